From an optimization exercise on the open Yosys and OpenROAD flow, aimed at small area, a short achievable clock period and few clock cycles; shortcuts taken in it are not production practice.
Where RTL was checked, it was by simulation tests only, not by an equivalence proof against the original.
The runs stand in the order in which they began. Some may have run side by side, so a run need not build on the results above it, and the first need not be the original design.
The series may have gaps, and a smaller design here may also do less where the tests do not look.
The RTL of runs 1 to 3 was laid out without a check of its function.
Power and IR drop assume default switching activity.

==> design/flow/design.v <==
module clp_core (
    input  wire        clk,
    input  wire        rst,           
    input  wire        start,         
    output wire        ready,
    output wire        done,          
    output wire        err,           
    input  wire [31:0] tick,          
    input  wire [3:0]  sys_bits,      
    output wire [17:0] imem_addr,
    input  wire [31:0] imem_rdata,
    output wire [15:0] d_addr,
    input  wire        i_bit,
    input  wire [1:0]  i_bit_q,
    input  wire [31:0] iw_data,
    input  wire [1:0]  iw_q,
    input  wire        q_bit,
    input  wire [31:0] qw_data,
    output reg         q_we,
    output reg         q_wbit,
    output reg         qw_we,
    output reg  [31:0] qw_wdata
);
    localparam OP_NOP   = 6'h00, OP_LD    = 6'h01, OP_AND   = 6'h02, OP_OR    = 6'h03,
               OP_XOR   = 6'h04, OP_NOT   = 6'h05, OP_BOPEN = 6'h06, OP_BCLOSE= 6'h07,
               OP_ST    = 6'h08, OP_SET   = 6'h09, OP_RST   = 6'h0A, OP_PEDGE = 6'h0B,
               OP_NEDGE = 6'h0C,
               OP_TON   = 6'h10, OP_TOF   = 6'h11, OP_TP    = 6'h12, OP_TPRE  = 6'h13,
               OP_TRST  = 6'h14, OP_CTU   = 6'h15, OP_CTD   = 6'h16, OP_CRST  = 6'h17,
               OP_CLD   = 6'h18, OP_CPRE  = 6'h19,
               OP_LDW   = 6'h20, OP_LDKH  = 6'h21, OP_STW   = 6'h22, OP_STWC  = 6'h23,
               OP_ADD   = 6'h24, OP_SUB   = 6'h25, OP_MUL   = 6'h26, OP_DIV   = 6'h27,
               OP_ANDW  = 6'h28, OP_ORW   = 6'h29, OP_XORW  = 6'h2A, OP_SHL   = 6'h2B,
               OP_SHR   = 6'h2C, OP_CMP   = 6'h2D,
               OP_JMP   = 6'h3C, OP_JC    = 6'h3D, OP_JNC   = 6'h3E, OP_END   = 6'h3F;
    localparam SP_I = 4'd0, SP_Q = 4'd1, SP_M = 4'd2, SP_T = 4'd3, SP_C = 4'd4,
               SP_IW = 4'd5, SP_QW = 4'd6, SP_DW = 4'd7, SP_SB = 4'd8, SP_K = 4'd9,
               SP_IQ = 4'd10, SP_WQ = 4'd11;
    localparam ST_IDLE = 2'd0, ST_FETCH = 2'd1, ST_EXEC = 2'd2, ST_DIV = 2'd3;
    localparam NM = 64;    
    localparam NDW = 16;   
    localparam NT = 4;     
    localparam NC = 4;     
    reg [1:0]  state;
    reg [17:0] pc;
    reg [31:0] ir;
    reg        ba;
    reg [31:0] wa;
    reg        err_r;
    reg [31:0] s_tick;
    reg [3:0]  sb;
    reg [2:0]  stk [0:15];    
    reg [4:0]  sp;
    reg [NM-1:0] m;
    reg [31:0]   dw [0:NDW-1];
    reg          t_run   [0:NT-1];
    reg [31:0]   t_start [0:NT-1];
    reg          t_q     [0:NT-1];
    reg [31:0]   t_et    [0:NT-1];
    reg [30:0]   t_pt    [0:NT-1];
    reg          t_last  [0:NT-1];
    reg [31:0]   c_cv    [0:NC-1];
    reg [31:0]   c_pv    [0:NC-1];
    reg          c_lu    [0:NC-1];
    reg          c_ld    [0:NC-1];
    reg [31:0] div_q;
    reg [31:0] div_r;
    reg [31:0] div_d;
    reg [5:0]  div_n;
    reg        div_neg;
    assign ready     = (state == ST_IDLE);
    assign done      = (state == ST_EXEC) && (ir[31:26] == OP_END);
    assign err       = err_r;
    assign imem_addr = pc;
    wire [5:0]  op    = ir[31:26];
    wire [3:0]  space = ir[25:22];
    wire        n     = ir[21];
    wire [4:0]  sub   = ir[20:16];
    wire [15:0] a     = ir[15:0];
    wire [17:0] tgt   = ir[17:0];
    assign d_addr = a;
    wire [5:0] ma = a[5:0];
    wire [3:0] wi = a[3:0];
    wire [1:0] ti = a[1:0];
    wire [1:0] ci = a[1:0];
    reg bit_raw;
    always @(*) begin
        case (space)
            SP_I:  bit_raw = i_bit;
            SP_Q:  bit_raw = q_bit;
            SP_M:  bit_raw = m[ma];
            SP_T:  bit_raw = t_q[ti];
            SP_C:  bit_raw = ($signed(c_cv[ci]) >= $signed(c_pv[ci]));
            SP_SB: begin
                case (a[2:0])
                    3'd0: bit_raw = sb[0];
                    3'd1: bit_raw = sb[1];
                    3'd2: bit_raw = sb[2];
                    3'd3: bit_raw = err_r;
                    3'd4: bit_raw = sb[3];
                    default: bit_raw = 1'b0;
                endcase
            end
            SP_IQ: bit_raw = sub[{1'b0, i_bit_q}];
            SP_WQ: bit_raw = sub[{1'b0, iw_q}];
            default: bit_raw = 1'b0;
        endcase
    end
    wire b = bit_raw ^ n;
    reg [31:0] w;
    always @(*) begin
        case (space)
            SP_IW: w = iw_data;
            SP_QW: w = qw_data;
            SP_DW: w = dw[wi];
            SP_T:  w = t_et[ti];
            SP_C:  w = c_cv[ci];
            SP_K:  w = {{16{a[15]}}, a};
            default: w = 32'd0;
        endcase
    end
    wire eq = (wa == w);
    wire lt = ($signed(wa) < $signed(w));
    reg  rel;
    always @(*) begin
        case (sub[2:0])
            3'd0: rel = eq;
            3'd1: rel = !eq;
            3'd2: rel = !lt && !eq;
            3'd3: rel = !lt;
            3'd4: rel = lt;
            3'd5: rel = lt || eq;
            default: rel = 1'b0;
        endcase
    end
    wire [31:0] prod = wa * w;
    reg        tn_run, tn_q, tn_last;
    reg [31:0] tn_start, tn_et;
    reg [31:0] t_diff;
    always @(*) begin
        tn_run   = t_run[ti];
        tn_start = t_start[ti];
        tn_q     = t_q[ti];
        tn_et    = t_et[ti];
        tn_last  = t_last[ti];
        case (op)
            OP_TON: begin
                if (!ba) begin
                    tn_run = 1'b0; tn_q = 1'b0; tn_et = 32'd0;
                end else begin
                    if (!tn_run) begin tn_run = 1'b1; tn_start = s_tick; end
                    tn_q = ({1'b0, s_tick - tn_start} >= {t_pt[ti], 2'b00});
                end
            end
            OP_TOF: begin
                if (ba) begin
                    tn_run = 1'b0; tn_q = 1'b1; tn_et = 32'd0;
                end else if (tn_q) begin
                    if (!tn_run) begin tn_run = 1'b1; tn_start = s_tick; end
                    if ({1'b0, s_tick - tn_start} >= {t_pt[ti], 2'b00}) begin
                        tn_q = 1'b0; tn_run = 1'b0;
                    end
                end
            end
            default: begin  
                if (!tn_run && ba && !tn_last) begin
                    tn_run = 1'b1; tn_start = s_tick; tn_q = 1'b1;
                end
                if (tn_run && ({1'b0, s_tick - tn_start} >= {t_pt[ti], 2'b00})) begin
                    tn_q = 1'b0; tn_run = 1'b0;
                end
                tn_last = ba;
            end
        endcase
        t_diff = s_tick - tn_start;
        if (tn_run)
            tn_et = ((t_diff >> 2) < {1'b0, t_pt[ti]}) ? (t_diff >> 2) : {1'b0, t_pt[ti]};
    end
    always @(*) begin
        q_we     = 1'b0;
        q_wbit   = 1'b0;
        qw_we    = 1'b0;
        qw_wdata = wa;
        if (state == ST_EXEC && space == SP_Q) begin
            case (op)
                OP_ST:  begin q_we = 1'b1; q_wbit = ba ^ n; end
                OP_SET: begin q_we = ba;   q_wbit = 1'b1;   end
                OP_RST: begin q_we = ba;   q_wbit = 1'b0;   end
                default: ;
            endcase
        end
        if (state == ST_EXEC && space == SP_QW) begin
            case (op)
                OP_STW:  qw_we = 1'b1;
                OP_STWC: qw_we = ba;
                default: ;
            endcase
        end
    end
    integer i;
    always @(posedge clk) begin
        if (rst) begin
            state  <= ST_IDLE;
            pc     <= 18'd0;
            ir     <= 32'd0;
            ba     <= 1'b1;
            wa     <= 32'd0;
            err_r  <= 1'b0;
            s_tick <= 32'd0;
            sb     <= 4'd0;
            sp     <= 5'd0;
            m      <= {NM{1'b0}};
            for (i = 0; i < 16; i = i + 1)
                stk[i] <= 3'd0;
            for (i = 0; i < NDW; i = i + 1)
                dw[i] <= 32'd0;
            for (i = 0; i < NT; i = i + 1) begin
                t_run[i]   <= 1'b0;
                t_start[i] <= 32'd0;
                t_q[i]     <= 1'b0;
                t_et[i]    <= 32'd0;
                t_pt[i]    <= 31'd0;
                t_last[i]  <= 1'b0;
            end
            for (i = 0; i < NC; i = i + 1) begin
                c_cv[i] <= 32'd0;
                c_pv[i] <= 32'd0;
                c_lu[i] <= 1'b0;
                c_ld[i] <= 1'b0;
            end
            div_q   <= 32'd0;
            div_r   <= 32'd0;
            div_d   <= 32'd0;
            div_n   <= 6'd0;
            div_neg <= 1'b0;
        end else begin
            case (state)
                ST_IDLE: begin
                    if (start) begin
                        pc     <= 18'd0;
                        ba     <= 1'b1;
                        wa     <= 32'd0;
                        sp     <= 5'd0;
                        err_r  <= 1'b0;
                        s_tick <= tick;
                        sb     <= sys_bits;
                        state  <= ST_FETCH;
                    end
                end
                ST_FETCH: begin
                    ir    <= imem_rdata;
                    state <= ST_EXEC;
                end
                ST_EXEC: begin
                    pc    <= pc + 18'd1;
                    state <= ST_FETCH;
                    case (op)
                        OP_LD:  ba <= b;
                        OP_AND: ba <= ba & b;
                        OP_OR:  ba <= ba | b;
                        OP_XOR: ba <= ba ^ b;
                        OP_NOT: ba <= ~ba;
                        OP_BOPEN: begin
                            stk[sp[3:0]] <= {sub[1:0], ba};
                            sp <= sp + 5'd1;
                            ba <= (sub[1:0] == 2'd0);
                        end
                        OP_BCLOSE: begin
                            sp <= sp - 5'd1;
                            case (stk[sp[3:0] - 4'd1][2:1])
                                2'd0:    ba <= stk[sp[3:0] - 4'd1][0] & ba;
                                2'd1:    ba <= stk[sp[3:0] - 4'd1][0] | ba;
                                default: ba <= stk[sp[3:0] - 4'd1][0] ^ ba;
                            endcase
                        end
                        OP_ST:  if (space == SP_M) m[ma] <= ba ^ n;
                        OP_SET: if (space == SP_M && ba) m[ma] <= 1'b1;
                        OP_RST: if (space == SP_M && ba) m[ma] <= 1'b0;
                        OP_PEDGE: begin
                            ba    <= ba & ~m[ma];
                            m[ma] <= ba;
                        end
                        OP_NEDGE: begin
                            ba    <= ~ba & m[ma];
                            m[ma] <= ba;
                        end
                        OP_TON, OP_TOF, OP_TP: begin
                            t_run[ti]   <= tn_run;
                            t_start[ti] <= tn_start;
                            t_q[ti]     <= tn_q;
                            t_et[ti]    <= tn_et;
                            t_last[ti]  <= tn_last;
                            ba          <= tn_q;
                        end
                        OP_TPRE: if (ba) t_pt[ti] <= wa[31] ? 31'd0 : wa[30:0];
                        OP_TRST: if (ba) begin
                            t_run[ti] <= 1'b0;
                            t_q[ti]   <= 1'b0;
                            t_et[ti]  <= 32'd0;
                        end
                        OP_CTU: begin
                            if (ba && !c_lu[ci] && c_cv[ci] != 32'h7FFF_FFFF)
                                c_cv[ci] <= c_cv[ci] + 32'd1;
                            c_lu[ci] <= ba;
                        end
                        OP_CTD: begin
                            if (ba && !c_ld[ci] && c_cv[ci] != 32'h8000_0000)
                                c_cv[ci] <= c_cv[ci] - 32'd1;
                            c_ld[ci] <= ba;
                        end
                        OP_CRST: if (ba) c_cv[ci] <= 32'd0;
                        OP_CLD:  if (ba) c_cv[ci] <= wa;
                        OP_CPRE: if (ba) c_pv[ci] <= wa;
                        OP_LDW:  wa <= w;
                        OP_LDKH: wa <= {a, wa[15:0]};
                        OP_STW:  if (space == SP_DW) dw[wi] <= wa;
                        OP_STWC: if (space == SP_DW && ba) dw[wi] <= wa;
                        OP_ADD:  wa <= wa + w;
                        OP_SUB:  wa <= wa - w;
                        OP_MUL:  wa <= prod;
                        OP_DIV: begin
                            if (w == 32'd0) begin
                                wa    <= 32'd0;
                                err_r <= 1'b1;
                            end else if (wa == 32'h8000_0000 && w == 32'hFFFF_FFFF) begin
                                wa    <= 32'h8000_0000;
                                err_r <= 1'b1;
                            end else begin
                                div_q   <= wa[31] ? -wa : wa;
                                div_d   <= w[31] ? -w : w;
                                div_r   <= 32'd0;
                                div_n   <= 6'd32;
                                div_neg <= wa[31] ^ w[31];
                                state   <= ST_DIV;
                            end
                        end
                        OP_ANDW: wa <= wa & w;
                        OP_ORW:  wa <= wa | w;
                        OP_XORW: wa <= wa ^ w;
                        OP_SHL:  wa <= wa << sub;
                        OP_SHR:  wa <= wa >> sub;
                        OP_CMP:  ba <= rel ^ n;
                        OP_JMP:  pc <= tgt;
                        OP_JC:   if (ba)  pc <= tgt;
                        OP_JNC:  if (!ba) pc <= tgt;
                        OP_END:  state <= ST_IDLE;
                        default: ;
                    endcase
                end
                ST_DIV: begin
                    if (div_n != 6'd0) begin
                        if ({div_r[30:0], div_q[31]} >= div_d) begin
                            div_r <= {div_r[30:0], div_q[31]} - div_d;
                            div_q <= {div_q[30:0], 1'b1};
                        end else begin
                            div_r <= {div_r[30:0], div_q[31]};
                            div_q <= {div_q[30:0], 1'b0};
                        end
                        div_n <= div_n - 6'd1;
                    end else begin
                        wa    <= div_neg ? -div_q : div_q;
                        state <= ST_FETCH;
                    end
                end
            endcase
        end
    end
endmodule
==> design/flow/run.sh <==
#!/bin/bash
# synth_recipe.tcl (not shown) runs the flow's synth.tcl, then flattens the netlist and writes it again
# the make line also repeats each setting of config.mk as NAME=value (left out here)
make -C /OpenROAD-flow-scripts/flow DESIGN_CONFIG=/design/flow/config.mk WORK_HOME=/design/flow/orfs CLKGATE_MAP_FILE= SYNTH_SCRIPT=/design/flow/synth_recipe.tcl finish
==> design/flow/config.mk <==
export PLATFORM = sky130hd
export DESIGN_NAME = clp_core
export DESIGN_NICKNAME = clp_core
export VERILOG_FILES = /design/flow/design.v
export SDC_FILE = /design/flow/constraint.sdc
export NUM_CORES = 4
export LEC_CHECK = 0
export CAP_MARGIN = 20
export CORE_MARGIN = 2
export CORE_UTILIZATION = 40
export SLEW_MARGIN = 20
==> design/flow/constraint.sdc <==
create_clock -name core_clock -period 15.0 [get_ports {clk}]
set_input_delay 3.0000 -clock core_clock [delete_from_list [all_inputs] [get_ports {clk}]]
set_output_delay 3.0000 -clock core_clock [all_outputs]
set_load 0.01 [all_outputs]
==> results of run 1 <==
-- power by group through the flow --
stage	registers, mW	logic [mW]	clock network [mW]
CTS	4.88	6.90	4.35
global placement	4.96	6.82	0
finish	4.88	7.09	4.30
global route	4.90	7.41	4.50
detailed placement	4.97	6.86	0
floorplan	4.87	4.18	0
-- tightest hold or removal path, delay by kind of cell (launching register included) --
kind | cells | cell delay, ns
AOI/OAI and AO/OA | 1 | 0.05
DFF | 1 | 0.32
and+or+nand+nor | 1 | 0.06
-- metrics by stage --
stage               setup WS (ns)  hold WS (ns)  std cells   util
floorplan                    4.21         0.432      10299      -
CTS                          3.31         0.470      13692  0.447
global placement             2.45         0.447      13388  0.425
global route                 2.93         0.496      13698  0.447
finish                       3.05         0.468      13708  0.447
detailed placement           2.48         0.463      13388  0.425
-- Yosys cell counts (all sizes together) (50+ instances only) --
library cell	number	area [um2]
and2	53	332
a221oi	51	459
nand3	112	561
buf	156	895
xor2	63	552
mux4	313	7050
o211ai	50	380
a22oi	154	1160
nand4	85	532
xnor2	249	2180
nand2b	108	676
dfxtp	296	5930
nor3	770	3870
mux2i	325	3250
or3	52	325
fa	412	8250
a21oi	431	2170
clkbuf	653	2450
nand2	863	3240
ha	498	6230
a21o	110	826
o21ai	398	2000
a211oi	78	673
nor4	56	372
inv	803	3010
edfxtp	1216	36500
nor2	1187	4460
-- layout make-up --
| cell class | count | area share |
|---|---|---|
| Sequential cell | 1512 | 0.366 |
| Tap cell | 3402 | 0.0367 |
| Clock inverter | 65 | 0.00678 |
| Antenna cell | 15 | 0.000323 |
| Multi-Input combinational cell | 7147 | 0.485 |
| Inverter | 831 | 0.0269 |
| Clock buffer | 239 | 0.0416 |
| Timing Repair Buffer | 497 | 0.0373 |
-- flip-flops by register name, summed over array words and instances (netlist names), 48 cells and up, named ones only --
signal / flops
stk: 48
t_pt: 124
dw: 512
m: 64
t_et: 128
c_cv: 128
c_pv: 128
t_start: 128
-- cell families after synthesis --
logic type	count (synthesis)	share of synthesized area
AOI/OAI and AO/OA	1742	0.111
adders and majority gates	910	0.139
buffers and inverters	1640	0.0618
muxes	686	0.104
and+or+nand+nor	3492	0.152
DFF	1512	0.406
xor gates and xnor gates	317	0.0272
-- worst min path at each step --
| stage | start | endpoint | slack [ns] | depth (start not counted) |
|---|---|---|---|---|
| 4_1_cts | div_n[0] | div_n[0] | 0.47 | 2 |
| 2_1_floorplan | div_r[30] | div_r[30] | 0.43 | 2 |
| 3_3_place_gp | div_r[30] | div_r[30] | 0.45 | 2 |
| 6_report | div_n[0] | div_n[0] | 0.47 | 2 |
| 5_1_grt | m[37] | m[37] | 0.50 | 2 |
| 3_5_place_dp | div_n[0] | div_n[0] | 0.46 | 2 |
-- metal layers --
| metal | GRT usage | routed length (um) |
|---|---|---|
| met4 | 0.212 | 34500 |
| met1 | 0.402 | 162000 |
| met2 | 0.489 | 190000 |
| met3 | 0.0599 | 40700 |
| met5 | 0.00256 | 161 |
==> reports/qor.yml, run 1 <==
wirelength_mm: 427
clk_latency_ns: 0.92
crit_cells: 28
cts_sinks: 1512
hold_buffers: 0
die_h_um: 515
synth_edf_count: 1216
syn2layout_area_growth_pct: 11.1
reg2reg_slack_ns: 3.24
cap_violations: 0
clockBufferDepth: 4
ant_nets: 0
crit_type: "input pin to flop"
cts.htree.levels: 4
post-dp-hpwl_mm: 301
worst-path-buf-inv: 4
p_sw_frac: 0.425
grt_first_pass_wirelength_mm: 609
port_buffers: 212
synthCells: 10299
dr.pass1.iters: 9
cp-end-kind: "flop"
power_frac_comb: 0.436
yosysUniqueCellTypes: 112
placed_area_um2: 110000
final.period_utilization: 0.796
slowest_stage: "clkinv_1"
syn_avg_cell_area_um2: 10.1
fin_skew_ns: 0.143
synth-async-reset-ratio: 0
groute.usage.overall: 0.316
internal_power_mw: 9.36
path_delay_family: "adder cells"
dr_total_vias: 85482
final_cell_mix: "1216 x edfxtp_1, 1181 x nor2_1, 853 x nand2_1"
cts_resized: 0
drc: 0
timing.setup.tns_ns: 0
cts_made_buffers: 174
hold_viol: 0
maxSlewHeadroom: 0.154
cp_max_fo: 14
grt_overflow: 0
min_path_type: "flop to flop"
critPathLaunchType: "input pin"
wl_per_cell_um: 31.2
rr_worst_depth: 32
drt_iter0_drc: 10456
fillers: 24386
max_slew.worst_pin.slew_ns: 1.27
clk_pin_slew_ns: 0.06
fmax_mhz: 83.7
clockRootBuffer: "clkbuf_16"
core_um2: 260000
power_mw: 16.3
p_leak_nw: 43.2
gp_congestion: 1.02
fin_crit_ns: 11.95
critPathLaunch: "iw_data[18]"
max_stage_delay_ns: 0.77
p_sw_mw: 6.92
yosysWarnings: 1
clockPowerShare: 0.264
ios: 213
die_w_um: 515
drive_above_1_share: 0.107
cts_tree: "done"
slew_viol_final: 0
stdcell_area_um2: 116000
synthesis.area_um2: 105000
path_common_cell: "xnor2_1"
grt_max_degree: 105
pwr-share-seq: 0.300
timing.rr.start: "ir[24]"
cp-endpoint: "wa[31]"
rsz0062_at_grt: "false"
setup-violations-final: 0
mostFrequentLayoutCell: "edfxtp_1"
status: "complete, no violations"
ys_ff_latch: 1512
cp.arrival_ns: 12.66
cts_setup_buffers: 0
synth_ff_type: "edfxtp_1"
syn_nets: 11350
viasPerCell: 6.24
die-area_um2: 265000
required_ns: 15.71
ir_drop_mv: 0.113
num_rows: 187
grt_pass1_vias: 83992
r2r_end: "wa[31]"
multiInputGateArea_um2: 56300
seq_area_frac_synth: 0.406
finalNetCount: 11214
p_per_area_nw_per_um2: 140
antenna_found_initial: 21
start_util: 0.402
seq_area_um2: 42500
==> inputs of run 2 (changes only) <==
--- a/design/flow/design.v
+++ b/design/flow/design.v
@@ -37,11 +37,11 @@
                SP_IW = 4'd5, SP_QW = 4'd6, SP_DW = 4'd7, SP_SB = 4'd8, SP_K = 4'd9,
                SP_IQ = 4'd10, SP_WQ = 4'd11;
-    localparam ST_IDLE = 2'd0, ST_FETCH = 2'd1, ST_EXEC = 2'd2, ST_DIV = 2'd3;
+    localparam MD_IDLE = 2'd0, MD_MUL = 2'd1, MD_NORM = 2'd2, MD_DIV = 2'd3;
     localparam NM = 64;    
     localparam NDW = 16;   
     localparam NT = 4;     
     localparam NC = 4;     
-    reg [1:0]  state;
-    reg [17:0] pc;
+    reg        running;
+    reg [17:0] pc;            
     reg [31:0] ir;
     reg        ba;
@@ -51,5 +51,5 @@
     reg [3:0]  sb;
     reg [2:0]  stk [0:15];    
-    reg [4:0]  sp;
+    reg [3:0]  sp;
     reg [NM-1:0] m;
     reg [31:0]   dw [0:NDW-1];
@@ -57,5 +57,5 @@
     reg [31:0]   t_start [0:NT-1];
     reg          t_q     [0:NT-1];
-    reg [31:0]   t_et    [0:NT-1];
+    reg [29:0]   t_et    [0:NT-1];    
     reg [30:0]   t_pt    [0:NT-1];
     reg          t_last  [0:NT-1];
@@ -64,13 +64,11 @@
     reg          c_lu    [0:NC-1];
     reg          c_ld    [0:NC-1];
-    reg [31:0] div_q;
-    reg [31:0] div_r;
-    reg [31:0] div_d;
-    reg [5:0]  div_n;
-    reg        div_neg;
-    assign ready     = (state == ST_IDLE);
-    assign done      = (state == ST_EXEC) && (ir[31:26] == OP_END);
-    assign err       = err_r;
-    assign imem_addr = pc;
+    reg [1:0]  md;
+    reg [31:0] xr;            
+    reg [31:0] yr;            
+    reg [4:0]  cnt;
+    reg        neg;
+    assign ready = !running;
+    assign err   = err_r;
     wire [5:0]  op    = ir[31:26];
     wire [3:0]  space = ir[25:22];
@@ -80,8 +78,11 @@
     wire [17:0] tgt   = ir[17:0];
     assign d_addr = a;
+    assign done   = running && (op == OP_END);
     wire [5:0] ma = a[5:0];
     wire [3:0] wi = a[3:0];
     wire [1:0] ti = a[1:0];
     wire [1:0] ci = a[1:0];
+    wire [31:0] cv_i = c_cv[ci];
+    wire [31:0] pv_i = c_pv[ci];
     reg bit_raw;
     always @(*) begin
@@ -91,5 +92,5 @@
             SP_M:  bit_raw = m[ma];
             SP_T:  bit_raw = t_q[ti];
-            SP_C:  bit_raw = ($signed(c_cv[ci]) >= $signed(c_pv[ci]));
+            SP_C:  bit_raw = ($signed(cv_i) >= $signed(pv_i));
             SP_SB: begin
                 case (a[2:0])
@@ -114,6 +115,6 @@
             SP_QW: w = qw_data;
             SP_DW: w = dw[wi];
-            SP_T:  w = t_et[ti];
-            SP_C:  w = c_cv[ci];
+            SP_T:  w = {2'b00, t_et[ti]};
+            SP_C:  w = cv_i;
             SP_K:  w = {{16{a[15]}}, a};
             default: w = 32'd0;
@@ -134,8 +135,10 @@
         endcase
     end
-    wire [31:0] prod = wa * w;
+    wire [31:0] addsub = (op == OP_SUB) ? wa - w : wa + w;
     reg        tn_run, tn_q, tn_last;
-    reg [31:0] tn_start, tn_et;
+    reg [31:0] tn_start;
+    reg [29:0] tn_et;
     reg [31:0] t_diff;
+    wire [30:0] pt_i = t_pt[ti];
     always @(*) begin
         tn_run   = t_run[ti];
@@ -147,16 +150,16 @@
             OP_TON: begin
                 if (!ba) begin
-                    tn_run = 1'b0; tn_q = 1'b0; tn_et = 32'd0;
+                    tn_run = 1'b0; tn_q = 1'b0; tn_et = 30'd0;
                 end else begin
                     if (!tn_run) begin tn_run = 1'b1; tn_start = s_tick; end
-                    tn_q = ({1'b0, s_tick - tn_start} >= {t_pt[ti], 2'b00});
+                    tn_q = ({1'b0, s_tick - tn_start} >= {pt_i, 2'b00});
                 end
             end
             OP_TOF: begin
                 if (ba) begin
-                    tn_run = 1'b0; tn_q = 1'b1; tn_et = 32'd0;
+                    tn_run = 1'b0; tn_q = 1'b1; tn_et = 30'd0;
                 end else if (tn_q) begin
                     if (!tn_run) begin tn_run = 1'b1; tn_start = s_tick; end
-                    if ({1'b0, s_tick - tn_start} >= {t_pt[ti], 2'b00}) begin
+                    if ({1'b0, s_tick - tn_start} >= {pt_i, 2'b00}) begin
                         tn_q = 1'b0; tn_run = 1'b0;
                     end
@@ -167,5 +170,5 @@
                     tn_run = 1'b1; tn_start = s_tick; tn_q = 1'b1;
                 end
-                if (tn_run && ({1'b0, s_tick - tn_start} >= {t_pt[ti], 2'b00})) begin
+                if (tn_run && ({1'b0, s_tick - tn_start} >= {pt_i, 2'b00})) begin
                     tn_q = 1'b0; tn_run = 1'b0;
                 end
@@ -175,6 +178,41 @@
         t_diff = s_tick - tn_start;
         if (tn_run)
-            tn_et = ((t_diff >> 2) < {1'b0, t_pt[ti]}) ? (t_diff >> 2) : {1'b0, t_pt[ti]};
+            tn_et = ((t_diff >> 2) < {1'b0, pt_i}) ? t_diff[31:2] : pt_i[29:0];
     end
+    wire [31:0] mul_acc = wa + xr * yr[7:0];
+    wire [31:0] n_abs = wa[31] ? -wa : wa;
+    wire [31:0] d_abs = xr[31] ? -xr : xr;
+    reg  [5:0]  lz_n, lz_d;
+    integer j;
+    always @(*) begin
+        lz_n = 6'd32;
+        lz_d = 6'd32;
+        for (j = 0; j < 32; j = j + 1) begin
+            if (n_abs[j]) lz_n = 6'd31 - j[5:0];
+            if (d_abs[j]) lz_d = 6'd31 - j[5:0];
+        end
+    end
+    wire [6:0]  kdiff = {1'b0, lz_d} - {1'b0, lz_n};
+    wire [31:0] d_al  = d_abs << kdiff[4:0];
+    wire [32:0] rem_t = {1'b0, yr} - {1'b0, xr};
+    wire        qbit  = !rem_t[32];
+    wire [31:0] q_nx  = {wa[30:0], qbit};
+    wire is_mul = (op == OP_MUL);
+    wire is_div = (op == OP_DIV);
+    wire w_zero = (w == 32'd0);
+    wire div_ovf = (wa == 32'h8000_0000) && (w == 32'hFFFF_FFFF);
+    reg stall;
+    always @(*) begin
+        case (md)
+            MD_IDLE: stall = (is_mul || is_div) && !w_zero && !(is_div && div_ovf);
+            MD_MUL:  stall = (yr[31:8] != 24'd0);
+            MD_NORM: stall = !kdiff[6];
+            default: stall = (cnt != 5'd0);
+        endcase
+    end
+    wire taken = (op == OP_JMP) || (op == OP_JC && ba) || (op == OP_JNC && !ba);
+    wire [17:0] npc = taken ? tgt : pc + 18'd1;
+    assign imem_addr = running ? npc : 18'd0;
+    wire exec = running && (md == MD_IDLE);
     always @(*) begin
         q_we     = 1'b0;
@@ -182,5 +220,5 @@
         qw_we    = 1'b0;
         qw_wdata = wa;
-        if (state == ST_EXEC && space == SP_Q) begin
+        if (running && space == SP_Q) begin
             case (op)
                 OP_ST:  begin q_we = 1'b1; q_wbit = ba ^ n; end
@@ -190,5 +228,5 @@
             endcase
         end
-        if (state == ST_EXEC && space == SP_QW) begin
+        if (running && space == SP_QW) begin
             case (op)
                 OP_STW:  qw_we = 1'b1;
@@ -201,5 +239,5 @@
     always @(posedge clk) begin
         if (rst) begin
-            state  <= ST_IDLE;
+            running <= 1'b0;
             pc     <= 18'd0;
             ir     <= 32'd0;
@@ -209,5 +247,5 @@
             s_tick <= 32'd0;
             sb     <= 4'd0;
-            sp     <= 5'd0;
+            sp     <= 4'd0;
             m      <= {NM{1'b0}};
             for (i = 0; i < 16; i = i + 1)
@@ -219,5 +257,5 @@
                 t_start[i] <= 32'd0;
                 t_q[i]     <= 1'b0;
-                t_et[i]    <= 32'd0;
+                t_et[i]    <= 30'd0;
                 t_pt[i]    <= 31'd0;
                 t_last[i]  <= 1'b0;
@@ -229,30 +267,58 @@
                 c_ld[i] <= 1'b0;
             end
-            div_q   <= 32'd0;
-            div_r   <= 32'd0;
-            div_d   <= 32'd0;
-            div_n   <= 6'd0;
-            div_neg <= 1'b0;
+            md  <= MD_IDLE;
+            xr  <= 32'd0;
+            yr  <= 32'd0;
+            cnt <= 5'd0;
+            neg <= 1'b0;
+        end else if (!running) begin
+            if (start) begin
+                running <= 1'b1;
+                pc     <= 18'd0;
+                ir     <= imem_rdata;
+                ba     <= 1'b1;
+                wa     <= 32'd0;
+                sp     <= 4'd0;
+                err_r  <= 1'b0;
+                s_tick <= tick;
+                sb     <= sys_bits;
+            end
         end else begin
-            case (state)
-                ST_IDLE: begin
-                    if (start) begin
-                        pc     <= 18'd0;
-                        ba     <= 1'b1;
-                        wa     <= 32'd0;
-                        sp     <= 5'd0;
-                        err_r  <= 1'b0;
-                        s_tick <= tick;
-                        sb     <= sys_bits;
-                        state  <= ST_FETCH;
+            if (!stall) begin
+                pc <= npc;
+                ir <= imem_rdata;
+            end
+            case (md)
+                MD_MUL: begin
+                    wa <= mul_acc;
+                    xr <= {xr[23:0], 8'd0};
+                    yr <= {8'd0, yr[31:8]};
+                    if (!stall) md <= MD_IDLE;
+                end
+                MD_NORM: begin
+                    if (kdiff[6]) begin
+                        wa <= 32'd0;
+                        md <= MD_IDLE;
+                    end else begin
+                        xr  <= d_al;
+                        yr  <= n_abs;
+                        wa  <= 32'd0;
+                        cnt <= kdiff[4:0];
+                        neg <= wa[31] ^ xr[31];
+                        md  <= MD_DIV;
                     end
                 end
-                ST_FETCH: begin
-                    ir    <= imem_rdata;
-                    state <= ST_EXEC;
+                MD_DIV: begin
+                    if (qbit) yr <= rem_t[31:0];
+                    xr  <= {1'b0, xr[31:1]};
+                    cnt <= cnt - 5'd1;
+                    if (stall) begin
+                        wa <= q_nx;
+                    end else begin
+                        wa <= neg ? -q_nx : q_nx;
+                        md <= MD_IDLE;
+                    end
                 end
-                ST_EXEC: begin
-                    pc    <= pc + 18'd1;
-                    state <= ST_FETCH;
+                default: begin
                     case (op)
                         OP_LD:  ba <= b;
@@ -262,14 +328,14 @@
                         OP_NOT: ba <= ~ba;
                         OP_BOPEN: begin
-                            stk[sp[3:0]] <= {sub[1:0], ba};
-                            sp <= sp + 5'd1;
+                            stk[sp] <= {sub[1:0], ba};
+                            sp <= sp + 4'd1;
                             ba <= (sub[1:0] == 2'd0);
                         end
                         OP_BCLOSE: begin
-                            sp <= sp - 5'd1;
-                            case (stk[sp[3:0] - 4'd1][2:1])
-                                2'd0:    ba <= stk[sp[3:0] - 4'd1][0] & ba;
-                                2'd1:    ba <= stk[sp[3:0] - 4'd1][0] | ba;
-                                default: ba <= stk[sp[3:0] - 4'd1][0] ^ ba;
+                            sp <= sp - 4'd1;
+                            case (stk[sp - 4'd1][2:1])
+                                2'd0:    ba <= stk[sp - 4'd1][0] & ba;
+                                2'd1:    ba <= stk[sp - 4'd1][0] | ba;
+                                default: ba <= stk[sp - 4'd1][0] ^ ba;
                             endcase
                         end
@@ -297,14 +363,14 @@
                             t_run[ti] <= 1'b0;
                             t_q[ti]   <= 1'b0;
-                            t_et[ti]  <= 32'd0;
+                            t_et[ti]  <= 30'd0;
                         end
                         OP_CTU: begin
-                            if (ba && !c_lu[ci] && c_cv[ci] != 32'h7FFF_FFFF)
-                                c_cv[ci] <= c_cv[ci] + 32'd1;
+                            if (ba && !c_lu[ci] && cv_i != 32'h7FFF_FFFF)
+                                c_cv[ci] <= cv_i + 32'd1;
                             c_lu[ci] <= ba;
                         end
                         OP_CTD: begin
-                            if (ba && !c_ld[ci] && c_cv[ci] != 32'h8000_0000)
-                                c_cv[ci] <= c_cv[ci] - 32'd1;
+                            if (ba && !c_ld[ci] && cv_i != 32'h8000_0000)
+                                c_cv[ci] <= cv_i - 32'd1;
                             c_ld[ci] <= ba;
                         end
@@ -316,21 +382,20 @@
                         OP_STW:  if (space == SP_DW) dw[wi] <= wa;
                         OP_STWC: if (space == SP_DW && ba) dw[wi] <= wa;
-                        OP_ADD:  wa <= wa + w;
-                        OP_SUB:  wa <= wa - w;
-                        OP_MUL:  wa <= prod;
+                        OP_ADD, OP_SUB: wa <= addsub;
+                        OP_MUL: begin
+                            xr <= wa;
+                            yr <= w;
+                            wa <= 32'd0;
+                            if (!w_zero) md <= MD_MUL;
+                        end
                         OP_DIV: begin
-                            if (w == 32'd0) begin
+                            if (w_zero) begin
                                 wa    <= 32'd0;
                                 err_r <= 1'b1;
-                            end else if (wa == 32'h8000_0000 && w == 32'hFFFF_FFFF) begin
-                                wa    <= 32'h8000_0000;
+                            end else if (div_ovf) begin
                                 err_r <= 1'b1;
                             end else begin
-                                div_q   <= wa[31] ? -wa : wa;
-                                div_d   <= w[31] ? -w : w;
-                                div_r   <= 32'd0;
-                                div_n   <= 6'd32;
-                                div_neg <= wa[31] ^ w[31];
-                                state   <= ST_DIV;
+                                xr <= w;
+                                md <= MD_NORM;
                             end
                         end
@@ -341,26 +406,8 @@
                         OP_SHR:  wa <= wa >> sub;
                         OP_CMP:  ba <= rel ^ n;
-                        OP_JMP:  pc <= tgt;
-                        OP_JC:   if (ba)  pc <= tgt;
-                        OP_JNC:  if (!ba) pc <= tgt;
-                        OP_END:  state <= ST_IDLE;
+                        OP_END:  running <= 1'b0;
                         default: ;
                     endcase
                 end
-                ST_DIV: begin
-                    if (div_n != 6'd0) begin
-                        if ({div_r[30:0], div_q[31]} >= div_d) begin
-                            div_r <= {div_r[30:0], div_q[31]} - div_d;
-                            div_q <= {div_q[30:0], 1'b1};
-                        end else begin
-                            div_r <= {div_r[30:0], div_q[31]};
-                            div_q <= {div_q[30:0], 1'b0};
-                        end
-                        div_n <= div_n - 6'd1;
-                    end else begin
-                        wa    <= div_neg ? -div_q : div_q;
-                        state <= ST_FETCH;
-                    end
-                end
             endcase
         end
==> reports/qor.yml, run 2 <==
synth_edf_count: 1208  # -0.66%
wl_per_cell_um: 30.7  # -1.7%
synth_xor_area_frac: 0.0272  # about the same
rsz0062_at_grt: "false"
grt_overflow: 0  # unchanged
grt_pass1_vias: 81066  # -3.5%
wirelength_mm: 404  # -5.5%
ys_ff_latch: 1473  # -2.6%
yosysTopAreaCellShare: 0.367  # +0.0177
synth.area.top_cells: "edfxtp_1 37%, mux4_2 7.2%, ha_1 5.7%"
syn_avg_cell_area_um2: 9.94  # -2.1%
die-area_um2: 251000  # -5.4%
ir_drop_mv: 0.119  # +5.5%
synth_common_cells: "1208 x edfxtp_1, 1116 x nor2_1, 840 x nand2_1"
num_rows: 182  # -2.7%
cp.arrival_ns: 10.23  # -2.43 ns
start_util: 0.402  # about the same
die_h_um: 501  # -2.7%
die_w_um: 501  # -2.7%
finalNetCount: 10609  # -5.4%
ant_nets: 0  # unchanged
fin_skew_ns: 0.0756  # -0.0674 ns
critPathLaunchType: "flop"
synthesis.area_um2: 98800  # -5.4%
p_per_area_nw_per_um2: 107  # -24%
timing.setup.tns_ns: 0  # unchanged
synth_top_cell_by_area: "edfxtp_1"
cap_violations: 0  # unchanged
max_slew.worst_pin.slew_ns: 1.27  # -0.00339 ns
largest_reg_flops: 512  # unchanged
drt_iter0_drc: 10485  # +0.28%
fin_util: 0.449  # +0.00192
yosysUniqueCellTypes: 86  # -23%
antenna_found_initial: 21  # unchanged
clockRootBuffer: "clkbuf_16"
fin_crit_ns: 9.65  # -2.30 ns
regMostFlops: "dw"
viasPerCell: 6.34  # +1.6%
setup-violations-final: 0  # unchanged
syn_nets: 10729  # -5.5%
seq_area_frac_synth: 0.421  # +0.0147
final.period_utilization: 0.643  # -0.153
required_ns: 15.58  # -0.13 ns
synthCells: 9943  # -3.5%
synth_ff_type: "edfxtp_1"
core_um2: 246000  # -5.4%
fmax_mhz: 104  # +24%
clk_pin_slew_ns: 0.06  # about the same
cts_tree: "done"
maxSlewHeadroom: 0.148  # -0.00553
mostFrequentLayoutCell: "edfxtp_1"
cts.htree.levels: 4  # unchanged
synth_comb_area_leader: "simple AND/OR/NAND/NOR gates"
synthAdderAreaFrac: 0.0962  # -0.0424
slew_viol_final: 0  # unchanged
synth_compound_gate_area_share: 0.135  # +0.0234
port_buffers: 212  # unchanged
dr_total_vias: 83489  # -2.3%
status: "complete, no violations"
cp-end-kind: "flop"
cts_setup_buffers: 0  # unchanged
cts_sinks: 1473  # -2.6%
synth.most_common_cell: "edfxtp_1"
yosysWarnings: 1  # unchanged
slowest_stage: "dfxtp_4"
synth_mux_area_frac: 0.111  # +0.00692
syn2layout_area_growth_pct: 11.6
post-dp-hpwl_mm: 286  # -5.0%
hold_viol: 0  # unchanged
crit_type: "flop to flop"
clk_latency_ns: 0.89  # -0.03 ns
ios: 213  # unchanged
min_path_type: "flop to flop"
dr.pass1.iters: 10  # +1
hold_buffers: 0  # unchanged
cts_resized: 0  # unchanged
grt_first_pass_wirelength_mm: 579  # -5.0%
drive_above_1_share: 0.104  # -0.00385
synth-simple-area-share: 0.157  # +0.00577
grt_max_degree: 120  # +14%
synth-async-reset-ratio: 0  # unchanged
max_stage_delay_ns: 0.75  # -0.02 ns
groute.usage.overall: 0.315  # -0.000956
gp_congestion: 1.02  # -0.45%
clockBufferDepth: 3  # -1
p_leak_nw: 40.6  # -6.2%
cp_max_fo: 33  # +19
final_cell_mix: "1208 x edfxtp_1, 1111 x nor2_1, 830 x nand2_1"
cts_made_buffers: 161  # -7.5%
path_common_cell: "a21o_1"
drc: 0  # unchanged
power_mw: 11.8  # -28%
## run 2: cell count changes after synthesis, sizes merged, moves of 55 or more
cell    change
o21ai      +63
and2       +85
inv       -255
nor2       -71
nor4       +55
fa        -221
a21oi      +98
a211oi     +55
## run 2: routing by layer
layer / track usage / routed length (um) / part of all wire
met5: 0 / 99 / 0.00025
met4: 0.205 / 30400 / 0.075
met3: 0.0656 / 37800 / 0.093
met2: 0.485 / 180000 / 0.45
met1: 0.402 / 156000 / 0.39
## run 2: final cells by class
cell class / count / area (um2)
Multi-Input combinational cell: 7101 / 52700
Sequential cell: 1473 / 41600
Timing Repair Buffer: 528 / 4570
Tap cell: 3220 / 4030
Inverter: 558 / 2100
Clock buffer: 207 / 4290
Clock inverter: 82 / 992
Antenna cell: 9 / 22.5
Fill cell: 22945 / 135000
## run 2: stage by stage
| stage | std cells | setup WS, ns | area [um2] | hold WS, ns |
|---|---|---|---|---|
| CTS | 13169 | 5.37 | 110000 | 0.463 |
| global placement | 12879 | 5.56 | 105000 | 0.456 |
| detailed placement | 12880 | 5.36 | 105000 | 0.455 |
| floorplan | 9943 | 5.77 | 98800 | 0.436 |
| global route | 13170 | 4.75 | 110000 | 0.486 |
| finish | 13178 | 5.35 | 110000 | 0.468 |
## run 2: cells by family (layout without fill, tap and decap cells)
family	Yosys count	in the layout
compound gates	2039	2039
xor+xnor	307	307
fa+ha+maj	645	645
buf+inv	1369	1375
flops	1473	1473
mux	693	693
other cells	0	9
simple gates	3417	3417
## run 2: where the power goes
part / switching [mW] / internal [mW] / total, mW / leakage (nW)
logic: 2.12 / 1.03 / 3.15 / 23.4
registers: 0.0770 / 4.54 / 4.62 / 14.6
clock network: 1.77 / 2.24 / 4.01 / 2.53
total: 3.98 / 7.81 / 11.8 / 40.6
## run 2: path summary, 6_finish.rpt
| kind | startpoint | end | slack (ns) | cells after the start |
|---|---|---|---|---|
| worst min-delay path | sb[0] | sb[0] | 0.47 | 2 |
| worst max register to register | flop | t_et[0][22] | 5.35 | 32 |
| worst min register to register | sb[0] | sb[0] | 0.47 | 2 |
| worst max-delay path | flop | t_et[0][22] | 5.35 | 32 |
## run 2: worst max-delay path, delay by kind of cell (launching register included)
kind                       cells  cell delay [ns]
AOI/OAI and AO/OA             17             3.90
buffers and inverters          5             2.05
muxes                          2             0.96
DFF                            1             0.75
adders and majority gates      2             0.70
and+or+nand+nor                5             0.58
xor gates and xnor gates       1             0.29
==> inputs of run 3 (changes only) <==
==> design/flow/design.v (replaced) <==
module clp_core (
    input  wire        clk,
    input  wire        rst,           
    input  wire        start,         
    output wire        ready,
    output wire        done,          
    output wire        err,           
    input  wire [31:0] tick,          
    input  wire [3:0]  sys_bits,      
    output wire [17:0] imem_addr,
    input  wire [31:0] imem_rdata,
    output wire [15:0] d_addr,
    input  wire        i_bit,
    input  wire [1:0]  i_bit_q,
    input  wire [31:0] iw_data,
    input  wire [1:0]  iw_q,
    input  wire        q_bit,
    input  wire [31:0] qw_data,
    output wire        q_we,
    output wire        q_wbit,
    output wire        qw_we,
    output wire [31:0] qw_wdata
);
    localparam OP_NOP   = 6'h00, OP_LD    = 6'h01, OP_AND   = 6'h02, OP_OR    = 6'h03,
               OP_XOR   = 6'h04, OP_NOT   = 6'h05, OP_BOPEN = 6'h06, OP_BCLOSE= 6'h07,
               OP_ST    = 6'h08, OP_SET   = 6'h09, OP_RST   = 6'h0A, OP_PEDGE = 6'h0B,
               OP_NEDGE = 6'h0C,
               OP_TON   = 6'h10, OP_TOF   = 6'h11, OP_TP    = 6'h12, OP_TPRE  = 6'h13,
               OP_TRST  = 6'h14, OP_CTU   = 6'h15, OP_CTD   = 6'h16, OP_CRST  = 6'h17,
               OP_CLD   = 6'h18, OP_CPRE  = 6'h19,
               OP_LDW   = 6'h20, OP_LDKH  = 6'h21, OP_STW   = 6'h22, OP_STWC  = 6'h23,
               OP_ADD   = 6'h24, OP_SUB   = 6'h25, OP_MUL   = 6'h26, OP_DIV   = 6'h27,
               OP_ANDW  = 6'h28, OP_ORW   = 6'h29, OP_XORW  = 6'h2A, OP_SHL   = 6'h2B,
               OP_SHR   = 6'h2C, OP_CMP   = 6'h2D,
               OP_JMP   = 6'h3C, OP_JC    = 6'h3D, OP_JNC   = 6'h3E, OP_END   = 6'h3F;
    localparam SP_I = 4'd0, SP_Q = 4'd1, SP_M = 4'd2, SP_T = 4'd3, SP_C = 4'd4,
               SP_IW = 4'd5, SP_QW = 4'd6, SP_DW = 4'd7, SP_SB = 4'd8, SP_K = 4'd9,
               SP_IQ = 4'd10, SP_WQ = 4'd11;
    localparam MD_IDLE = 2'd0, MD_MUL = 2'd1, MD_NORM = 2'd2, MD_DIV = 2'd3;
    localparam NM = 64;    
    localparam NDW = 16;   
    localparam NT = 4;     
    localparam NC = 4;     
    reg        running;
    reg [17:0] pc;            
    reg [31:0] ir;
    reg        ba;
    reg [31:0] wa;
    reg        err_r;
    reg [31:0] s_tick;
    reg [3:0]  sb;
    reg [2:0]  stk [0:15];    
    reg [3:0]  sp;
    reg [NM-1:0] m;
    reg [31:0]   dw [0:NDW-1];
    reg [NT-1:0] t_run, t_q, t_last;
    reg [31:0]   t_start [0:NT-1];    
    reg [29:0]   t_et    [0:NT-1];    
    reg [30:0]   t_pt    [0:NT-1];
    reg [31:0]   c_cv    [0:NC-1];
    reg [31:0]   c_pv    [0:NC-1];
    reg [NC-1:0] c_lu, c_ld;
    reg [1:0]  md;
    reg [31:0] xr;            
    reg [31:0] yr;            
    reg [4:0]  cnt;
    reg        neg;
    assign ready = !running;
    assign err   = err_r;
    wire [5:0]  op    = ir[31:26];
    wire [3:0]  space = ir[25:22];
    wire        n     = ir[21];
    wire [4:0]  sub   = ir[20:16];
    wire [15:0] a     = ir[15:0];
    wire [17:0] tgt   = ir[17:0];
    assign d_addr = a;
    assign done   = running && (op == OP_END);
    wire [5:0] ma = a[5:0];
    wire [3:0] wi = a[3:0];
    wire [1:0] ti = a[1:0];
    wire [1:0] ci = a[1:0];
    wire ex = running && (md == MD_IDLE);
    wire [31:0] cv_i    = c_cv[ci];
    wire [31:0] pv_i    = c_pv[ci];
    wire [31:0] start_i = t_start[ti];
    wire [29:0] et_i    = t_et[ti];
    wire [30:0] pt_i    = t_pt[ti];
    wire        run_i   = t_run[ti];
    wire        q_i     = t_q[ti];
    wire        last_i  = t_last[ti];
    wire        lu_i    = c_lu[ci];
    wire        ld_i    = c_ld[ci];
    reg bit_raw;
    always @(*) begin
        case (space)
            SP_I:  bit_raw = i_bit;
            SP_Q:  bit_raw = q_bit;
            SP_M:  bit_raw = m[ma];
            SP_T:  bit_raw = q_i;
            SP_C:  bit_raw = ($signed(cv_i) >= $signed(pv_i));
            SP_SB: begin
                case (a[2:0])
                    3'd0: bit_raw = sb[0];
                    3'd1: bit_raw = sb[1];
                    3'd2: bit_raw = sb[2];
                    3'd3: bit_raw = err_r;
                    3'd4: bit_raw = sb[3];
                    default: bit_raw = 1'b0;
                endcase
            end
            SP_IQ: bit_raw = sub[{1'b0, i_bit_q}];
            SP_WQ: bit_raw = sub[{1'b0, iw_q}];
            default: bit_raw = 1'b0;
        endcase
    end
    wire b = bit_raw ^ n;
    reg [31:0] w;
    always @(*) begin
        case (space)
            SP_IW: w = iw_data;
            SP_QW: w = qw_data;
            SP_DW: w = dw[wi];
            SP_T:  w = {2'b00, et_i};
            SP_C:  w = cv_i;
            SP_K:  w = {{16{a[15]}}, a};
            default: w = 32'd0;
        endcase
    end
    wire eq = (wa == w);
    wire lt = ($signed(wa) < $signed(w));
    reg  rel;
    always @(*) begin
        case (sub[2:0])
            3'd0: rel = eq;
            3'd1: rel = !eq;
            3'd2: rel = !lt && !eq;
            3'd3: rel = !lt;
            3'd4: rel = lt;
            3'd5: rel = lt || eq;
            default: rel = 1'b0;
        endcase
    end
    wire [31:0] addsub = (op == OP_SUB) ? wa - w : wa + w;
    wire [31:0] mul_acc = wa + xr * yr[7:0];
    wire [31:0] n_abs = wa[31] ? -wa : wa;
    wire [31:0] d_abs = xr[31] ? -xr : xr;
    reg  [5:0]  lz_n, lz_d;
    integer j;
    always @(*) begin
        lz_n = 6'd32;
        lz_d = 6'd32;
        for (j = 0; j < 32; j = j + 1) begin
            if (n_abs[j]) lz_n = 6'd31 - j[5:0];
            if (d_abs[j]) lz_d = 6'd31 - j[5:0];
        end
    end
    wire [6:0]  kdiff = {1'b0, lz_d} - {1'b0, lz_n};
    wire [31:0] d_al  = d_abs << kdiff[4:0];
    wire [32:0] rem_t = {1'b0, yr} - {1'b0, xr};
    wire        qbit  = !rem_t[32];
    wire [31:0] q_nx  = {wa[30:0], qbit};
    wire is_mul  = (op == OP_MUL);
    wire is_div  = (op == OP_DIV);
    wire w_zero  = (w == 32'd0);
    wire div_ovf = (wa == 32'h8000_0000) && (w == 32'hFFFF_FFFF);
    reg stall;
    always @(*) begin
        case (md)
            MD_IDLE: stall = (is_mul || is_div) && !w_zero && !(is_div && div_ovf);
            MD_MUL:  stall = (yr[31:8] != 24'd0);
            MD_NORM: stall = !kdiff[6];
            default: stall = (cnt != 5'd0);
        endcase
    end
    reg        wa_we;
    reg [31:0] wa_nx;
    always @(*) begin
        wa_we = 1'b1;
        wa_nx = 32'd0;
        case (md)
            MD_MUL:  wa_nx = mul_acc;
            MD_NORM: wa_nx = 32'd0;
            MD_DIV:  wa_nx = stall ? q_nx : (neg ? -q_nx : q_nx);
            default: begin
                case (op)
                    OP_LDW:  wa_nx = w;
                    OP_LDKH: wa_nx = {a, wa[15:0]};
                    OP_ADD, OP_SUB: wa_nx = addsub;
                    OP_MUL:  wa_nx = 32'd0;
                    OP_DIV:  begin
                        wa_nx = 32'd0;
                        wa_we = w_zero;
                    end
                    OP_ANDW: wa_nx = wa & w;
                    OP_ORW:  wa_nx = wa | w;
                    OP_XORW: wa_nx = wa ^ w;
                    OP_SHL:  wa_nx = wa << sub;
                    OP_SHR:  wa_nx = wa >> sub;
                    default: wa_we = 1'b0;
                endcase
                if (!running) wa_we = 1'b0;
            end
        endcase
    end
    wire is_ton = (op == OP_TON);
    wire is_tof = (op == OP_TOF);
    wire is_tp  = (op == OP_TP);
    wire t_op   = is_ton || is_tof || is_tp;
    wire t_started = (is_ton && ba && !run_i) ||
                     (is_tof && !ba && q_i && !run_i) ||
                     (is_tp && ba && !run_i && !last_i);
    wire [31:0] t_el  = s_tick - start_i;
    wire        t_ge  = t_started ? (pt_i == 31'd0)
                                  : ({1'b0, t_el} >= {pt_i, 2'b00});
    reg tn_run, tn_q;
    always @(*) begin
        tn_run = run_i;
        tn_q   = q_i;
        if (is_ton) begin
            tn_run = ba;
            tn_q   = ba && t_ge;
        end else if (is_tof) begin
            if (ba) begin
                tn_run = 1'b0; tn_q = 1'b1;
            end else if (q_i) begin
                tn_run = !t_ge; tn_q = !t_ge;
            end
        end else begin
            if (t_started) begin
                tn_run = 1'b1; tn_q = 1'b1;
            end
            if ((run_i || t_started) && t_ge) begin
                tn_run = 1'b0; tn_q = 1'b0;
            end
        end
    end
    wire [29:0] t_el4 = t_started ? 30'd0 : t_el[31:2];
    wire        t_clr = (is_ton && !ba) || (is_tof && ba) || (op == OP_TRST && ba);
    wire [29:0] et_nx = tn_run ? (t_ge ? pt_i[29:0] : t_el4) : et_i;
    wire is_ctu = (op == OP_CTU);
    wire is_ctd = (op == OP_CTD);
    wire c_step = ba && (is_ctu ? (!lu_i && cv_i != 32'h7FFF_FFFF)
                                : (!ld_i && cv_i != 32'h8000_0000));
    wire [31:0] cv_step = cv_i + (is_ctu ? 32'd1 : 32'hFFFF_FFFF);
    wire taken = (op == OP_JMP) || (op == OP_JC && ba) || (op == OP_JNC && !ba);
    wire [17:0] npc = taken ? tgt : pc + 18'd1;
    assign imem_addr = running ? npc : 18'd0;
    wire st_bit = (op == OP_ST) || ((op == OP_SET || op == OP_RST) && ba);
    wire st_val = (op == OP_ST) ? (ba ^ n) : (op == OP_SET);
    wire st_wrd = (op == OP_STW) || (op == OP_STWC && ba);
    assign q_we     = running && space == SP_Q && st_bit;
    assign q_wbit   = st_val;
    assign qw_we    = running && space == SP_QW && st_wrd;
    assign qw_wdata = wa;
    wire m_edge = (op == OP_PEDGE) || (op == OP_NEDGE);
    wire m_wen  = ex && ((space == SP_M && st_bit) || m_edge);
    wire m_wd   = (m_edge ? ba : st_val) && !rst;
    genvar g;
    generate
        for (g = 0; g < NM; g = g + 1) begin : mf
            always @(posedge clk)
                if (rst || (m_wen && ma == g)) m[g] <= m_wd;
        end
    endgenerate
    wire        dw_wen = ex && space == SP_DW && st_wrd;
    wire [31:0] dw_wd  = wa & {32{!rst}};
    generate
        for (g = 0; g < NDW; g = g + 1) begin : dwf
            always @(posedge clk)
                if (rst || (dw_wen && wi == g)) dw[g] <= dw_wd;
        end
    endgenerate
    wire        tpre_wen  = ex && op == OP_TPRE && ba;
    wire [30:0] pt_wd     = (wa[31] ? 31'd0 : wa[30:0]) & {31{!rst}};
    wire        tst_wen   = ex && (t_op || (op == OP_TRST && ba));
    wire [29:0] et_wd     = (t_clr ? 30'd0 : et_nx) & {30{!rst}};
    wire        start_wen = ex && t_started;
    generate
        for (g = 0; g < NT; g = g + 1) begin : tf
            always @(posedge clk) begin
                if (rst || (tpre_wen && ti == g)) t_pt[g] <= pt_wd;
                if (rst || (tst_wen && ti == g)) begin
                    t_et[g]  <= et_wd;
                    t_run[g] <= tn_run && t_op && !rst;
                    t_q[g]   <= tn_q && t_op && !rst;
                end
                if (rst || (tst_wen && t_op && ti == g))
                    t_last[g] <= (is_tp ? ba : last_i) && !rst;
                if (start_wen && ti == g)
                    t_start[g] <= s_tick;
            end
        end
    endgenerate
    wire        cv_wen = ex && ((is_ctu || is_ctd) ? c_step
                                 : ((op == OP_CRST || op == OP_CLD) && ba));
    wire [31:0] cv_wd  = ((is_ctu || is_ctd) ? cv_step : (op == OP_CLD ? wa : 32'd0))
                         & {32{!rst}};
    wire        pv_wen = ex && op == OP_CPRE && ba;
    wire [31:0] pv_wd  = wa & {32{!rst}};
    generate
        for (g = 0; g < NC; g = g + 1) begin : cf
            always @(posedge clk) begin
                if (rst || (cv_wen && ci == g)) c_cv[g] <= cv_wd;
                if (rst || (pv_wen && ci == g)) c_pv[g] <= pv_wd;
                if (rst || (ex && is_ctu && ci == g)) c_lu[g] <= ba && !rst;
                if (rst || (ex && is_ctd && ci == g)) c_ld[g] <= ba && !rst;
            end
        end
    endgenerate
    wire stk_wen = ex && op == OP_BOPEN;
    generate
        for (g = 0; g < 16; g = g + 1) begin : sf
            always @(posedge clk)
                if (stk_wen && sp == g) stk[g] <= {sub[1:0], ba};
        end
    endgenerate
    wire [2:0] stk_top = stk[sp - 4'd1];
    reg ba_nx;
    always @(*) begin
        case (op)
            OP_LD:     ba_nx = b;
            OP_AND:    ba_nx = ba & b;
            OP_OR:     ba_nx = ba | b;
            OP_XOR:    ba_nx = ba ^ b;
            OP_NOT:    ba_nx = ~ba;
            OP_BOPEN:  ba_nx = (sub[1:0] == 2'd0);
            OP_BCLOSE: begin
                case (stk_top[2:1])
                    2'd0:    ba_nx = stk_top[0] & ba;
                    2'd1:    ba_nx = stk_top[0] | ba;
                    default: ba_nx = stk_top[0] ^ ba;
                endcase
            end
            OP_PEDGE:  ba_nx = ba & ~m[ma];
            OP_NEDGE:  ba_nx = ~ba & m[ma];
            OP_TON, OP_TOF, OP_TP: ba_nx = tn_q;
            OP_CMP:    ba_nx = rel ^ n;
            default:   ba_nx = ba;
        endcase
    end
    always @(posedge clk) begin
        if (rst) begin
            running <= 1'b0;
            pc     <= 18'd0;
            ir     <= 32'd0;
            ba     <= 1'b1;
            wa     <= 32'd0;
            err_r  <= 1'b0;
            s_tick <= 32'd0;
            sb     <= 4'd0;
            sp     <= 4'd0;
            md     <= MD_IDLE;
            xr     <= 32'd0;
            yr     <= 32'd0;
            cnt    <= 5'd0;
            neg    <= 1'b0;
        end else if (!running) begin
            if (start) begin
                running <= 1'b1;
                pc     <= 18'd0;
                ir     <= imem_rdata;
                ba     <= 1'b1;
                wa     <= 32'd0;
                sp     <= 4'd0;
                err_r  <= 1'b0;
                s_tick <= tick;
                sb     <= sys_bits;
            end
        end else begin
            if (!stall) begin
                pc <= npc;
                ir <= imem_rdata;
            end
            if (wa_we) wa <= wa_nx;
            case (md)
                MD_MUL: begin
                    xr <= {xr[23:0], 8'd0};
                    yr <= {8'd0, yr[31:8]};
                    if (!stall) md <= MD_IDLE;
                end
                MD_NORM: begin
                    xr  <= d_al;
                    yr  <= n_abs;
                    cnt <= kdiff[4:0];
                    neg <= wa[31] ^ xr[31];
                    md  <= stall ? MD_DIV : MD_IDLE;
                end
                MD_DIV: begin
                    if (qbit) yr <= rem_t[31:0];
                    xr  <= {1'b0, xr[31:1]};
                    cnt <= cnt - 5'd1;
                    if (!stall) md <= MD_IDLE;
                end
                default: begin
                    ba <= ba_nx;
                    case (op)
                        OP_BOPEN:  sp <= sp + 4'd1;
                        OP_BCLOSE: sp <= sp - 4'd1;
                        OP_MUL: begin
                            xr <= wa;
                            yr <= w;
                            if (!w_zero) md <= MD_MUL;
                        end
                        OP_DIV: begin
                            if (w_zero || div_ovf)
                                err_r <= 1'b1;
                            else begin
                                xr <= w;
                                md <= MD_NORM;
                            end
                        end
                        OP_END:  running <= 1'b0;
                        default: ;
                    endcase
                end
            endcase
        end
    end
endmodule
==> reports/qor.yml, run 3 <==
p_leak_nw: 36.6  # -9.8%
reg2reg_slack_ns: 6.39  # +1.03 ns
crit_type: "flop to flop"
grt_overflow: 0  # unchanged
grt_use_met2: 0.489  # +0.00464
antenna_found_initial: 35  # +67%
die_h_um: 477  # -4.7%
path_delay_family: "compound AO/OA/AOI/OAI gates"
viasPerCell: 6.52  # +2.9%
dr_total_vias: 73404  # -12%
worst_hold_slack_ns: 0.457  # -0.0113 ns
critPathLaunchType: "flop"
dr.pass1.iters: 8  # -2
synth_xor_area_frac: 0.0254  # -0.00180
regMostFlops: "dw"
yosysWarnings: 8  # +7
use_met1: 0.430  # +0.0285
placed_area_um2: 96200  # -8.4%
wirelength_mm: 383  # -5.1%
cts_sinks: 1469  # -0.27%
cp.arrival_ns: 9.32  # -0.91 ns
synth_common_cells: "1272 x edfxtp_1, 727 x nand2_1, 543 x nor2_1"
drt_iter0_drc: 10311  # -1.7%
num_rows: 173  # -4.9%
yosysTopAreaCellShare: 0.426  # +0.0592
slew_viol_final: 0  # unchanged
cts.htree.levels: 4  # unchanged
core_um2: 223000  # -9.4%
synth-simple-area-share: 0.119  # -0.0387
final.period_utilization: 0.574  # -0.0689
cts_resized: 0  # unchanged
grtUsageMet3: 0.0796  # +0.0141
syn_nets: 8669  # -19%
synth_ff_type: "edfxtp_1"
syn2layout_area_growth_pct: 13.4
clockRootBuffer: "clkbuf_16"
clk_latency_ns: 0.86  # -0.03 ns
cts_tree: "done"
synth_compound_gate_area_share: 0.151  # +0.0160
rsz0062_at_grt: "false"
max_slew.worst_pin.slew_ns: 1.25  # -0.0120 ns
drive_above_1_share: 0.134  # +0.0307
synth_edf_count: 1272  # +5.3%
ys_ff_latch: 1469  # -0.27%
synthCells: 8015  # -19%
slowest_stage: "o31ai_1"
synth_mux_area_frac: 0.0988  # -0.0118
status: "complete, no violations"
path_common_cell: "buf_4"
crit_chain: "buf_4, buf_4, or2_2, buf_4, nor2_1, a222oi_1, o2111ai_1, a21oi_4, ha_1, inv_1, a221oi_1, o21ai_0, a221oi_1, nor4b_1, o211ai_1, nand3_1, a21oi_1, o31ai_1, xnor2_1, o21ai_1"
hold_viol: 0  # unchanged
seq_area_frac_synth: 0.470  # +0.0495
timing.setup.tns_ns: 0  # unchanged
fillers: 20573  # -10%
fin_skew_ns: 0.0585  # -0.0170 ns
seq_area_um2: 42200  # +1.4%
grt_busiest_layer: "met2"
ios: 213  # unchanged
synth-async-reset-ratio: 0  # unchanged
mostFrequentLayoutCell: "edfxtp_1"
fmax_mhz: 116  # +12%
cp-end-kind: "flop"
maxSlewHeadroom: 0.164  # +0.0158
hold_buffers: 0  # unchanged
ant_nets: 0  # unchanged
die-area_um2: 228000  # -9.2%
required_ns: 15.71  # +0.13 ns
synth.area.top_cells: "edfxtp_1 43%, mux4_2 7.0%, ha_1 4.5%"
finalNetCount: 8790  # -17%
synth.most_common_cell: "edfxtp_1"
start_util: 0.403  # +0.000525
synth_top_cell_by_area: "edfxtp_1"
p_per_area_nw_per_um2: 115  # +7.5%
port_buffers: 212  # unchanged
clockBufferDepth: 3  # unchanged
largest_reg_flops: 512  # unchanged
synthAdderAreaFrac: 0.0876  # -0.00854
setup-violations-final: 0  # unchanged
synth_comb_area_leader: "compound AO/OA/AOI/OAI gates"
max_stage_delay_ns: 0.98  # +0.23 ns
grt_pass1_vias: 69885  # -14%
min_path_type: "flop to flop"
wl_per_cell_um: 34.1  # +11%
post-dp-hpwl_mm: 271  # -5.2%
cts_setup_buffers: 0  # unchanged
synthesis.area_um2: 89600  # -9.3%
yosysUniqueCellTypes: 110  # +28%
die_w_um: 477  # -4.7%
groute.usage.overall: 0.328  # +0.0129
worst-path-buf-inv: 4  # -1
cap_violations: 0  # unchanged
stdcell_area_um2: 102000  # -7.8%
grt_max_degree: 106  # -12%
cts_made_buffers: 158  # -1.9%
cp_max_fo: 26  # -21%
syn_avg_cell_area_um2: 11.2  # +12%
fin_crit_ns: 8.61  # -1.03 ns
multiInputGateArea_um2: 43900  # -17%
drc: 0  # unchanged
gp_congestion: 1.04  # +2.5%
grt_first_pass_wirelength_mm: 536  # -7.3%
final_cell_mix: "1272 x edfxtp_1, 725 x nand2_1, 513 x nor2_1"
clk_pin_slew_ns: 0.06  # about the same
ir_drop_mv: 0.103  # -13%
## run 3: per-stage QoR
step	util	instances	worst slack (ns)	power, mW
6_report	0.457	11258	6.39	11.7
5_1_grt	0.457	11246	6.13	12.0
4_1_cts	0.456	11241	6.60	11.6
3_5_place_dp	0.432	10949	6.03	7.60
3_3_place_gp	0.432	10947	6.12	7.58
2_1_floorplan	-	8015	6.91	6.50
## run 3: report_power, final
| part | total, mW | switching (mW) | internal (mW) | leakage [nW] |
|---|---|---|---|---|
| registers | 4.80 | 0.101 | 4.70 | 14.6 |
| clock network | 4.06 | 1.75 | 2.32 | 2.57 |
| logic | 2.81 | 1.91 | 0.903 | 19.5 |
| total | 11.7 | 3.75 | 7.92 | 36.6 |
## run 3: cell type report
cell class,instances,share of cell area
timing repair buffer,539,0.0459
clock buffer,200,0.0420
multi-input combinational,5490,0.432
sequential,1469,0.415
tap,2975,0.0366
clock inverter,92,0.0105
antenna,15,0.000369
inverter,478,0.0177
## run 3: metal layers
metal / vias up / share of wire
met5: - / 0.00039
met4: 20 / 0.072
met3: 1023 / 0.11
met2: 4749 / 0.44
met1: 37138 / 0.38
li1: 30474 / -
## run 3: worst paths after layout
path / from / to / depth (start not counted)
max: ir[1] / ba / 20
min: sb[0] / sb[0] / 2
max reg2reg: ir[1] / ba / 20
min reg2reg: sb[0] / sb[0] / 2
## run 3: cell families after synthesis
kind of cell               count (synthesis)
AOI/OAI and AO/OA                       1959
DFF                                     1469
adders and majority gates                513
xor gates and xnor gates                 260
muxes                                    531
buffers and inverters                   1056
and+or+nand+nor                         2227
## run 3: worst register-to-register path, cell delays in order (launching register included)
cell	delay (ns)
dfxtp_4	0.87
buf_4	0.52
buf_4	0.54
or2_2	0.22
buf_4	0.42
nor2_1	0.41
a222oi_1	0.41
o2111ai_1	0.46
a21oi_4	0.70
ha_1	0.44
inv_1	0.15
a221oi_1	0.27
o21ai_0	0.25
a221oi_1	0.45
nor4b_1	0.66
o211ai_1	0.16
nand3_1	0.20
a21oi_1	0.06
o31ai_1	0.98
xnor2_1	0.22
o21ai_1	0.09
==> inputs of run 4 (changes only) <==
--- a/design/flow/design.v
+++ b/design/flow/design.v
@@ -43,6 +43,9 @@
     localparam NC = 4;     
     reg        running;
-    reg [17:0] pc;            
+    reg [17:0] pc1;           
     reg [31:0] ir;
+    reg        j_jmp, j_c, j_nc;    
+    reg [3:0]  t_sel;               
+    reg [3:0]  c_sel;               
     reg        ba;
     reg [31:0] wa;
@@ -81,14 +84,29 @@
     wire [1:0] ci = a[1:0];
     wire ex = running && (md == MD_IDLE);
-    wire [31:0] cv_i    = c_cv[ci];
-    wire [31:0] pv_i    = c_pv[ci];
-    wire [31:0] start_i = t_start[ti];
-    wire [29:0] et_i    = t_et[ti];
-    wire [30:0] pt_i    = t_pt[ti];
-    wire        run_i   = t_run[ti];
-    wire        q_i     = t_q[ti];
-    wire        last_i  = t_last[ti];
-    wire        lu_i    = c_lu[ci];
-    wire        ld_i    = c_ld[ci];
+    wire [31:0] cv_i = ({32{c_sel[0]}} & c_cv[0]) |
+                         ({32{c_sel[1]}} & c_cv[1]) |
+                         ({32{c_sel[2]}} & c_cv[2]) |
+                         ({32{c_sel[3]}} & c_cv[3]);
+    wire [31:0] pv_i = ({32{c_sel[0]}} & c_pv[0]) |
+                         ({32{c_sel[1]}} & c_pv[1]) |
+                         ({32{c_sel[2]}} & c_pv[2]) |
+                         ({32{c_sel[3]}} & c_pv[3]);
+    wire [31:0] start_i = ({32{t_sel[0]}} & t_start[0]) |
+                         ({32{t_sel[1]}} & t_start[1]) |
+                         ({32{t_sel[2]}} & t_start[2]) |
+                         ({32{t_sel[3]}} & t_start[3]);
+    wire [29:0] et_i = ({30{t_sel[0]}} & t_et[0]) |
+                         ({30{t_sel[1]}} & t_et[1]) |
+                         ({30{t_sel[2]}} & t_et[2]) |
+                         ({30{t_sel[3]}} & t_et[3]);
+    wire [30:0] pt_i = ({31{t_sel[0]}} & t_pt[0]) |
+                         ({31{t_sel[1]}} & t_pt[1]) |
+                         ({31{t_sel[2]}} & t_pt[2]) |
+                         ({31{t_sel[3]}} & t_pt[3]);
+    wire        run_i   = |(t_run & t_sel);
+    wire        q_i     = |(t_q & t_sel);
+    wire        last_i  = |(t_last & t_sel);
+    wire        lu_i    = |(c_lu & c_sel);
+    wire        ld_i    = |(c_ld & c_sel);
     reg bit_raw;
     always @(*) begin
@@ -210,7 +228,16 @@
                      (is_tof && !ba && q_i && !run_i) ||
                      (is_tp && ba && !run_i && !last_i);
-    wire [31:0] t_el  = s_tick - start_i;
-    wire        t_ge  = t_started ? (pt_i == 31'd0)
-                                  : ({1'b0, t_el} >= {pt_i, 2'b00});
+    wire [32:0] t_el33 = {1'b0, s_tick} - {1'b0, start_i};
+    wire [31:0] t_el   = t_el33[31:0];
+    wire        t_bw   = t_el33[32];
+    wire [34:0] x_a    = {3'b000, s_tick};
+    wire [34:0] x_b    = ~{3'b000, start_i};
+    wire [34:0] x_c    = ~{2'b00, pt_i, 2'b00};
+    wire [34:0] x_s    = x_a ^ x_b ^ x_c;
+    wire [34:0] x_k    = {(x_a[33:0] & x_b[33:0]) | (x_a[33:0] & x_c[33:0]) |
+                          (x_b[33:0] & x_c[33:0]), 1'b1};
+    wire [35:0] x_sum  = {x_s, 1'b1} + {x_k, 1'b1};       
+    wire [2:0]  x_top  = x_sum[35:33] + {2'b00, t_bw};
+    wire        t_ge   = t_started ? (pt_i == 31'd0) : !x_top[2];
     reg tn_run, tn_q;
     always @(*) begin
@@ -243,7 +270,6 @@
                                 : (!ld_i && cv_i != 32'h8000_0000));
     wire [31:0] cv_step = cv_i + (is_ctu ? 32'd1 : 32'hFFFF_FFFF);
-    wire taken = (op == OP_JMP) || (op == OP_JC && ba) || (op == OP_JNC && !ba);
-    wire [17:0] npc = taken ? tgt : pc + 18'd1;
-    assign imem_addr = running ? npc : 18'd0;
+    wire jsel = running && (j_jmp || (j_c && ba) || (j_nc && !ba));
+    assign imem_addr = jsel ? tgt : pc1;
     wire st_bit = (op == OP_ST) || ((op == OP_SET || op == OP_RST) && ba);
     wire st_val = (op == OP_ST) ? (ba ^ n) : (op == OP_SET);
@@ -279,13 +305,13 @@
         for (g = 0; g < NT; g = g + 1) begin : tf
             always @(posedge clk) begin
-                if (rst || (tpre_wen && ti == g)) t_pt[g] <= pt_wd;
-                if (rst || (tst_wen && ti == g)) begin
+                if (rst || (tpre_wen && t_sel[g])) t_pt[g] <= pt_wd;
+                if (rst || (tst_wen && t_sel[g])) begin
                     t_et[g]  <= et_wd;
                     t_run[g] <= tn_run && t_op && !rst;
                     t_q[g]   <= tn_q && t_op && !rst;
                 end
-                if (rst || (tst_wen && t_op && ti == g))
+                if (rst || (tst_wen && t_op && t_sel[g]))
                     t_last[g] <= (is_tp ? ba : last_i) && !rst;
-                if (start_wen && ti == g)
+                if (start_wen && t_sel[g])
                     t_start[g] <= s_tick;
             end
@@ -301,8 +327,8 @@
         for (g = 0; g < NC; g = g + 1) begin : cf
             always @(posedge clk) begin
-                if (rst || (cv_wen && ci == g)) c_cv[g] <= cv_wd;
-                if (rst || (pv_wen && ci == g)) c_pv[g] <= pv_wd;
-                if (rst || (ex && is_ctu && ci == g)) c_lu[g] <= ba && !rst;
-                if (rst || (ex && is_ctd && ci == g)) c_ld[g] <= ba && !rst;
+                if (rst || (cv_wen && c_sel[g])) c_cv[g] <= cv_wd;
+                if (rst || (pv_wen && c_sel[g])) c_pv[g] <= pv_wd;
+                if (rst || (ex && is_ctu && c_sel[g])) c_lu[g] <= ba && !rst;
+                if (rst || (ex && is_ctd && c_sel[g])) c_ld[g] <= ba && !rst;
             end
         end
@@ -339,9 +365,22 @@
         endcase
     end
+    wire [5:0] nx_op  = imem_rdata[31:26];
+    wire [3:0] nx_sp  = imem_rdata[25:22];
+    wire       nx_jmp = (nx_op == OP_JMP);
+    wire       nx_jc  = (nx_op == OP_JC);
+    wire       nx_jnc = (nx_op == OP_JNC);
+    wire       nx_t   = (nx_sp == SP_T) || (nx_op >= OP_TON && nx_op <= OP_TRST);
+    wire       nx_c   = (nx_sp == SP_C) || (nx_op >= OP_CTU && nx_op <= OP_CPRE);
+    wire [3:0] nx_sel = 4'd1 << imem_rdata[1:0];
     always @(posedge clk) begin
         if (rst) begin
             running <= 1'b0;
-            pc     <= 18'd0;
+            pc1    <= 18'd0;
             ir     <= 32'd0;
+            j_jmp  <= 1'b0;
+            j_c    <= 1'b0;
+            j_nc   <= 1'b0;
+            t_sel  <= 4'd0;
+            c_sel  <= 4'd0;
             ba     <= 1'b1;
             wa     <= 32'd0;
@@ -358,6 +397,11 @@
             if (start) begin
                 running <= 1'b1;
-                pc     <= 18'd0;
+                pc1    <= 18'd1;
                 ir     <= imem_rdata;
+                j_jmp  <= nx_jmp;
+                j_c    <= nx_jc;
+                j_nc   <= nx_jnc;
+                if (nx_t) t_sel <= nx_sel;
+                if (nx_c) c_sel <= nx_sel;
                 ba     <= 1'b1;
                 wa     <= 32'd0;
@@ -369,6 +413,11 @@
         end else begin
             if (!stall) begin
-                pc <= npc;
-                ir <= imem_rdata;
+                pc1   <= (op == OP_END) ? 18'd0 : imem_addr + 18'd1;
+                ir    <= imem_rdata;
+                j_jmp <= nx_jmp;
+                j_c   <= nx_jc;
+                j_nc  <= nx_jnc;
+                if (nx_t) t_sel <= nx_sel;
+                if (nx_c) c_sel <= nx_sel;
             end
             if (wa_we) wa <= wa_nx;
==> reports/qor.yml, run 4 <==
status: "complete, no violations"
cp_max_fo: 51  # +96%
place_ws_ns: 6.05  # +0.0186 ns
synth-async-reset-ratio: 0  # unchanged
dr_total_vias: 74116  # +0.97%
regMostFlops: "dw"
cts_made_buffers: 160  # +1.3%
fillers: 20625  # +0.25%
crit_type: "flop to flop"
p_leak_nw: 36.9  # +0.69%
cp-end-kind: "flop"
dr.pass1.iters: 7  # -1
wirelength_mm: 396  # +3.2%
die_w_um: 476  # -0.24%
hold_buffers: 0  # unchanged
fin_ws_ns: 6.72  # +0.332 ns
cts_tree: "done"
required_ns: 15.75  # +0.04 ns
critPathLaunchType: "flop"
grt_first_pass_wirelength_mm: 548  # +2.2%
synthCells: 8254  # +3.0%
cts_resized: 0  # unchanged
p_per_area_nw_per_um2: 110  # -3.8%
seq_area_frac_synth: 0.475  # +0.00477
groute.usage.overall: 0.338  # +0.00987
syn_avg_cell_area_um2: 10.8  # -3.4%
synthesis.area_um2: 89200  # -0.49%
synthAdderAreaFrac: 0.0952  # +0.00758
worst_hold_slack_ns: 0.449  # -0.00746 ns
clk_latency_ns: 0.85  # about the same
final.period_utilization: 0.552  # -0.0221
clockRootBuffer: "clkbuf_16"
start_util: 0.402  # -0.000789
maxSlewHeadroom: 0.0813  # -0.0827
antenna_found_initial: 31  # -11%
cap_violations: 0  # unchanged
core_um2: 222000  # -0.29%
synth_compound_gate_area_share: 0.183  # +0.0321
post-dp-hpwl_mm: 284  # +4.9%
max_slew.worst_pin.slew_ns: 1.38  # +0.124 ns
ys_ff_latch: 1480  # +0.75%
cp.arrival_ns: 9.03  # -0.29 ns
grt_overflow: 0  # unchanged
ios: 213  # unchanged
largest_reg_flops: 512  # unchanged
wl_per_cell_um: 34.5  # +1.1%
grt_pass1_vias: 70137  # +0.36%
ir_drop_mv: 0.107  # +3.6%
timing.setup.tns_ns: 0  # unchanged
port_buffers: 212  # unchanged
cts.htree.levels: 4  # unchanged
finalNetCount: 9052  # +3.0%
drc: 0  # unchanged
num_rows: 173  # unchanged
syn_nets: 8941  # +3.1%
synth.area.top_cells: "edfxtp_1 43%, fa_1 5.0%, dfxtp_1 4.7%"
yosysWarnings: 8  # unchanged
yosysTopAreaCellShare: 0.428  # +0.00209
synth-simple-area-share: 0.119  # +0.000440
drt_iter0_drc: 10467  # +1.5%
die_h_um: 476  # -0.24%
syn2layout_area_growth_pct: 12.9
synth_edf_count: 1272  # unchanged
setup-violations-final: 0  # unchanged
power_mw: 11.1  # -4.7%
drive_above_1_share: 0.103  # -0.0308
synth_top_cell_by_area: "edfxtp_1"
synth_ff_type: "edfxtp_1"
synth_mux_area_frac: 0.0576  # -0.0412
min_path_type: "flop to flop"
slew_viol_final: 0  # unchanged
synth_comb_area_leader: "compound AO/OA/AOI/OAI gates"
cts_setup_buffers: 0  # unchanged
final_cell_mix: "1272 x edfxtp_1, 797 x nand2_1, 495 x nor2_1"
ant_nets: 0  # unchanged
viasPerCell: 6.45  # -1.0%
fin_crit_ns: 8.28  # -0.332 ns
rsz0062_at_grt: "false"
mostFrequentLayoutCell: "edfxtp_1"
synth_common_cells: "1272 x edfxtp_1, 797 x nand2_1, 525 x nor2_1"
hold_viol: 0  # unchanged
yosysUniqueCellTypes: 115  # +4.5%
fin_skew_ns: 0.0492  # -0.00930 ns
cts_sinks: 1480  # +0.75%
synth_xor_area_frac: 0.0236  # -0.00184
gp_congestion: 1.01  # -2.9%
clockBufferDepth: 3  # unchanged
grt_max_degree: 126  # +19%
synth.most_common_cell: "edfxtp_1"
clk_pin_slew_ns: 0.07  # about the same
die-area_um2: 227000  # -0.48%
fmax_mhz: 121  # +4.0%
-- run 4: changes by cell type after synthesis, moves of 30 or more --
cell	change
a21oi_1	+70
mux2i_1	+91
a22o_1	+113
inv_1	-68
o22ai_1	+35
nand2_1	+70
a221oi_1	+95
fa_1	+30
a22oi_1	+69
buf_1	+34
mux4_2	-211
-- run 4: cell families after synthesis --
family          count (synthesis)
mux                           422
simple gates                 2222
buf+inv                      1017
xor+xnor                      240
fa+ha+maj                     546
compound gates               2327
flops                        1480
-- run 4: worst paths after layout --
kind                 from      end  slack (ns)  cells past startpoint
setup reg to reg    wa[0]   pc1[8]        6.72                     26
hold / removal    pc1[13]  pc1[13]        0.45                      2
hold reg to reg   pc1[13]  pc1[13]        0.45                      2
setup / recovery    wa[0]   pc1[8]        6.72                     26
-- run 4: layer usage --
metal  global-route usage  share of wire  vias to the layer above
met2                0.504           0.43                     4551
li1                     -              -                    31350
met4                0.210          0.071                       14
met5                    0        0.00020                        -
met3               0.0836           0.11                      909
met1                0.440           0.39                    37292
-- run 4: worst max-delay path, cell delays in order, from the launching register on --
cell,delay (ns)
dfxtp_1,0.31
inv_1,0.44
ha_1,0.36
nand2b_1,0.21
nor2_1,0.21
nand2_1,0.20
or4_1,0.69
or4_1,0.47
nand2_1,0.10
xnor2_1,0.18
nand2_1,0.13
or2_2,0.34
or2_2,0.31
ha_1,0.37
nor2b_1,0.16
o21ai_0,0.15
nand2b_1,0.08
and2_1,0.17
o21ai_0,0.15
a21oi_1,0.21
nor2b_1,0.24
inv_1,0.21
a21oi_2,0.77
nand2_4,0.36
buf_4,0.41
or4_1,0.62
a21oi_1,0.14
-- run 4: layout make-up --
cell class | instances | area (um2) | area share
inverters | 415 | 1560 | 0.0155
diodes | 14 | 35.0 | 0.000348
well taps | 2975 | 3720 | 0.0370
flip-flops and latches | 1480 | 42400 | 0.421
clock inverters | 82 | 783 | 0.00778
repair buffers | 551 | 4710 | 0.0468
clock buffers | 212 | 4280 | 0.0425
multi-input cells | 5757 | 43200 | 0.429
-- run 4: where the power goes --
part           leakage [nW]  internal (mW)  switching [mW]
clock network          2.45           2.15            1.74
registers              14.7           4.68           0.107
logic                  19.7          0.757            1.68
-- run 4: through the flow --
stage | utilization | instances | instance area, um2
after floorplan | - | 8254 | 89200
after global placement | 0.430 | 11167 | 95500
after detailed placement | 0.431 | 11172 | 95500
after CTS | 0.453 | 11466 | 101000
after global routing | 0.454 | 11474 | 101000
final | 0.454 | 11486 | 101000
Testbench counts for the RTL of run 4, summed over its fixed seeds: cycles 225,251.
==> inputs of run 5 (changes only) <==
==> design/flow/flow/run.sh (new file) <==
#!/bin/bash
# The standard layout, with ORFS's timing repair asked to leave 9 ns of
# setup slack at the design's 15 ns clock (the SDC is unchanged), so that
# repair_timing works the paths down towards 6 ns.
set -euo pipefail
cd "$(dirname "$0")/.."
bash standard.sh SETUP_SLACK_MARGIN=9 finish > flow_standard.log 2>&1
==> design/flow/standard.sh (new file) <==
#!/bin/bash
# synth_recipe.tcl (not shown) runs the flow's synth.tcl, then flattens the netlist and writes it again
# the make line also repeats each setting of config.mk as NAME=value (left out here)
make -C /OpenROAD-flow-scripts/flow DESIGN_CONFIG=/design/flow/config.mk WORK_HOME=/design/flow/orfs CLKGATE_MAP_FILE= SYNTH_SCRIPT=/design/flow/synth_recipe.tcl "${@:-finish}"
removed: design/flow/run.sh
==> reports/qor.yml, run 5 <==
ys_ff_latch: 1480  # unchanged
yosysWarnings: 8  # unchanged
numPlacedInstances: 11154  # -0.16%
drc: 0  # unchanged
hold_buffers: 0  # unchanged
drt_iter0_drc: 11194  # +6.9%
synth-async-reset-ratio: 0  # unchanged
clockBufferDepth: 3  # unchanged
grt_first_pass_wirelength_mm: 561  # +2.3%
cp_max_fo: 6  # -88%
hold_viol: 0  # unchanged
die_h_um: 476  # unchanged
status: "complete, no violations"
core_um2: 222000  # unchanged
synth_common_cells: "1272 x edfxtp_1, 797 x nand2_1, 525 x nor2_1"
grt_overflow: 0  # unchanged
slew_viol_final: 0  # unchanged
ant_nets: 0  # unchanged
regMostFlops: "dw"
ir_drop_mv: 0.103  # -3.1%
synth_ff_type: "edfxtp_1"
maxSlewHeadroom: 0.0892  # +0.00790
place_ws_ns: 6.30  # +0.254 ns
synth_xor_area_frac: 0.0236  # unchanged
fin_ws_ns: 8.40  # +1.68 ns
viasPerCell: 6.49  # +0.60%
grt_max_degree: 131  # +4.0%
die_w_um: 476  # unchanged
seq_area_frac_synth: 0.475  # unchanged
cts_tree: "done"
final_cell_mix: "1272 x edfxtp_1, 786 x nand2_1, 464 x nor2_1"
grt_pass1_vias: 71458  # +1.9%
ios: 213  # unchanged
required_ns: 15.74  # about the same
cts_made_buffers: 160  # unchanged
synth_compound_gate_area_share: 0.183  # unchanged
syn2layout_area_growth_pct: 21.1
antenna_found_initial: 27  # -13%
p_leak_nw: 39.6  # +7.6%
mostFrequentLayoutCell: "edfxtp_1"
dr.pass1.iters: 9  # +2
fmax_mhz: 152  # +25%
synth-simple-area-share: 0.119  # unchanged
final.period_utilization: 0.440  # -0.112
cts_sinks: 1480  # unchanged
port_buffers: 212  # unchanged
clockRootBuffer: "clkbuf_16"
synth_mux_area_frac: 0.0576  # unchanged
gp_congestion: 1.04  # +3.0%
crit_type: "input pin to flop"
synthCells: 8254  # unchanged
power_mw: 11.8  # +6.2%
p_per_area_nw_per_um2: 109  # -0.99%
fin_skew_ns: 0.0515  # +0.00229 ns
groute.usage.overall: 0.346  # +0.00854
cts.htree.levels: 4  # unchanged
fin_crit_ns: 6.60  # -1.68 ns
synth.most_common_cell: "edfxtp_1"
syn_nets: 8941  # unchanged
worst_hold_slack_ns: 0.456  # +0.00709 ns
cap_violations: 0  # unchanged
wirelength_mm: 411  # +3.8%
synth.area.top_cells: "edfxtp_1 43%, fa_1 5.0%, dfxtp_1 4.7%"
final_cells: 11761  # +2.4%
start_util: 0.402  # unchanged
synth_comb_area_leader: "compound AO/OA/AOI/OAI gates"
post-dp-hpwl_mm: 283  # -0.44%
hold_depth: 2  # unchanged
setup-violations-final: 0  # unchanged
wl_per_cell_um: 34.9  # +1.4%
cp-end-kind: "flop"
num_rows: 173  # unchanged
clk_latency_ns: 0.87  # +0.02 ns
synth_top_cell_by_area: "edfxtp_1"
yosysUniqueCellTypes: 115  # unchanged
synth_edf_count: 1272  # unchanged
synthesis.area_um2: 89200  # unchanged
rr_worst_depth: 17  # -35%
drive_above_1_share: 0.193  # +0.0898
min_path_type: "flop to flop"
max_slew.worst_pin.slew_ns: 1.37  # -0.0119 ns
cp.arrival_ns: 7.34  # -1.69 ns
die-area_um2: 227000  # unchanged
synthAdderAreaFrac: 0.0952  # unchanged
clk_pin_slew_ns: 0.07  # about the same
timing.setup.tns_ns: 0  # unchanged
dr_total_vias: 76347  # +3.0%
rsz0062_at_grt: "true"
yosysTopAreaCellShare: 0.428  # unchanged
finalNetCount: 9326  # +3.0%
syn_avg_cell_area_um2: 10.8  # unchanged
largest_reg_flops: 512  # unchanged
critPathLaunchType: "input pin"
==> run 5: cell counts after synthesis <==
No cell type changed its count.
==> run 5: timing repair <==
item	4_1_cts	5_1_grt
cloned	7	9
gates resized for setup	689	387
pin swaps	198	181
endpoints found under the setup margin	281	270
setup buffers	177	103
==> run 5: logic make-up after synthesis <==
family	count (synthesis)
compound gates	2327
simple gates	2222
flops	1480
buf+inv	1017
fa+ha+maj	546
mux	422
xor+xnor	240
==> run 5: where the power goes <==
part	switching, mW	leakage [nW]	internal [mW]
Sequential	0.100	14.7	4.68
Clock	1.79	2.57	2.30
Combinational	1.90	22.4	1.03
==> run 5: path summary, 6_finish.rpt <==
| kind | from | endpoint | slack [ns] |
|---|---|---|---|
| setup / recovery | qw_data[6] | ba | 8.40 |
| hold / removal | j_c | j_c | 0.46 |
| setup reg to reg | ir[0] | ba | 8.56 |
| hold reg to reg | j_c | j_c | 0.46 |
==> run 5: layout make-up <==
cell class                      instances  area, um2
Clock buffer                          204       4250
Sequential cell                      1480      42500
Clock inverter                         86       1040
Inverter                              415       1650
Fill cell                           19989     114000
Multi-Input combinational cell       5758      46700
Timing Repair Buffer                  824       8070
Tap cell                             2975       3720
Antenna cell                           19       47.5
==> run 5: critical path, cell delays in order <==
cell and delay [ns]:
buf_6 0.09, a222oi_1 0.86, o211ai_1 0.18, buf_4 0.20
nor2_4 0.18, ha_4 0.26, o31a_1 0.33, a31oi_4 0.26
o31ai_4 0.13, o211a_4 0.29, o31ai_4 0.22, mux2_4 0.40
a21oi_2 0.18, xor2_1 0.09, a211o_1 0.31, o32a_1 0.34
==> run 5: metal layers <==
| layer | up-vias | global-route usage | wire, um |
|---|---|---|---|
| li1 | 31939 | - | - |
| met1 | 38377 | 0.453 | 158000 |
| met2 | 4952 | 0.511 | 176000 |
| met3 | 1073 | 0.0862 | 45200 |
| met4 | 6 | 0.222 | 31000 |
| met5 | - | 0 | 29 |
==> run 5: per-stage QoR <==
| step | area, um2 | util |
|---|---|---|
| after floorplan | 89300 | - |
| after global placement | 95400 | 0.430 |
| after detailed placement | 95500 | 0.430 |
| after CTS | 105000 | 0.474 |
| after global routing | 108000 | 0.486 |
| final | 108000 | 0.487 |
==> inputs of run 6 (changes only) <==
--- a/design/flow/design.v
+++ b/design/flow/design.v
@@ -43,9 +43,27 @@
     localparam NC = 4;     
     reg        running;
-    reg [17:0] pc1;           
+    reg [17:0] fa;            
+    reg [15:0] da;            
+    reg [31:0] ir_d;
+    reg        d_valid;
+    reg        d_jc, d_jnc;   
+    reg        d_ext;         
+    reg        d_store;       
+    reg        d_out;         
+    reg        d_wq;          
+    reg        x_bit;         
+    reg [1:0]  x_q;           
+    reg [31:0] x_w;           
     reg [31:0] ir;
-    reg        j_jmp, j_c, j_nc;    
-    reg [3:0]  t_sel;               
-    reg [3:0]  c_sel;               
+    reg        e_valid;
+    reg        e_store;       
+    reg        e_q_u, e_q_c;      
+    reg        e_qw_u, e_qw_c;    
+    reg        e_st, e_set;       
+    reg        e_end;             
+    reg        e_md;              
+    reg        e_jc, e_jnc;       
+    reg [3:0]  t_sel;         
+    reg [3:0]  c_sel;         
     reg        ba;
     reg [31:0] wa;
@@ -76,12 +94,12 @@
     wire [4:0]  sub   = ir[20:16];
     wire [15:0] a     = ir[15:0];
-    wire [17:0] tgt   = ir[17:0];
-    assign d_addr = a;
-    assign done   = running && (op == OP_END);
+    assign d_addr    = da;
+    assign imem_addr = fa;
+    assign done      = e_end;
     wire [5:0] ma = a[5:0];
     wire [3:0] wi = a[3:0];
     wire [1:0] ti = a[1:0];
     wire [1:0] ci = a[1:0];
-    wire ex = running && (md == MD_IDLE);
+    wire ex = running && e_valid && (md == MD_IDLE);
     wire [31:0] cv_i = ({32{c_sel[0]}} & c_cv[0]) |
                          ({32{c_sel[1]}} & c_cv[1]) |
@@ -112,6 +130,6 @@
     always @(*) begin
         case (space)
-            SP_I:  bit_raw = i_bit;
-            SP_Q:  bit_raw = q_bit;
+            SP_I:  bit_raw = x_bit;
+            SP_Q:  bit_raw = x_bit;
             SP_M:  bit_raw = m[ma];
             SP_T:  bit_raw = q_i;
@@ -127,6 +145,6 @@
                 endcase
             end
-            SP_IQ: bit_raw = sub[{1'b0, i_bit_q}];
-            SP_WQ: bit_raw = sub[{1'b0, iw_q}];
+            SP_IQ: bit_raw = sub[{1'b0, x_q}];
+            SP_WQ: bit_raw = sub[{1'b0, x_q}];
             default: bit_raw = 1'b0;
         endcase
@@ -136,6 +154,6 @@
     always @(*) begin
         case (space)
-            SP_IW: w = iw_data;
-            SP_QW: w = qw_data;
+            SP_IW: w = x_w;
+            SP_QW: w = x_w;
             SP_DW: w = dw[wi];
             SP_T:  w = {2'b00, et_i};
@@ -160,7 +178,34 @@
     end
     wire [31:0] addsub = (op == OP_SUB) ? wa - w : wa + w;
-    wire [31:0] mul_acc = wa + xr * yr[7:0];
+    wire [31:0] pp0 = yr[0] ? xr         : 32'd0;
+    wire [31:0] pp1 = yr[1] ? xr << 1    : 32'd0;
+    wire [31:0] pp2 = yr[2] ? xr << 2    : 32'd0;
+    wire [31:0] pp3 = yr[3] ? xr << 3    : 32'd0;
+    wire [31:0] pp4 = yr[4] ? xr << 4    : 32'd0;
+    wire [31:0] pp5 = yr[5] ? xr << 5    : 32'd0;
+    wire [31:0] pp6 = yr[6] ? xr << 6    : 32'd0;
+    wire [31:0] pp7 = yr[7] ? xr << 7    : 32'd0;
+    wire [31:0] cs1s = pp0 ^ pp1 ^ pp2;
+    wire [31:0] cs1c = ((pp0 & pp1) | (pp0 & pp2) | (pp1 & pp2)) << 1;
+    wire [31:0] cs2s = pp3 ^ pp4 ^ pp5;
+    wire [31:0] cs2c = ((pp3 & pp4) | (pp3 & pp5) | (pp4 & pp5)) << 1;
+    wire [31:0] cs3s = pp6 ^ pp7 ^ wa;
+    wire [31:0] cs3c = ((pp6 & pp7) | (pp6 & wa) | (pp7 & wa)) << 1;
+    wire [31:0] cs4s = cs1s ^ cs1c ^ cs2s;
+    wire [31:0] cs4c = ((cs1s & cs1c) | (cs1s & cs2s) | (cs1c & cs2s)) << 1;
+    wire [31:0] cs5s = cs2c ^ cs3s ^ cs3c;
+    wire [31:0] cs5c = ((cs2c & cs3s) | (cs2c & cs3c) | (cs3s & cs3c)) << 1;
+    wire [31:0] cs6s = cs4s ^ cs4c ^ cs5s;
+    wire [31:0] cs6c = ((cs4s & cs4c) | (cs4s & cs5s) | (cs4c & cs5s)) << 1;
+    wire [31:0] cs7s = cs6s ^ cs6c ^ cs5c;
+    wire [31:0] cs7c = ((cs6s & cs6c) | (cs6s & cs5c) | (cs6c & cs5c)) << 1;
+    wire [31:0] mul_acc = cs7s + cs7c;
+    wire [1:0]  nb_wa   = (wa[31:24] != 8'd0) ? 2'd3 : (wa[23:16] != 8'd0) ? 2'd2 :
+                          (wa[15:8] != 8'd0) ? 2'd1 : 2'd0;
+    wire [1:0]  nb_w    = (w[31:24] != 8'd0) ? 2'd3 : (w[23:16] != 8'd0) ? 2'd2 :
+                          (w[15:8] != 8'd0) ? 2'd1 : 2'd0;
+    wire        m_swap  = (nb_wa < nb_w);
     wire [31:0] n_abs = wa[31] ? -wa : wa;
-    wire [31:0] d_abs = xr[31] ? -xr : xr;
+    wire [31:0] d_abs = w[31] ? -w : w;
     reg  [5:0]  lz_n, lz_d;
     integer j;
@@ -169,24 +214,28 @@
         lz_d = 6'd32;
         for (j = 0; j < 32; j = j + 1) begin
-            if (n_abs[j]) lz_n = 6'd31 - j[5:0];
-            if (d_abs[j]) lz_d = 6'd31 - j[5:0];
+            if (yr[j]) lz_n = 6'd31 - j[5:0];
+            if (xr[j]) lz_d = 6'd31 - j[5:0];
         end
     end
     wire [6:0]  kdiff = {1'b0, lz_d} - {1'b0, lz_n};
-    wire [31:0] d_al  = d_abs << kdiff[4:0];
+    wire [31:0] d_al  = xr << kdiff[4:0];
     wire [32:0] rem_t = {1'b0, yr} - {1'b0, xr};
     wire        qbit  = !rem_t[32];
     wire [31:0] q_nx  = {wa[30:0], qbit};
+    wire [30:0] wa_ng = -wa[30:0];
+    wire [31:0] q_neg = qbit ? {~wa[30:0], 1'b1} : {wa_ng, 1'b0};
+    wire        d_last = (cnt == 5'd0);
     wire is_mul  = (op == OP_MUL);
     wire is_div  = (op == OP_DIV);
     wire w_zero  = (w == 32'd0);
+    wire wa_zero = (wa == 32'd0);      
     wire div_ovf = (wa == 32'h8000_0000) && (w == 32'hFFFF_FFFF);
     reg stall;
     always @(*) begin
         case (md)
-            MD_IDLE: stall = (is_mul || is_div) && !w_zero && !(is_div && div_ovf);
+            MD_IDLE: stall = e_md && !w_zero && !wa_zero && !(is_div && div_ovf);
             MD_MUL:  stall = (yr[31:8] != 24'd0);
-            MD_NORM: stall = !kdiff[6];
-            default: stall = (cnt != 5'd0);
+            MD_NORM: stall = 1'b1;
+            default: stall = !d_last;
         endcase
     end
@@ -199,5 +248,5 @@
             MD_MUL:  wa_nx = mul_acc;
             MD_NORM: wa_nx = 32'd0;
-            MD_DIV:  wa_nx = stall ? q_nx : (neg ? -q_nx : q_nx);
+            MD_DIV:  wa_nx = (d_last && neg) ? q_neg : q_nx;
             default: begin
                 case (op)
@@ -206,8 +255,5 @@
                     OP_ADD, OP_SUB: wa_nx = addsub;
                     OP_MUL:  wa_nx = 32'd0;
-                    OP_DIV:  begin
-                        wa_nx = 32'd0;
-                        wa_we = w_zero;
-                    end
+                    OP_DIV:  wa_we = w_zero;
                     OP_ANDW: wa_nx = wa & w;
                     OP_ORW:  wa_nx = wa | w;
@@ -217,5 +263,5 @@
                     default: wa_we = 1'b0;
                 endcase
-                if (!running) wa_we = 1'b0;
+                if (!ex) wa_we = 1'b0;
             end
         endcase
@@ -270,12 +316,10 @@
                                 : (!ld_i && cv_i != 32'h8000_0000));
     wire [31:0] cv_step = cv_i + (is_ctu ? 32'd1 : 32'hFFFF_FFFF);
-    wire jsel = running && (j_jmp || (j_c && ba) || (j_nc && !ba));
-    assign imem_addr = jsel ? tgt : pc1;
     wire st_bit = (op == OP_ST) || ((op == OP_SET || op == OP_RST) && ba);
     wire st_val = (op == OP_ST) ? (ba ^ n) : (op == OP_SET);
     wire st_wrd = (op == OP_STW) || (op == OP_STWC && ba);
-    assign q_we     = running && space == SP_Q && st_bit;
-    assign q_wbit   = st_val;
-    assign qw_we    = running && space == SP_QW && st_wrd;
+    assign q_we     = e_q_u || (e_q_c && ba);
+    assign q_wbit   = e_st ? (ba ^ n) : e_set;
+    assign qw_we    = e_qw_u || (e_qw_c && ba);
     assign qw_wdata = wa;
     wire m_edge = (op == OP_PEDGE) || (op == OP_NEDGE);
@@ -365,59 +409,133 @@
         endcase
     end
-    wire [5:0] nx_op  = imem_rdata[31:26];
-    wire [3:0] nx_sp  = imem_rdata[25:22];
-    wire       nx_jmp = (nx_op == OP_JMP);
-    wire       nx_jc  = (nx_op == OP_JC);
-    wire       nx_jnc = (nx_op == OP_JNC);
-    wire       nx_t   = (nx_sp == SP_T) || (nx_op >= OP_TON && nx_op <= OP_TRST);
-    wire       nx_c   = (nx_sp == SP_C) || (nx_op >= OP_CTU && nx_op <= OP_CPRE);
-    wire [3:0] nx_sel = 4'd1 << imem_rdata[1:0];
+    wire e_hold  = e_valid && stall;    
+    wire hazard  = d_valid && d_ext && e_valid && e_store;
+    wire de_move = running && !e_end && d_valid && !e_hold && !hazard && !squash;
+    wire fd_acc  = running && !e_end && (!d_valid || de_move || squash);
+    wire squash  = e_valid && ((e_jc && ba) || (e_jnc && !ba));
+    wire [5:0] f_op    = imem_rdata[31:26];
+    wire [3:0] f_sp    = imem_rdata[25:22];
+    wire       f_jmp   = (f_op == OP_JMP);
+    wire       f_rdop  = (f_op >= OP_LD && f_op <= OP_XOR) || f_op == OP_LDW ||
+                         (f_op >= OP_ADD && f_op <= OP_XORW) || f_op == OP_CMP;
+    wire       f_ext   = f_rdop && (f_sp == SP_I || f_sp == SP_Q || f_sp == SP_IW ||
+                                    f_sp == SP_QW || f_sp == SP_IQ || f_sp == SP_WQ);
+    wire       f_store = ((f_op == OP_ST || f_op == OP_SET || f_op == OP_RST) && f_sp == SP_Q) ||
+                         ((f_op == OP_STW || f_op == OP_STWC) && f_sp == SP_QW);
+    wire [17:0] f_next = f_jmp ? imem_rdata[17:0] : fa + 18'd1;
+    wire [5:0] d_op  = ir_d[31:26];
+    wire [3:0] d_sp  = ir_d[25:22];
+    wire       d_t   = (d_sp == SP_T) || (d_op >= OP_TON && d_op <= OP_TRST);
+    wire       d_c   = (d_sp == SP_C) || (d_op >= OP_CTU && d_op <= OP_CPRE);
+    wire [3:0] d_sel = 4'd1 << ir_d[1:0];
+    always @(posedge clk) begin
+        x_bit <= d_out ? q_bit : i_bit;
+        x_q   <= d_wq ? iw_q : i_bit_q;
+        x_w   <= d_out ? qw_data : iw_data;
+    end
     always @(posedge clk) begin
         if (rst) begin
             running <= 1'b0;
-            pc1    <= 18'd0;
-            ir     <= 32'd0;
-            j_jmp  <= 1'b0;
-            j_c    <= 1'b0;
-            j_nc   <= 1'b0;
-            t_sel  <= 4'd0;
-            c_sel  <= 4'd0;
-            ba     <= 1'b1;
-            wa     <= 32'd0;
-            err_r  <= 1'b0;
-            s_tick <= 32'd0;
-            sb     <= 4'd0;
-            sp     <= 4'd0;
-            md     <= MD_IDLE;
-            xr     <= 32'd0;
-            yr     <= 32'd0;
-            cnt    <= 5'd0;
-            neg    <= 1'b0;
+            fa      <= 18'd0;
+            da      <= 16'd0;
+            ir_d    <= 32'd0;
+            d_valid <= 1'b0;
+            d_jc    <= 1'b0;
+            d_jnc   <= 1'b0;
+            d_ext   <= 1'b0;
+            d_store <= 1'b0;
+            d_out   <= 1'b0;
+            d_wq    <= 1'b0;
+            ir      <= 32'd0;
+            e_valid <= 1'b0;
+            e_store <= 1'b0;
+            e_q_u   <= 1'b0;
+            e_q_c   <= 1'b0;
+            e_qw_u  <= 1'b0;
+            e_qw_c  <= 1'b0;
+            e_st    <= 1'b0;
+            e_set   <= 1'b0;
+            e_end   <= 1'b0;
+            e_md    <= 1'b0;
+            e_jc    <= 1'b0;
+            e_jnc   <= 1'b0;
+            t_sel   <= 4'd0;
+            c_sel   <= 4'd0;
+            ba      <= 1'b1;
+            wa      <= 32'd0;
+            err_r   <= 1'b0;
+            s_tick  <= 32'd0;
+            sb      <= 4'd0;
+            sp      <= 4'd0;
+            md      <= MD_IDLE;
+            xr      <= 32'd0;
+            yr      <= 32'd0;
+            cnt     <= 5'd0;
+            neg     <= 1'b0;
         end else if (!running) begin
             if (start) begin
                 running <= 1'b1;
-                pc1    <= 18'd1;
-                ir     <= imem_rdata;
-                j_jmp  <= nx_jmp;
-                j_c    <= nx_jc;
-                j_nc   <= nx_jnc;
-                if (nx_t) t_sel <= nx_sel;
-                if (nx_c) c_sel <= nx_sel;
-                ba     <= 1'b1;
-                wa     <= 32'd0;
-                sp     <= 4'd0;
-                err_r  <= 1'b0;
-                s_tick <= tick;
-                sb     <= sys_bits;
+                fa      <= f_next;
+                da      <= imem_rdata[15:0];
+                ir_d    <= imem_rdata;
+                d_valid <= 1'b1;
+                d_jc    <= (f_op == OP_JC);
+                d_jnc   <= (f_op == OP_JNC);
+                d_ext   <= f_ext;
+                d_store <= f_store;
+                d_out   <= f_sp == SP_Q || f_sp == SP_QW;
+                d_wq    <= f_sp == SP_WQ;
+                e_valid <= 1'b0;
+                ba      <= 1'b1;
+                wa      <= 32'd0;
+                sp      <= 4'd0;
+                err_r   <= 1'b0;
+                s_tick  <= tick;
+                sb      <= sys_bits;
             end
+        end else if (e_end) begin
+            running <= 1'b0;
+            fa      <= 18'd0;
+            d_valid <= 1'b0;
+            e_valid <= 1'b0;
+            e_store <= 1'b0;
+            e_end   <= 1'b0;
         end else begin
-            if (!stall) begin
-                pc1   <= (op == OP_END) ? 18'd0 : imem_addr + 18'd1;
-                ir    <= imem_rdata;
-                j_jmp <= nx_jmp;
-                j_c   <= nx_jc;
-                j_nc  <= nx_jnc;
-                if (nx_t) t_sel <= nx_sel;
-                if (nx_c) c_sel <= nx_sel;
+            if (fd_acc) begin
+                if (squash) begin
+                    fa      <= ir[17:0];
+                    d_valid <= 1'b0;
+                end else begin
+                    fa      <= f_next;
+                    ir_d    <= imem_rdata;
+                    d_valid <= 1'b1;
+                    d_jc    <= (f_op == OP_JC);
+                    d_jnc   <= (f_op == OP_JNC);
+                    d_ext   <= f_ext;
+                    d_store <= f_store;
+                    d_out   <= f_sp == SP_Q || f_sp == SP_QW;
+                    d_wq    <= f_sp == SP_WQ;
+                end
+            end
+            da <= (de_move && d_store) ? ir_d[15:0] :
+                  (fd_acc && !squash)  ? imem_rdata[15:0] : ir_d[15:0];
+            if (!e_hold) begin
+                e_valid <= de_move;
+                e_store <= de_move && d_store;
+                e_q_u   <= de_move && d_sp == SP_Q && d_op == OP_ST;
+                e_q_c   <= de_move && d_sp == SP_Q && (d_op == OP_SET || d_op == OP_RST);
+                e_qw_u  <= de_move && d_sp == SP_QW && d_op == OP_STW;
+                e_qw_c  <= de_move && d_sp == SP_QW && d_op == OP_STWC;
+                e_st    <= d_op == OP_ST;
+                e_set   <= d_op == OP_SET;
+                e_end   <= de_move && d_op == OP_END;
+                e_md    <= de_move && (d_op == OP_MUL || d_op == OP_DIV);
+                e_jc    <= de_move && d_jc;
+                e_jnc   <= de_move && d_jnc;
+                if (de_move) begin
+                    ir      <= ir_d;
+                    if (d_t) t_sel <= d_sel;
+                    if (d_c) c_sel <= d_sel;
+                end
             end
             if (wa_we) wa <= wa_nx;
@@ -429,9 +547,10 @@
                 end
                 MD_NORM: begin
-                    xr  <= d_al;
-                    yr  <= n_abs;
-                    cnt <= kdiff[4:0];
-                    neg <= wa[31] ^ xr[31];
-                    md  <= stall ? MD_DIV : MD_IDLE;
+                    if (!kdiff[6]) begin
+                        xr  <= d_al;
+                        cnt <= kdiff[4:0];
+                    end else
+                        cnt <= 5'd0;
+                    md <= MD_DIV;
                 end
                 MD_DIV: begin
@@ -441,5 +560,5 @@
                     if (!stall) md <= MD_IDLE;
                 end
-                default: begin
+                default: if (ex) begin
                     ba <= ba_nx;
                     case (op)
@@ -447,17 +566,17 @@
                         OP_BCLOSE: sp <= sp - 4'd1;
                         OP_MUL: begin
-                            xr <= wa;
-                            yr <= w;
-                            if (!w_zero) md <= MD_MUL;
+                            xr <= m_swap ? w : wa;
+                            yr <= m_swap ? wa : w;
+                            if (!w_zero && !wa_zero) md <= MD_MUL;
                         end
                         OP_DIV: begin
                             if (w_zero || div_ovf)
                                 err_r <= 1'b1;
-                            else begin
-                                xr <= w;
+                            else if (!wa_zero)
                                 md <= MD_NORM;
-                            end
+                            xr  <= d_abs;
+                            yr  <= n_abs;
+                            neg <= wa[31] ^ w[31];
                         end
-                        OP_END:  running <= 1'b0;
                         default: ;
                     endcase
==> design/flow/flow/run.sh (replaced) <==
#!/bin/bash
# The standard layout, with ORFS's timing repair asked to leave 9.5 ns of
# setup slack at the design's 15 ns clock (the SDC is unchanged), so that
# repair_timing works the paths down towards 5.5 ns.
set -euo pipefail
cd "$(dirname "$0")/.."
bash standard.sh SETUP_SLACK_MARGIN=9.5 finish > flow_standard.log 2>&1
--- a/design/flow/config.mk
+++ b/design/flow/config.mk
@@ -8,4 +8,5 @@
 export CAP_MARGIN = 20
 export CORE_MARGIN = 2
-export CORE_UTILIZATION = 40
+export CORE_UTILIZATION = 60
+export PLACE_DENSITY = 0.7
 export SLEW_MARGIN = 20
==> reports/qor.yml, run 6 <==
yosysWarnings: 8  # unchanged
place_ws_ns: 7.11  # +0.815 ns
gp_congestion: 1.10  # +5.9%
antenna_found_initial: 36  # +33%
required_ns: 15.67  # -0.07 ns
finalNetCount: 9676  # +3.8%
ios: 213  # unchanged
synth.area.top_cells: "edfxtp_1 41%, dfxtp_1 6.6%, fa_1 4.8%"
maxSlewHeadroom: 0.134  # +0.0448
cp.arrival_ns: 6.59  # -0.75 ns
regMostFlops: "dw"
final_cell_mix: "1272 x edfxtp_1, 737 x nand2_1, 646 x nor2_1"
hold_depth: 2  # unchanged
cts_tree: "done"
synth_edf_count: 1272  # unchanged
rsz0062_at_grt: "true"
path_delay_family: "adder cells"
syn_avg_cell_area_um2: 10.8  # -0.41%
fin_ws_ns: 9.08  # +0.676 ns
cp_max_fo: 9  # +3
mostFrequentLayoutCell: "edfxtp_1"
hold_viol: 0  # unchanged
grt_first_pass_wirelength_mm: 558  # -0.53%
p_leak_nw: 40.7  # +2.5%
synth-async-reset-ratio: 0  # unchanged
ys_ff_latch: 1579  # +6.7%
drive_above_1_share: 0.181  # -0.0122
crit_chain: "buf_12, buf_4, nand2_1, fa_1, fa_1, fa_1, inv_1, fa_1, ha_1, nor2_1, a31o_4, a311oi_2, and3b_2, o31ai_4, nand2_2, and3_4, buf_6, nor2_4, xnor2_2, a221oi_2, o32ai_1"
max_slew.worst_pin.slew_ns: 1.29  # -0.0808 ns
syn_nets: 9295  # +4.0%
core_um2: 154000  # -31%
path_common_cell: "fa_1"
synthCells: 8604  # +4.2%
wirelength_mm: 410  # about the same
numPlacedInstances: 10536  # -5.5%
fin_crit_ns: 5.92  # -0.676 ns
hold_buffers: 0  # unchanged
crit_type: "flop to flop"
reg2reg_slack_ns: 9.08  # +0.52 ns
yosysUniqueCellTypes: 108  # -6.1%
fin_skew_ns: 0.0989  # +0.0474 ns
ant_nets: 0  # unchanged
grt_max_degree: 112  # -15%
slowest_stage: "fa_1"
clk_latency_ns: 0.91  # +0.04 ns
crit_cells: 21  # +5
largest_reg_flops: 512  # unchanged
cts_made_buffers: 162  # +1.3%
wl_per_cell_um: 36.7  # +5.0%
viasPerCell: 7.50  # +16%
port_buffers: 212  # unchanged
slew_viol_final: 0  # unchanged
dr.pass1.iters: 11  # +2
cts.htree.levels: 4  # unchanged
timing.setup.tns_ns: 0  # unchanged
groute.usage.overall: 0.493  # +0.147
worst-path-buf-inv: 4  # +2
die_w_um: 397  # -17%
cts_sinks: 1579  # +6.7%
use_met1: 0.620  # +0.167
fmax_mhz: 169  # +11%
clk_pin_slew_ns: 0.06  # about the same
final.period_utilization: 0.395  # -0.0451
die_h_um: 397  # -17%
max_stage_delay_ns: 0.53  # -0.33 ns
clockBufferDepth: 3  # unchanged
critPathLaunchType: "flop"
status: "complete, no violations"
cp-end-kind: "flop"
die-area_um2: 157000  # -31%
synth_ff_type: "edfxtp_1"
cap_violations: 0  # unchanged
p_per_area_nw_per_um2: 91.2  # -17%
num_rows: 144  # -17%
synth_common_cells: "1272 x edfxtp_1, 751 x nand2_1, 690 x nor2_1"
grt_pass1_vias: 77706  # +8.7%
synth.most_common_cell: "edfxtp_1"
rr_worst_depth: 21  # +4
drt_iter0_drc: 15190  # +36%
synthesis.area_um2: 92600  # +3.8%
start_util: 0.602  # +0.200
synth_top_cell_by_area: "edfxtp_1"
seq_area_frac_synth: 0.479  # +0.00398
setup-violations-final: 0  # unchanged
ir_drop_mv: 0.115  # +11%
clockRootBuffer: "clkbuf_16"
grtUsageMet3: 0.186  # +0.0997
grt_busiest_layer: "met2"
final_cells: 11186  # -4.9%
drc: 0  # unchanged
grt_overflow: 0  # unchanged
yosysTopAreaCellShare: 0.413  # -0.0157
post-dp-hpwl_mm: 263  # -7.1%
min_path_type: "flop to flop"
grt_use_met2: 0.712  # +0.201
syn2layout_area_growth_pct: 19.7
dr_total_vias: 83882  # +9.9%
==> run 6: cell types whose count changed after synthesis, moves of 31 or more <==
cell	change
nor2_1	+165
dfxtp_1	+99
o21ai_0	+63
and2_1	-47
nand2_1	-46
a22oi_1	+42
a211oi_1	-39
a221oi_1	+39
xnor2_1	-38
mux2i_1	-36
o22ai_1	-34
a22o_1	+31
==> run 6: cell type report <==
| type | instances | area [um2] |
|---|---|---|
| multi-input combinational | 5981 | 47800 |
| sequential | 1579 | 44500 |
| fill | 10329 | 42900 |
| timing repair buffer | 834 | 8800 |
| clock buffer | 222 | 4430 |
| tap | 2044 | 2560 |
| inverter | 426 | 1710 |
| clock inverter | 79 | 945 |
| antenna | 20 | 50.0 |
| timing repair inverter | 1 | 8.76 |
==> run 6: final timing paths <==
| path | startpoint | end |
|---|---|---|
| setup reg to reg | yr[5] | wa[26] |
| hold reg to reg | e_set | e_set |
| hold / removal | e_set | e_set |
| setup / recovery | yr[5] | wa[26] |
==> run 6: cells by family (layout without fill, tap and decap cells) <==
kind of cell,after synthesis,count (layout),share of synthesized area
AO/OA/AOI/OAI,2511,2518,0.191
AND/OR/NAND/NOR,2291,2291,0.115
flip-flops,1579,1579,0.479
buffers and inverters,1051,1562,0.0468
adder cells (fa/ha/maj),550,550,0.0922
multiplexers,413,413,0.0563
XOR/XNOR,209,209,0.0198
other,0,20,0
==> run 6: metrics by stage <==
stage / instance area [um2] / hold WS [ns] / power (mW) / utilization
detailed placement: 97700 / 0.456 / 5.88 / 0.636
floorplan: 93000 / 0.432 / 5.55 / -
global placement: 97700 / 0.444 / 5.86 / 0.635
CTS: 107000 / 0.463 / 9.93 / 0.698
finish: 111000 / 0.463 / 10.1 / 0.721
global route: 111000 / 0.497 / 10.3 / 0.721
==> run 6: report_power, final <==
part / internal [mW] / total, mW / switching, mW
clock network: 2.23 / 4.11 / 1.87
logic: 0.378 / 1.05 / 0.669
registers: 4.86 / 4.96 / 0.0951
total: 7.47 / 10.1 / 2.64
==> run 6: repair_timing <==
item,CTS,global route
pin swaps,74,151
gates resized for setup,447,383
endpoints found under the setup margin,358,335
cloned,23,20
setup buffers,149,136
==> run 6: tightest hold or removal path: cells and delay by family, from the launching register on <==
family	cells	cell delay [ns]
flip-flops	1	0.31
AO/OA/AOI/OAI	1	0.05
AND/OR/NAND/NOR	1	0.06
==> run 6: metal layers <==
| metal | part of all wire | vias up | wire length (um) |
|---|---|---|---|
| met1 | 0.33 | 40251 | 136000 |
| li1 | - | 33357 | - |
| met5 | 0.00059 | - | 242 |
| met3 | 0.16 | 2213 | 67300 |
| met4 | 0.090 | 30 | 37100 |
| met2 | 0.41 | 8031 | 169000 |
Testbench counts for the RTL of run 6, summed over its fixed seeds: cycles 225,753.
==> inputs of run 7 (changes only) <==
--- a/design/flow/design.v
+++ b/design/flow/design.v
@@ -182,23 +182,11 @@
     wire [31:0] pp2 = yr[2] ? xr << 2    : 32'd0;
     wire [31:0] pp3 = yr[3] ? xr << 3    : 32'd0;
-    wire [31:0] pp4 = yr[4] ? xr << 4    : 32'd0;
-    wire [31:0] pp5 = yr[5] ? xr << 5    : 32'd0;
-    wire [31:0] pp6 = yr[6] ? xr << 6    : 32'd0;
-    wire [31:0] pp7 = yr[7] ? xr << 7    : 32'd0;
     wire [31:0] cs1s = pp0 ^ pp1 ^ pp2;
     wire [31:0] cs1c = ((pp0 & pp1) | (pp0 & pp2) | (pp1 & pp2)) << 1;
-    wire [31:0] cs2s = pp3 ^ pp4 ^ pp5;
-    wire [31:0] cs2c = ((pp3 & pp4) | (pp3 & pp5) | (pp4 & pp5)) << 1;
-    wire [31:0] cs3s = pp6 ^ pp7 ^ wa;
-    wire [31:0] cs3c = ((pp6 & pp7) | (pp6 & wa) | (pp7 & wa)) << 1;
-    wire [31:0] cs4s = cs1s ^ cs1c ^ cs2s;
-    wire [31:0] cs4c = ((cs1s & cs1c) | (cs1s & cs2s) | (cs1c & cs2s)) << 1;
-    wire [31:0] cs5s = cs2c ^ cs3s ^ cs3c;
-    wire [31:0] cs5c = ((cs2c & cs3s) | (cs2c & cs3c) | (cs3s & cs3c)) << 1;
-    wire [31:0] cs6s = cs4s ^ cs4c ^ cs5s;
-    wire [31:0] cs6c = ((cs4s & cs4c) | (cs4s & cs5s) | (cs4c & cs5s)) << 1;
-    wire [31:0] cs7s = cs6s ^ cs6c ^ cs5c;
-    wire [31:0] cs7c = ((cs6s & cs6c) | (cs6s & cs5c) | (cs6c & cs5c)) << 1;
-    wire [31:0] mul_acc = cs7s + cs7c;
+    wire [31:0] cs2s = pp3 ^ wa ^ cs1s;
+    wire [31:0] cs2c = ((pp3 & wa) | (pp3 & cs1s) | (wa & cs1s)) << 1;
+    wire [31:0] cs3s = cs1c ^ cs2s ^ cs2c;
+    wire [31:0] cs3c = ((cs1c & cs2s) | (cs1c & cs2c) | (cs2s & cs2c)) << 1;
+    wire [31:0] mul_acc = cs3s + cs3c;
     wire [1:0]  nb_wa   = (wa[31:24] != 8'd0) ? 2'd3 : (wa[23:16] != 8'd0) ? 2'd2 :
                           (wa[15:8] != 8'd0) ? 2'd1 : 2'd0;
@@ -235,5 +223,5 @@
         case (md)
             MD_IDLE: stall = e_md && !w_zero && !wa_zero && !(is_div && div_ovf);
-            MD_MUL:  stall = (yr[31:8] != 24'd0);
+            MD_MUL:  stall = (yr[31:4] != 28'd0);
             MD_NORM: stall = 1'b1;
             default: stall = !d_last;
@@ -542,6 +530,6 @@
             case (md)
                 MD_MUL: begin
-                    xr <= {xr[23:0], 8'd0};
-                    yr <= {8'd0, yr[31:8]};
+                    xr <= {xr[27:0], 4'd0};
+                    yr <= {4'd0, yr[31:4]};
                     if (!stall) md <= MD_IDLE;
                 end
==> design/flow/flow/run.sh (replaced) <==
#!/bin/bash
# The standard layout, with two changes to how ORFS makes it (the SDC is
# unchanged):
# - timing repair is asked to leave 9.5 ns of setup slack at the design's
#   15 ns clock, so that repair_timing works the paths down towards 5.5 ns;
# - every input and output port still gets its own buffer, a buf_2 rather
#   than the larger cell buffer_ports picks by default.
set -euo pipefail
cd "$(dirname "$0")/.."
bash standard.sh SETUP_SLACK_MARGIN=9.5 \
  "BUFFER_PORTS_ARGS=-buffer_cell sky130_fd_sc_hd__buf_2" finish > flow_standard.log 2>&1
--- a/design/flow/config.mk
+++ b/design/flow/config.mk
@@ -8,5 +8,5 @@
 export CAP_MARGIN = 20
 export CORE_MARGIN = 2
-export CORE_UTILIZATION = 60
-export PLACE_DENSITY = 0.7
+export CORE_UTILIZATION = 50
+export PLACE_DENSITY = 0.65
 export SLEW_MARGIN = 20
==> reports/qor.yml, run 7 <==
synth.area.top_cells: "edfxtp_1 43%, dfxtp_1 6.9%, ha_1 4.5%"
grt_max_degree: 94  # -16%
final_cell_mix: "1272 x edfxtp_1, 855 x nand2_1, 634 x nor2_1"
timing.setup.tns_ns: 0  # unchanged
clockPowerShare: 0.413  # +0.007
wl_per_cell_um: 36.3  # -1.1%
ant_nets: 0  # unchanged
cp_max_fo: 8  # -1
synth-async-reset-ratio: 0  # unchanged
fillers: 14447  # +40%
rr_worst_depth: 20  # -4.8%
required_ns: 15.63  # -0.04 ns
regMostFlops: "dw"
max_slew.worst_pin.slew_ns: 1.19  # -0.0935 ns
grt_first_pass_wirelength_mm: 557  # about the same
final.period_utilization: 0.378  # -0.0168
mostFrequentLayoutCell: "edfxtp_1"
synthCells: 8378  # -2.6%
fin_crit_ns: 5.67  # -0.252 ns
cp.arrival_ns: 6.30  # -0.29 ns
fin_skew_ns: 0.0524  # -0.0465 ns
viasPerCell: 7.06  # -5.9%
min_path_type: "flop to flop"
synth_common_cells: "1272 x edfxtp_1, 893 x nand2_1, 669 x nor2_1"
ys_ff_latch: 1579  # unchanged
status: "complete, no violations"
hold_viol: 0  # unchanged
ir_drop_mv: 0.129  # +12%
yosysWarnings: 8  # unchanged
syn_nets: 8958  # -3.6%
reg2reg_slack_ns: 9.33  # +0.25 ns
rsz0062_at_grt: "true"
drive_above_1_share: 0.194  # +0.0128
die_h_um: 425  # +7.2%
num_rows: 154  # +6.9%
antenna_found_initial: 34  # -5.6%
synth_ff_type: "edfxtp_1"
cp-end-kind: "flop"
pwr-share-seq: 0.478  # -0.012
final_cells: 11172  # -0.13%
syn2layout_area_growth_pct: 18.4
min_from: "xr[21]"
slew_viol_final: 0  # unchanged
cts.htree.levels: 4  # unchanged
dr_total_vias: 78866  # -6.0%
numPlacedInstances: 10603  # +0.64%
critPathLaunchType: "flop"
critPathLaunch: "t_sel[1]"
drc: 0  # unchanged
largest_reg_flops: 512  # unchanged
core_um2: 176000  # +15%
port_buffers: 212  # unchanged
gp_congestion: 1.05  # -4.6%
clockRootBuffer: "clkbuf_16"
post-dp-hpwl_mm: 271  # +2.9%
fmax_mhz: 176  # +4.4%
internal_power_mw: 7.67  # +2.7%
power_frac_comb: 0.109  # +0.005
grt_overflow: 0  # unchanged
p_per_area_nw_per_um2: 98.7  # +8.1%
die_w_um: 425  # +7.2%
synthesis.area_um2: 88700  # -4.2%
ios: 213  # unchanged
synth_top_cell_by_area: "edfxtp_1"
p_leak_nw: 39.4  # -3.0%
start_util: 0.503  # -0.0992
seq_area_frac_synth: 0.500  # +0.0208
worstHoldEndpoint: "xr[21]"
clk_latency_ns: 0.87  # -0.04 ns
yosysUniqueCellTypes: 98  # -9.3%
p_sw_frac: 0.260  # -0.00115
grt_pass1_vias: 72910  # -6.2%
r2r_end: "t_et[0][9]"
timing.rr.start: "t_sel[1]"
cts_tree: "done"
die-area_um2: 181000  # +15%
maxSlewHeadroom: 0.205  # +0.0705
cap_violations: 0  # unchanged
clockBufferDepth: 3  # unchanged
p_sw_mw: 2.69  # +2.1%
synth.most_common_cell: "edfxtp_1"
crit_type: "flop to flop"
synth_edf_count: 1272  # unchanged
hold_depth: 2  # unchanged
cts_made_buffers: 168  # +3.7%
finalNetCount: 9254  # -4.4%
clk_pin_slew_ns: 0.06  # about the same
dr.pass1.iters: 11  # unchanged
cts_sinks: 1579  # unchanged
drt_iter0_drc: 12227  # -20%
groute.usage.overall: 0.434  # -0.0598
syn_avg_cell_area_um2: 10.6  # -1.6%
yosysTopAreaCellShare: 0.431  # +0.0180
setup-violations-final: 0  # unchanged
wirelength_mm: 406  # -1.2%
run 7: cell count changes after synthesis, sizes merged, moves of 26 or more:
cell   previous run  this run
a22o            188       144
buf             182       146
mux4             79        47
inv             418       337
o22ai            69        42
nand2           752       893
and3             61        35
and2             76        33
fa              220       122
a22oi           232       298
run 7: stage by stage:
| step | hold slack (ns) | worst slack (ns) | total power, mW | util | area [um2] |
|---|---|---|---|---|---|
| after global routing | 0.489 | 9.26 | 10.6 | 0.596 | 105000 |
| final | 0.469 | 9.33 | 10.4 | 0.596 | 105000 |
| after detailed placement | 0.454 | 7.37 | 5.95 | 0.529 | 93200 |
| after CTS | 0.463 | 9.32 | 10.2 | 0.579 | 102000 |
| after global placement | 0.451 | 7.13 | 5.94 | 0.528 | 93200 |
| after floorplan | 0.432 | 9.23 | 5.59 | - | 89300 |
run 7: layer usage:
layer / GRT usage / wire length [um]
met1: 0.567 / 150000
met2: 0.610 / 165000
met3: 0.160 / 58800
met4: 0.261 / 31000
met5: 0.00238 / 230
run 7: worst max-delay path by stage:
stage                 end  slack, ns  depth (start not counted)
2_1_floorplan  t_et[0][2]       9.23                         25
3_3_place_gp        wa[7]       7.13                         15
3_5_place_dp       wa[29]       7.37                         21
4_1_cts            wa[25]       9.32                         21
5_1_grt        t_et[2][9]       9.26                         20
6_report       t_et[0][9]       9.33                         20
run 7: logic make-up (layout without fill, tap and decap cells):
| kind of cell | after synthesis | after routing | synth area share |
|---|---|---|---|
| AO/OA/AOI/OAI | 2442 | 2446 | 0.192 |
| adder cells (fa/ha/maj) | 439 | 439 | 0.0722 |
| multiplexers | 373 | 373 | 0.0499 |
| AND/OR/NAND/NOR | 2354 | 2354 | 0.121 |
| buffers and inverters | 955 | 1394 | 0.0417 |
| XOR/XNOR | 236 | 236 | 0.0233 |
| flip-flops | 1579 | 1579 | 0.500 |
| other | 0 | 11 | 0 |
run 7: power groups by stage:
stage	Sequential (mW)	Clock, mW	Combinational [mW]
after floorplan	5.01	0	0.578
after detailed placement	5.05	0	0.906
after global routing	4.96	4.45	1.17
after global placement	5.04	0	0.898
after CTS	4.95	4.29	1.01
final	4.95	4.28	1.13
run 7: final cells by class:
type / instances / area (um2) / share of cell area
Sequential cell: 1579 / 44400 / 0.423
Multi-Input combinational cell: 5848 / 44100 / 0.420
Timing Repair Buffer: 731 / 6530 / 0.0622
Clock buffer: 224 / 4690 / 0.0446
Tap cell: 2340 / 2930 / 0.0279
Inverter: 346 / 1340 / 0.0127
Clock inverter: 93 / 958 / 0.00912
Antenna cell: 11 / 27.5 / 0.000262
run 7: worst max-delay path, stage by stage, from the launching register on:
cell      delay [ns]
dfxtp_4         0.35
buf_12          0.15
buf_12          0.16
a22o_1          0.19
a221oi_1        0.76
fa_1            0.56
ha_1            0.31
nand3_1         0.08
a21oi_1         0.17
o21ai_2         0.13
a311o_1         0.35
and2_4          0.16
o311a_4         0.38
o211a_4         0.24
or3_4           0.34
and2_4          0.21
buf_6           0.14
a31oi_4         0.17
buf_12          0.17
nor2_2          0.05
a311oi_2        0.36
run 7: timing repair:
action                                  4_1_cts  5_1_grt
cloned                                       25        8
setup buffers                               109       93
gates resized for setup                     339      390
hold buffers                                  0        0
endpoints found under the setup margin      500      403
pin swaps                                    60      129
Testbench counts for the RTL of run 7, summed over its fixed seeds: cycles 228,978.

-- re-timing with driven ports --
The results above use ideal ports. As a check the final layouts listed here were re-extracted and re-timed, cells and wires unchanged. Step 1, drivers: a clkbuf_16 drives clk and a buf_2 each remaining input, both assumed. Step 2 adds t to the input delays and takes it off the output delays; t is the mean of the earliest and latest rising clock arrival at the registers after step 1. Input paths then give back, and output paths get back, about the clock's delay inside the block. Three values: no drivers, after step 1, after step 2; two values: the first two.
run	t, ns	setup WS [ns]	cell pins on the clock port's net
run 1	0.952	3.054 / 3.135 / 2.183	1
run 2	0.932	5.354 / 5.354 / 5.354	1
run 3	0.924	6.387 / 6.387 / 5.805	1
run 4	0.919	6.719 / 6.719 / 5.919	1
run 5	0.936	8.402 / 8.461 / 7.525	1
run 6	0.938	9.078 / 9.078 / 8.666	1
run 7	0.938	9.330 / 9.330 / 8.569	1
After both steps every run listed still meets setup and hold. The setup slack of run 5, which loses most, moves by +0.059 ns with the drivers and by -0.877 ns with both steps.
